This design comes from an exercise in tuning for small area, a short achievable clock period and few clock cycles per item on the open sky130 flow, not from production work.
Function was checked by simulation only, so behaviour that the tests miss may differ from the original.
Runs are listed by start time; runs that overlapped did not see each other's results, and the first one shown may already differ from the original design.
Some runs may be left out. An edit can pass the tests and still lose a function that they never use.

--- flow/config.mk ---
export PLATFORM = sky130hd
export DESIGN_NAME = flarrath_lpu
export DESIGN_NICKNAME = flarrath_lpu
export VERILOG_FILES = /design/flow/design.v
export SDC_FILE = /design/flow/constraint.sdc
export NUM_CORES = 4
export LEC_CHECK = 0
export CAP_MARGIN = 30
export CORE_MARGIN = 2
export CORE_UTILIZATION = 30
export MAX_ROUTING_LAYER = met4
export SLEW_MARGIN = 30
--- flow/constraint.sdc ---
create_clock -name core_clock -period 50.0 [get_ports {clk}]
set_input_delay 10.0000 -clock core_clock [delete_from_list [all_inputs] [get_ports {clk}]]
set_output_delay 10.0000 -clock core_clock [all_outputs]
set_load 0.01 [all_outputs]
--- flow/design.v ---
module flarrath_lpu (
    input             clk,
    input             rst,
    input             start,
    output            in_ready,
    input      [2:0]  op,
    input      [35:0] x,
    input      [35:0] f0,
    input      [35:0] f1,
    input      [35:0] f2,
    input      [35:0] f3,
    input      [35:0] f4,
    input      [35:0] f5,
    input      [35:0] f6,
    input      [35:0] f7,
    input      [35:0] f8,
    output reg        done,
    output reg        exc,
    output reg [35:0] result,
    output reg [2:0]  wb_en,
    output reg [35:0] wb0,
    output reg [35:0] wb1,
    output reg [35:0] wb2
);
    localparam OP_SCALE  = 3'd0;
    localparam OP_SCALEU = 3'd1;
    localparam OP_CLAMP  = 3'd2;
    localparam OP_MKDUTY = 3'd3;
    localparam OP_PIQ    = 3'd4;
    localparam OP_PIDQ   = 3'd5;
    localparam OP_SLEW   = 3'd6;
    localparam T_INT    = 4'h0;
    localparam T_Q31    = 4'h1;
    localparam T_Q16    = 4'h2;
    localparam T_Q31S   = 4'h3;
    localparam T_Q16S   = 4'h4;
    localparam T_SAMPLE = 4'h9;
    localparam T_DUTY   = 4'hA;
    localparam T_RSVC   = 4'hC;
    localparam T_RSVD   = 4'hD;
    localparam T_POISON = 4'hE;
    localparam T_EMPTY  = 4'hF;
    localparam C_SAMPLE = 3'd0;
    localparam C_INT    = 3'd1;
    localparam C_Q31F   = 3'd2;    
    localparam C_QF     = 3'd3;    
    localparam C_SAME   = 3'd4;    
    localparam [31:0] MAX32 = 32'h7FFF_FFFF;
    localparam [31:0] MIN32 = 32'h8000_0000;
    function [32:0] sat33;
        input [32:0] v;
        begin
            if (v[32] != v[31])
                sat33 = {1'b1, v[32] ? MIN32 : MAX32};
            else
                sat33 = {1'b0, v[31:0]};
        end
    endfunction
    function [32:0] sat34;
        input [33:0] v;
        begin
            if (!(v[33:31] == 3'b000 || v[33:31] == 3'b111))
                sat34 = {1'b1, v[33] ? MIN32 : MAX32};
            else
                sat34 = {1'b0, v[31:0]};
        end
    endfunction
    function is_bad;
        input [3:0] t;
        is_bad = (t == T_RSVC) || (t == T_RSVD) || (t == T_EMPTY);
    endfunction
    function is_q31f;
        input [3:0] t;
        is_q31f = (t == T_Q31) || (t == T_Q31S);
    endfunction
    function is_q16f;
        input [3:0] t;
        is_q16f = (t == T_Q16) || (t == T_Q16S);
    endfunction
    function is_s;
        input [3:0] t;
        is_s = (t == T_Q31S) || (t == T_Q16S);
    endfunction
    function class_ok;
        input [2:0] cls;
        input [3:0] t;
        input [3:0] xt;
        begin
            case (cls)
                C_SAMPLE: class_ok = (t == T_SAMPLE);
                C_INT:    class_ok = (t == T_INT);
                C_Q31F:   class_ok = is_q31f(t);
                C_QF:     class_ok = is_q31f(t) || is_q16f(t);
                default:  class_ok = (is_q31f(t) && is_q31f(xt)) ||
                                     (is_q16f(t) && is_q16f(xt));
            endcase
        end
    endfunction
    function [3:0] n_frame;
        input [2:0] o;
        case (o)
            OP_MKDUTY: n_frame = 4'd1;
            OP_PIQ:    n_frame = 4'd5;
            OP_PIDQ:   n_frame = 4'd9;
            default:   n_frame = 4'd2;
        endcase
    endfunction
    function [2:0] x_class;
        input [2:0] o;
        case (o)
            OP_SCALE, OP_SCALEU: x_class = C_SAMPLE;
            OP_CLAMP:            x_class = C_QF;
            default:             x_class = C_Q31F;
        endcase
    endfunction
    function [2:0] f_class;
        input [2:0] o;
        input [3:0] i;
        case (o)
            OP_CLAMP:  f_class = C_SAME;
            OP_MKDUTY: f_class = C_INT;
            OP_PIQ:    f_class = (i < 2) ? C_QF : C_Q31F;
            OP_PIDQ:   f_class = (i < 3) ? C_QF : C_Q31F;
            default:   f_class = C_Q31F;
        endcase
    endfunction
    reg        rdy;           
    reg        a_v;           
    reg [1:0]  a_st;          
    reg        b_v;           
    reg [2:0]  c_op;
    reg [35:0] c_x;
    reg [35:0] c_f0, c_f1, c_f2, c_f3, c_f4, c_f5, c_f6, c_f7, c_f8;
    assign in_ready = rdy;
    wire op_long = (op == OP_PIQ) || (op == OP_PIDQ);
    wire [1:0] a_last = (c_op == OP_PIDQ) ? 2'd3 : (c_op == OP_PIQ) ? 2'd1 : 2'd0;
    always @(posedge clk) begin
        if (rdy) begin
            c_op <= op;
            c_x  <= x;
            c_f0 <= f0;
            c_f1 <= f1;
            c_f2 <= f2;
            c_f3 <= f3;
            c_f4 <= f4;
            c_f5 <= f5;
            c_f6 <= f6;
            c_f7 <= f7;
            c_f8 <= f8;
        end
    end
    always @(posedge clk) begin
        if (rst) begin
            rdy  <= 1'b1;
            a_v  <= 1'b0;
            a_st <= 2'd0;
            b_v  <= 1'b0;
        end else if (rdy) begin
            a_v  <= start;
            a_st <= 2'd0;
            rdy  <= !(start && op_long);
            b_v  <= a_v;
        end else begin
            a_st <= a_st + 2'd1;
            rdy  <= (a_st + 2'd1 == a_last);
            b_v  <= 1'b0;
        end
    end
    wire [35:0] c_f [0:8];
    assign c_f[0] = c_f0;
    assign c_f[1] = c_f1;
    assign c_f[2] = c_f2;
    assign c_f[3] = c_f3;
    assign c_f[4] = c_f4;
    assign c_f[5] = c_f5;
    assign c_f[6] = c_f6;
    assign c_f[7] = c_f7;
    assign c_f[8] = c_f8;
    wire [3:0]  xt = c_x[35:32];
    wire [31:0] xv = c_x[31:0];
    wire [3:0]  nf = n_frame(c_op);
    reg        chk_exc;
    reg [7:0]  chk_info;
    reg        chk_poison;
    reg [31:0] chk_pval;
    reg        any_s;
    integer    i;
    always @(*) begin
        chk_exc    = 1'b0;
        chk_info   = 8'h00;
        chk_poison = 1'b0;
        chk_pval   = 32'h0;
        any_s      = is_s(xt);
        for (i = 0; i < 9; i = i + 1)
            if (i < nf && is_s(c_f[i][35:32]))
                any_s = 1'b1;
        if (is_bad(xt)) begin
            chk_exc  = 1'b1;
            chk_info = {4'h0, xt};
        end else begin
            for (i = 8; i >= 0; i = i - 1)
                if (i < nf && is_bad(c_f[i][35:32])) begin
                    chk_exc  = 1'b1;
                    chk_info = {4'h3, c_f[i][35:32]};
                end
        end
        if (!chk_exc) begin
            if (xt == T_POISON) begin
                chk_poison = 1'b1;
                chk_pval   = xv;
            end else begin
                for (i = 8; i >= 0; i = i - 1)
                    if (i < nf && c_f[i][35:32] == T_POISON) begin
                        chk_poison = 1'b1;
                        chk_pval   = c_f[i][31:0];
                    end
            end
        end
        if (!chk_exc && !chk_poison) begin
            if (!class_ok(x_class(c_op), xt, xt)) begin
                chk_exc  = 1'b1;
                chk_info = {4'h0, xt};
            end else begin
                for (i = 8; i >= 0; i = i - 1)
                    if (i < nf && !class_ok(f_class(c_op, i[3:0]), c_f[i][35:32], xt)) begin
                        chk_exc  = 1'b1;
                        chk_info = {4'h3, c_f[i][35:32]};
                    end
            end
        end
    end
    reg [31:0] MA, MB;
    reg        MQ16;      
    reg        MFUSE;     
    reg        MSPEC;     
    reg        MSC;       
    reg        MEP, MEG, MET;    
    reg        a_first;   
    wire [65:0] m_rnd  = MQ16 ? 66'h8000 : 66'h4000_0000;
    wire [65:0] m_fadd = MFUSE ? {{3{c_f7[31]}}, c_f7[31:0], 31'h0} : 66'h0;
    wire [65:0] m_corr = MSPEC ? {{35{1'b1}}, 31'h0} : 66'h0;
    wire signed [65:0] m_sum = $signed(MA) * $signed(MB) + $signed(m_rnd) +
                               $signed(m_fadd) + $signed(m_corr);
    wire [49:0] m_t   = MQ16 ? m_sum[65:16] : {{15{m_sum[65]}}, m_sum[65:31]};
    wire        m_sat = !(m_t[49:31] == {19{1'b0}} || m_t[49:31] == {19{1'b1}});
    wire [31:0] m_g   = m_sat ? (m_t[49] ? MIN32 : MAX32) : m_t[31:0];
    reg [32:0] Rp;        
    reg [31:0] Rg;        
    reg [31:0] Rt;        
    reg [31:0] Rs;        
    reg        a_s;       
    wire is_sc   = (c_op == OP_SCALE) || (c_op == OP_SCALEU);
    wire is_cl   = (c_op == OP_CLAMP);
    wire is_piq  = (c_op == OP_PIQ);
    wire is_pid  = (c_op == OP_PIDQ);
    wire is_slew = (c_op == OP_SLEW) || (c_op == 3'd7);
    reg  [31:0] s_a, s_b;
    reg         s_sub;
    reg         s_ev;
    always @(*) begin
        s_a   = xv;
        s_b   = 32'h0;
        s_sub = 1'b0;
        s_ev  = 1'b0;
        if (is_sc) begin
            s_a = c_f1[31:0];
        end else if (is_piq) begin
            s_a  = c_f4[31:0];
            s_b  = Rg;
            s_ev = a_st[0];
        end else if (is_pid) begin
            case (a_st)
                2'd0: begin
                    s_a = xv;  s_b = c_f8[31:0]; s_sub = 1'b1; s_ev = 1'b1;
                end
                2'd2: begin
                    s_a = Rt;  s_b = c_f7[31:0]; s_sub = 1'b1; s_ev = 1'b1;
                end
                2'd3: begin
                    s_a = c_f6[31:0]; s_b = Rg; s_ev = 1'b1;
                end
                default: begin
                    s_a = c_f6[31:0]; s_b = Rg;
                end
            endcase
        end else if (is_slew) begin
            s_b   = c_f0[31:0];
            s_sub = 1'b1;
            s_ev  = 1'b1;
        end
    end
    wire [32:0] s_raw = s_sub ? ({s_a[31], s_a} - {s_b[31], s_b})
                              : ({s_a[31], s_a} + {s_b[31], s_b});
    wire [32:0] s_res = sat33(s_raw);
    wire a_ev = ((MEP | MEG | MET) & !MSC & (m_sat | MSPEC)) | (s_ev & s_res[32]);
    always @(posedge clk) begin
        if (MEP)
            Rp <= MSC ? m_t[32:0] : {m_g[31], m_g};
        if (MEG)
            Rg <= m_g;
        if (MET)
            Rt <= m_g;
        if (rdy)
            Rs <= s_res[31:0];
        a_s     <= (a_first ? 1'b0 : a_s) | a_ev;
        a_first <= rdy;
    end
    wire in_sc  = (op == OP_SCALE) || (op == OP_SCALEU);
    wire in_piq = (op == OP_PIQ);
    wire in_pid = (op == OP_PIDQ);
    always @(posedge clk) begin
        MFUSE <= 1'b0;
        MSPEC <= 1'b0;
        MSC   <= 1'b0;
        MEP   <= 1'b0;
        MEG   <= 1'b0;
        MET   <= 1'b0;
        if (rdy) begin
            MA   <= (op == OP_SCALE)  ? {x[15:0], 16'h0000} :
                    (op == OP_SCALEU) ? {1'b0, x[15:0], 15'h0000} : x[31:0];
            MB   <= in_piq ? f1[31:0] : f0[31:0];
            MQ16 <= in_piq ? is_q16f(f1[35:32]) : (in_pid & is_q16f(f0[35:32]));
            MSC  <= in_sc;
            MEP  <= in_sc | in_pid;
            MEG  <= in_piq;
        end else if (is_pid) begin
            case (a_st)
                2'd0: begin
                    MA   <= s_res[31:0];
                    MB   <= c_f2[31:0];
                    MQ16 <= is_q16f(c_f2[35:32]);
                    MET  <= 1'b1;
                end
                2'd1: begin
                    MA   <= xv;
                    MB   <= c_f1[31:0];
                    MQ16 <= is_q16f(c_f1[35:32]);
                    MEG  <= 1'b1;
                end
                default: begin
                    MA    <= s_res[31:0];
                    MB    <= c_f3[31:0];
                    MQ16  <= 1'b0;
                    MFUSE <= 1'b1;
                    MSPEC <= (s_res[31:0] == MIN32) && (c_f3[31:0] == MIN32);
                    MET   <= 1'b1;
                end
            endcase
        end else begin
            MA   <= xv;
            MB   <= c_f0[31:0];
            MQ16 <= is_q16f(c_f0[35:32]);
            MEP  <= 1'b1;
        end
    end
    reg        bq_sc, bq_cl, bq_md, bq_piq, bq_pid, bq_sl;
    reg        b_usep;
    reg [31:0] b_e;       
    reg [31:0] b_a;       
    reg [31:0] b_lo;      
    reg [31:0] b_hi;      
    reg        b_lohi, b_lomin, b_himax, b_epos, b_eneg;
    reg        b_exc, b_poison, b_anys, b_xq16;
    reg [7:0]  b_info;
    wire [31:0] step = c_f1[31] ? 32'h0 : c_f1[31:0];
    reg  [31:0] n_lo, n_hi, n_a;
    always @(*) begin
        n_a  = c_f0[31:0];
        n_lo = MIN32;
        n_hi = MAX32;
        case (c_op)
            OP_CLAMP: begin
                n_lo = c_f0[31:0];
                n_hi = c_f1[31:0];
            end
            OP_PIQ: begin
                n_a  = c_f4[31:0];
                n_lo = c_f2[31:0];
                n_hi = c_f3[31:0];
            end
            OP_PIDQ: begin
                n_a  = c_f6[31:0];
                n_lo = c_f4[31:0];
                n_hi = c_f5[31:0];
            end
            OP_SLEW, 3'd7: begin
                n_lo = -step;
                n_hi = step;
            end
            default: ;
        endcase
    end
    always @(posedge clk) begin
        bq_sc    <= is_sc;
        bq_cl    <= is_cl;
        bq_md    <= (c_op == OP_MKDUTY);
        bq_piq   <= is_piq;
        bq_pid   <= is_pid;
        bq_sl    <= is_slew;
        b_usep   <= is_sc | is_piq | is_pid;
        b_e      <= chk_poison ? chk_pval : xv;
        b_a      <= n_a;
        b_lo     <= n_lo;
        b_hi     <= n_hi;
        b_lohi   <= $signed(n_lo) > $signed(n_hi);
        b_lomin  <= (n_lo == MIN32);
        b_himax  <= (n_hi == MAX32);
        b_epos   <= !xv[31] && (xv != 32'h0);
        b_eneg   <= xv[31];
        b_exc    <= chk_exc;
        b_info   <= chk_info;
        b_poison <= chk_poison;
        b_anys   <= any_s;
        b_xq16   <= is_q16f(xt);
    end
    wire [33:0] b_t1 = b_usep ? {Rp[32], Rp} : 34'h0;
    wire [33:0] b_t3 = bq_pid ? {{2{Rt[31]}}, Rt} : 34'h0;
    wire [33:0] b_s  = b_t1 + {{2{Rs[31]}}, Rs} + b_t3;
    wire [32:0] b_ss = sat34(b_s);
    wire v_gt = ($signed(b_s) > $signed({{2{b_hi[31]}}, b_hi})) && !b_himax;
    wire v_lt = ($signed(b_s) < $signed({{2{b_lo[31]}}, b_lo})) && !b_lomin;
    wire [31:0] lim = b_lohi ? b_lo : v_gt ? b_hi : v_lt ? b_lo : b_ss[31:0];
    wire hold = b_lohi | (v_gt & b_epos) | (v_lt & b_eneg);
    wire [31:0] ni = hold ? b_a : Rs;
    wire [32:0] sy = sat33({b_a[31], b_a} + {lim[31], lim});
    wire s_all = a_s | b_anys | b_ss[32] | (bq_sl & sy[32]);
    wire [3:0] tag  = s_all ? T_Q31S : T_Q31;
    wire [3:0] tag_cl = b_xq16 ? (b_anys ? T_Q16S : T_Q16) : (b_anys ? T_Q31S : T_Q31);
    reg [35:0] n_result;
    reg [2:0]  n_wb_en;
    reg [35:0] n_wb0;
    always @(*) begin
        n_wb_en = 3'b000;
        n_wb0   = {tag, ni};
        if (bq_sc || bq_piq || bq_pid)
            n_result = {tag, lim};
        else if (bq_cl)
            n_result = {tag_cl, lim};
        else if (bq_md)
            n_result = {T_DUTY, b_a[7:0], b_epos ? b_e[30:7] : 24'h000000};
        else begin
            n_result = {tag, sy[31:0]};
            n_wb0    = {tag, sy[31:0]};
        end
        if (bq_piq || bq_sl)
            n_wb_en = 3'b001;
        if (bq_pid)
            n_wb_en = 3'b111;
        if (b_exc) begin
            n_result = {T_INT, 24'h000000, b_info};
            n_wb_en  = 3'b000;
        end else if (b_poison) begin
            n_result = {T_POISON, b_e};
            n_wb_en  = 3'b000;
        end
    end
    always @(posedge clk) begin
        if (rst)
            done <= 1'b0;
        else
            done <= b_v;
        exc    <= b_exc;
        result <= n_result;
        wb_en  <= n_wb_en;
        wb0    <= n_wb0;
        wb1    <= {tag, Rt};
        wb2    <= {tag, b_e};
    end
endmodule
--- flow/run.sh ---
#!/bin/bash
# synth_recipe.tcl (not shown) runs the flow's synth.tcl, then flattens the netlist and writes it again
# the make line also repeats each setting of config.mk as NAME=value (left out here)
make -C /OpenROAD-flow-scripts/flow DESIGN_CONFIG=/design/flow/config.mk WORK_HOME=/design/flow/orfs CLKGATE_MAP_FILE= SYNTH_SCRIPT=/design/flow/synth_recipe.tcl finish
==> impl_results.md, run 1 <==
* RSZ-0062 raised after global routing: no
* Ports at 516
* CTS Sinks at 856
* Seq cells post-synth at approximately 860
* DR WL/cell at ~30 um
* Compound-gate portion of the synthesized area at 13.4%
* Clock Skews at 0.0845 ns
* Startpoint Class: flop
* Synth Flop Type: edfxtp_1
* Antenna violations before repair at 62
* Least-Margin Pin Slew at 1.18 ns
* Vias per cell at 5.48
* Total GRT Usage at 27.9%
* Largest stage delay on the critical path at 0.63 ns
* Post-synthesis async set-or-reset flop share at 0%
* Post-synthesis mux area share at 3.07%
* Ratio of cells with drive above 1 in the final layout at between 5 and 6%
* Routed vias at roughly 74k
* Worst-Skew Late Latency at 0.87 ns
* Die Y at 544 um
* Crit path buffers/inverters at 1
* Clk slew on worst S/H paths at 0.06 ns
* PortBufs at 506
* Max-cap violation count at 0
* Post_cts resized at 0
* CP Capture Type: output port
* Cells along the critical path: clkdlybuf4s50_1
* Yosys warns at 1
* Worst Path Required at 40.00 ns
* Routed wire length at 407 mm
* Slowest CP cell: clkdlybuf4s50_1
* Synthesized area per cell at 9.40 um2
* Iter 0 DRT Violations at just over 10k
* Clk buf depth at 4
* EDFF count, synth at ~490
* Routability cong. at 1.09
* Netlist cell types at 105
* Simple-gate area share of the yosys netlist at 14.0%
* DRT Pass-1 Iters at 11
* Hold Crit Class: reg2reg
* Mapped cell area at a little under 0.09 mm2
* DRT antenna net count at 0
* Area added between synthesis and finish at 14.6%
* Max Freq at 82.9 MHz
* Top post-synthesis cells by count: inv_1 (1400), nand2_1 (1233), fa_1 (1208), edfxtp_1 (492), clkbuf_1 (477)
* Synth area leader: fa_1
* Post-route cell area at 0.100 mm2
* Global-route wire length before repair at 567 mm
* Main area contributors after synthesis: fa_1 (28%), edfxtp_1 (17%), dfxtp_1 (8.3%)
* Largest net degree at the start of global routing at 173
* H-tree depth at 3
* Area share of xor/xnor cells in the synthesized design at 1.82%
* Fin nets at 11.6k
* Min cycle time layout at roughly 12 ns
* CP Max Fanout at 1
* Num CTS Buffers at 104
* Count leader, synth: inv_1
* Cell family with most CP delay: buffers and inverters
* DRC at 0
* Status: no timing/DRC/antenna violations
* Critical path type: reg2out
* Max-slew headroom at 21.4%
* Post-synthesis cell count at 9322
* Seq/Total Area, Yosys at 25.2%
* Site row count at roughly 200
* Hold_buf cts at 0
* Final Hold Viols at 0
* Number of max-slew violations in the final report at 0
* Synth top area share at 27.6%
* Clock root cell: clkbuf_16
* HPWL after DPL at 333 mm
* CP arrival at 2.06 ns
* Die area at 0.296 mm2
* Vias in the first global route at 72.3k
* Starting Density at 30.1%
* DIE WIDTH at approximately 540 um
* CTS tree: done
* Setup TNS at 0 ns
* Adder-Cell Fraction of Synth Area at about a third
* Core ar. at 0.291 mm2
* Largest family of logic cells by synthesized area: adder cells
* Remaining Overflow, GRT at 0
* Setup violations, final at 0
* DP Area at 0.0968 mm2
* Setup Buffers After CTS at 0
* Finished Core Util at 34.5%
* Final worst-path cycle share at 24.1%
-- layer usage --
| layer | share of wire [%] | GRT usage [%] | vias up |
|---|---|---|---|
| met4 | 6.0 | 13.6 | 0 |
| met1 | 41 | 36.8 | 37800 |
| met2 | 42 | 39.9 | 4358 |
| met5 | 0 | - | - |
| li1 | - | - | 31400 |
| met3 | 11 | 6.61 | 826 |
-- state kept, by name (all words and copies together) (netlist names), 33 cells and up --
name and cells:
c_f6 36, c_f4 36, c_f8 36, wb0 33, Rp 33, result 36
c_f1 36, c_f0 36, c_f7 36, c_f5 36, c_f3 36, c_x 36
c_f2 36
-- path summary, 6_finish.rpt --
path	start	endpoint	slack (ns)	cells past startpoint
worst max-delay path	wb1[5]$_DFF_P_	wb1[5]	37.94	1
worst max register to register	bq_pid$_DFF_P_	result[6]$_SDFF_PP0_	38.00	41
worst min register to register	b_e[6]$_DFF_P_	wb2[6]$_DFF_P_	0.37	0
worst min-delay path	b_e[6]$_DFF_P_	wb2[6]$_DFF_P_	0.37	0
-- metrics by stage --
| stage | setup WS, ns | std cells | hold WS (ns) |
|---|---|---|---|
| 6_report | 37.94 | 13600 | 0.373 |
| 2_1_floorplan | 30.96 | 9329 | 0.326 |
| 4_1_cts | 37.91 | 13500 | 0.374 |
| 3_5_place_dp | 37.25 | 13300 | 0.368 |
| 5_1_grt | 37.43 | 13600 | 0.379 |
| 3_3_place_gp | 37.32 | 13300 | 0.362 |
-- layout make-up --
cell class	instances	area [um2]
flip-flops and latches	856	22100
clock inverters	47	488
diodes	39	97.6
repair buffers	676	6380
inverters	1404	5270
multi-input cells	6502	58300
clock buffers	144	2930
well taps	3900	4880
fillers	30100	190000
-- kinds of logic (layout without fill, tap and decap cells) --
family	count (synthesis)	count (layout)
compound gates	1763	1763
xor+xnor	182	182
fa+ha+maj	1653	1653
buf+inv	1971	2271
flops	856	856
mux	257	257
other cells	2	48
simple gates	2638	2638
-- layout by cell type (no fill, tap or decap), drive strengths merged, types with 53 or more instances in the layout --
master,n
clkbuf,144
nor2,441
nand4,77
o21ai,351
a21oi,432
buf,171
a221o,57
o22ai,53
mux2,92
nand2b,59
a31oi,74
mux2i,165
xor2,69
clkdlybuf4s50,505
ha,445
nand3,76
and2,346
a21o,146
fa,1208
edfxtp,492
inv,1408
dfxtp,364
nand2,1234
nor3,177
a221oi,53
a22oi,98
a211oi,141
xnor2,113
Testbench counts, summed over its fixed seeds: cycles 132,098, items 80,000.
Power of run 1 is left out: the tool's default activity adds up to more than one toggle a clock period on the data nets, which glitch-free logic cannot reach.
==> inputs of run 2 (changes only) <==
--- a/flow/design.v
+++ b/flow/design.v
@@ -234,3 +234,2 @@
     reg        MFUSE;     
-    reg        MSPEC;     
     reg        MSC;       
@@ -238,7 +237,29 @@
     reg        a_first;   
-    wire [65:0] m_rnd  = MQ16 ? 66'h8000 : 66'h4000_0000;
+    wire [32:0] bA  = {MA[31], MA};
+    wire [32:0] bA2 = {MA, 1'b0};
+    wire [32:0] bB  = {MB, 1'b0};
+    wire [65:0] b_row [0:15];
+    wire [65:0] b_neg;
+    genvar gj;
+    generate
+        for (gj = 0; gj < 16; gj = gj + 1) begin : g_booth
+            wire        nb = bB[2*gj+2];
+            wire        on = bB[2*gj+1] ^ bB[2*gj];
+            wire        tw = (bB[2*gj+2] & ~bB[2*gj+1] & ~bB[2*gj]) |
+                             (~bB[2*gj+2] & bB[2*gj+1] & bB[2*gj]);
+            wire [32:0] pp = (({33{on}} & bA) | ({33{tw}} & bA2)) ^ {33{nb}};
+            assign b_row[gj] = {33'd0, ~pp[32], pp[31:0]} << (2*gj);
+            assign b_neg[2*gj]   = nb;
+            assign b_neg[2*gj+1] = 1'b0;
+        end
+    endgenerate
+    assign b_neg[65:32] = 34'd0;
+    localparam [65:0] B_K = 66'h3_AAAA_AAAB_0000_0000;
+    wire [65:0] m_kc   = MQ16 ? (B_K + 66'h8000) : (B_K + 66'h4000_0000);
     wire [65:0] m_fadd = MFUSE ? {{3{c_f7[31]}}, c_f7[31:0], 31'h0} : 66'h0;
-    wire [65:0] m_corr = MSPEC ? {{35{1'b1}}, 31'h0} : 66'h0;
-    wire signed [65:0] m_sum = $signed(MA) * $signed(MB) + $signed(m_rnd) +
-                               $signed(m_fadd) + $signed(m_corr);
+    wire [65:0] m_sum  = b_row[0] + b_row[1] + b_row[2] + b_row[3] +
+                         b_row[4] + b_row[5] + b_row[6] + b_row[7] +
+                         b_row[8] + b_row[9] + b_row[10] + b_row[11] +
+                         b_row[12] + b_row[13] + b_row[14] + b_row[15] +
+                         b_neg + m_kc + m_fadd;
     wire [49:0] m_t   = MQ16 ? m_sum[65:16] : {{15{m_sum[65]}}, m_sum[65:31]};
@@ -294,3 +315,3 @@
     wire [32:0] s_res = sat33(s_raw);
-    wire a_ev = ((MEP | MEG | MET) & !MSC & (m_sat | MSPEC)) | (s_ev & s_res[32]);
+    wire a_ev = ((MEP | MEG | MET) & !MSC & m_sat) | (s_ev & s_res[32]);
     always @(posedge clk) begin
@@ -312,3 +333,2 @@
         MFUSE <= 1'b0;
-        MSPEC <= 1'b0;
         MSC   <= 1'b0;
@@ -344,3 +364,2 @@
                     MFUSE <= 1'b1;
-                    MSPEC <= (s_res[31:0] == MIN32) && (c_f3[31:0] == MIN32);
                     MET   <= 1'b1;
@@ -422,6 +441,9 @@
     wire [31:0] lim = b_lohi ? b_lo : v_gt ? b_hi : v_lt ? b_lo : b_ss[31:0];
+    wire sl_gt = $signed(Rs) > $signed(b_hi);
+    wire sl_lt = $signed(Rs) < $signed(b_lo);
+    wire [31:0] sl_d = sl_gt ? b_hi : sl_lt ? b_lo : Rs;
     wire hold = b_lohi | (v_gt & b_epos) | (v_lt & b_eneg);
     wire [31:0] ni = hold ? b_a : Rs;
-    wire [32:0] sy = sat33({b_a[31], b_a} + {lim[31], lim});
-    wire s_all = a_s | b_anys | b_ss[32] | (bq_sl & sy[32]);
+    wire [32:0] sy = sat33({b_a[31], b_a} + {sl_d[31], sl_d});
+    wire s_all = a_s | b_anys | (bq_sl ? sy[32] : b_ss[32]);
     wire [3:0] tag  = s_all ? T_Q31S : T_Q31;
--- a/flow/config.mk
+++ b/flow/config.mk
@@ -7,5 +7,6 @@
 export LEC_CHECK = 0
+export ABC_AREA = 1
 export CAP_MARGIN = 30
 export CORE_MARGIN = 2
-export CORE_UTILIZATION = 30
+export CORE_UTILIZATION = 45
 export MAX_ROUTING_LAYER = met4
==> run 2 against run 1 <==
  * Synthesized cell count is 3.3% higher
  * Die area is 41% lower
  * Critical endpoint is now MA[24]$_DFF_P_
  * Sequential share of layout area is 3.2 points higher
  * First-iteration DRC count is 16% higher
  * Sequential cell count is 1 lower
  * Via count is 5.3% higher
  * Routed wire length is 4.2% higher
  * Highest routed layer unchanged
  * Cell count is 10% lower
==> impl_results.md, run 2 <==
* Status: no timing/DRC/antenna violations
* Vias per cell at 6.43 (+17%)
* Total GRT Usage at 48.8% (+21 points)
* CTS Sinks at 855 (-0.12%)
* Netlist cell types at 77 (-27%)
* Yosys warns at 1 (unchanged)
* HPWL after DPL at 331 mm (-0.72%)
* Ratio of cells with drive above 1 in the final layout at 4.88% (-0.83 points)
* Setup Buffers After CTS at 0 (unchanged)
* Post-synthesis async set-or-reset flop share at 0% (unchanged)
* Site row count at 152 (-23%)
* Main area contributors after synthesis: edfxtp_1 (19%), fa_1 (13%), dfxtp_1 (9.4%)
* Synth Flop Type: edfxtp_1
* Clk buf depth at 3 (-1)
* Clock Skews at 0.0731 ns (-0.0114 ns)
* Hold Crit Class: reg2reg
* Max-slew headroom at 15.9% (-5.5 points)
* Num CTS Buffers at 93 (-11%)
* Worst-Skew Late Latency at 0.79 ns (-0.08 ns)
* Cells along the critical path: clkdlybuf4s50_1, nor2_1, buf_4, clkinv_1, nor2_1, inv_1, o221ai_1, nand2_1, nand2_1
* Remaining Overflow, GRT at 0 (unchanged)
* Min cycle time layout at 12.33 ns (+0.276 ns)
* CTS tree: done
* Top Metal Used: met4
* Finished Layout Cells at 12.2k (-10%)
* Final worst-path cycle share at 24.7% (+0.55 points)
* Slowest CP cell: nor2_1
* CP Capture Type: flop
* Vias in the first global route at 74.6k (+3.3%)
* Most frequent cells in the layout: nand2_1 (1388), inv_1 (1381), o21ai_0 (776)
* Starting Density at 45.2% (+15 points)
* Hold_buf cts at 0 (unchanged)
* Routed wire length at 424 mm (+4.2%)
* Startpoint Class: primary input
* Ports at 516 (unchanged)
* Max Freq at 81.1 MHz (-2.2%)
* Critical path type: in2reg
* DRT Pass-1 Iters at 10 (-1)
* Synthesized area per cell at 8.02 um2 (-15%)
* CP Max Fanout at 16 (+15)
* Core ar. at 0.171 mm2 (-41%)
* Least-Margin Pin Slew at 1.25 ns (+0.0747 ns)
* Seq/Total Area, Yosys at 28.6% (+3.4 points)
* Placed cells at 12.0k (-10%)
* Seq cells post-synth at 855 (-0.12%)
* DRT antenna net count at 0 (unchanged)
* Fin nets at 11.2k (-3.5%)
* Most common cell after layout, fill and taps aside: nand2_1
* Max-cap violation count at 0 (unchanged)
* Clk slew on worst S/H paths at 0.06 ns (about the same)
* Top post-synthesis cells by count: nand2_1 (1403), inv_1 (1398), o21ai_0 (804), nor2_1 (657), xor2_1 (617)
* Largest stage delay on the critical path at 0.79 ns (+0.16 ns)
* Routed vias at 78.3k (+5.3%)
* PortBufs at 506 (unchanged)
* Synth top area share at 19.1% (-8.5 points)
* Mapped cell area at 0.0772 mm2 (-12%)
* EDFF count, synth at 492 (unchanged)
* Routability cong. at 1.10 (+1.6%)
* Largest net degree at the start of global routing at 199 (+15%)
* Post-synthesis cell count at 9626 (+3.3%)
* Iter 0 DRT Violations at 12.0k (+16%)
* Count leader, synth: nand2_1
* Die area at 0.175 mm2 (-41%)
* Number of max-slew violations in the final report at 0 (unchanged)
* Met1 wire length at 148 mm (-11%)
* Post_cts resized at 0 (unchanged)
* DR WL/cell at 34.8 um (+16%)
* Worst Path Required at 50.70 ns (+10.70 ns)
* RSZ-0062 raised after global routing: no
* Clock root cell: clkbuf_16
* DRC at 0 (unchanged)
* DIE WIDTH at 418 um (-23%)
* Setup TNS at 0 ns (unchanged)
* H-tree depth at 3 (unchanged)
* Antenna violations before repair at 49 (-21%)
* DR WL met2 at 181 mm (+5.2%)
* Synth area leader: edfxtp_1
* Setup violations, final at 0 (unchanged)
* WL met3 at 47.8 mm (+7.8%)
* CP arrival at 13.03 ns (+10.97 ns)
* Global-route wire length before repair at 579 mm (+2.1%)
* Final Hold Viols at 0 (unchanged)
* Area added between synthesis and finish at 13.5%
* Die Y at 418 um (-23%)
run 2: cell types whose count changed in the layout (fill, tap and decap cells not counted), moves of 204 or more:
cell     change
o22ai_1    +531
fa_1       -719
xor2_1     +548
nand3_1    +204
and2_1     -341
nor2_1     +222
o21ai_0    +451
run 2: critical path: cells and delay by family:
family	cells	cell delay, ns
buffers and inverters	4	1.63
AO/OA/AOI/OAI	1	0.27
AND/OR/NAND/NOR	4	1.11
run 2: worst paths after layout:
kind	startpoint	to	slack, ns	cells after the start
max	op[2]	MA[24]$_DFF_P_	37.67	9
min	b_e[5]$_DFF_P_	wb2[5]$_DFF_P_	0.35	0
max reg2reg	MB[21]$_DFF_P_	Rp[29]$_DFFE_PP_	38.61	34
min reg2reg	b_e[5]$_DFF_P_	wb2[5]$_DFF_P_	0.35	0
run 2: area by class of cell:
type,count,area [um2]
clock buffer,132,2680
multi-input combinational,6771,47800
sequential,855,22100
antenna,47,118
clock inverter,42,450
inverter,1432,5380
tap,2233,2790
fill,16500,83400
timing repair buffer,662,6330
run 2: cells by family (layout without fill, tap and decap cells):
kind of cell	count (synthesis)	in the layout	synth area share (%)
and+or+nand+nor	2611	2611	14.1
AOI/OAI and AO/OA	2509	2509	19.2
buffers and inverters	2007	2268	10.0
adders and majority gates	980	980	20.6
DFF	855	855	28.6
xor gates and xnor gates	660	660	7.49
other	2	56	0.00973
muxes	2	2	0.0259
run 2: through the flow:
step / hold WS [ns] / area [um2] / utilization [%] / setup slack, ns
after floorplan: 0.326 / 77200 / - / 30.96
after global placement: 0.338 / 84100 / 49.2 / 36.92
after detailed placement: 0.341 / 84300 / 49.3 / 36.98
after CTS: 0.351 / 87400 / 51.1 / 37.74
after global routing: 0.360 / 87600 / 51.2 / 37.52
final: 0.350 / 87600 / 51.2 / 37.67
run 2: per-layer routing:
metal  track usage (%)  vias to the layer above
met5                 -                        -
met2              71.7                     5976
met4              41.7                        0
met3              12.2                     1804
li1                  -                    32900
met1              55.8                    37600
Testbench counts for the RTL of run 2, summed over its fixed seeds: cycles 132,098, items 80,000.
Power of run 2 is left out for the same reason.
==> inputs of run 3 (changes only) <==
==> flow/flow/run.sh (new file) <==
#!/bin/bash
# Layout flow: the standard ORFS flow (standard synthesis unchanged),
# with two layout choices changed:
#  - port buffers are sky130_fd_sc_hd__buf_2 instead of the default pick;
set -euo pipefail
bash standard.sh \
  "BUFFER_PORTS_ARGS=-buffer_cell sky130_fd_sc_hd__buf_2" \
  "SETUP_SLACK_MARGIN=38.8" \
  finish > flow_make.log 2>&1
==> flow/standard.sh (new file) <==
#!/bin/bash
# synth_recipe.tcl (not shown) runs the flow's synth.tcl, then flattens the netlist and writes it again
# the make line also repeats each setting of config.mk as NAME=value (left out here)
make -C /OpenROAD-flow-scripts/flow DESIGN_CONFIG=/design/flow/config.mk WORK_HOME=/design/flow/orfs CLKGATE_MAP_FILE= SYNTH_SCRIPT=/design/flow/synth_recipe.tcl "${@:-finish}"
removed: flow/run.sh
==> run 3 against run 2 <==
  * Utilization is 1.0 points lower
  * Via count decreased by 1.9%
  * Clock skew up 0.0022 ns
  * Setup slack improved by 1.1 ns
  * Non-clock buffer count up 15
  * Cell count up 0.40%
  * Register-to-register slack improved by 0.60 ns
  * Sequential cell count unchanged
  * Critical path type is now reg2out
  * Critical endpoint is now wb1[33]
  * Largest cell class unchanged
==> impl_results.md, run 3 <==
* Most frequent cells in the layout: nand2_1 (1393), inv_1 (1390), o21ai_0 (774)
* Vias in the first global route at 73.2k (-1.9%)
* Startpoint Class: flop
* Worst Path Required at 40.00 ns (-10.70 ns)
* Cells along the critical path: buf_6
* Core ar. at 0.171 mm2 (unchanged)
* DRT Pass-1 Iters at 9 (-1)
* RSZ-0062 raised after global routing: yes
* Worst-Skew Late Latency at 0.77 ns (-0.02 ns)
* Setup TNS at 0 ns (unchanged)
* Max-slew headroom at 19.4% (+3.5 points)
* Routability cong. at 1.13 (+2.2%)
* Main area contributors after synthesis: edfxtp_1 (19%), fa_1 (13%), dfxtp_1 (9.4%)
* CP Max Fanout at 3 (-13)
* Routed wire length at 415 mm (-2.2%)
* Synth top area share at 19.1% (unchanged)
* Seq/Total Area, Yosys at 28.6% (unchanged)
* Adder-Cell Fraction of Synth Area at 20.6% (unchanged)
* CP Capture Type: output port
* Yosys warns at 1 (unchanged)
* Simple-gate area share of the yosys netlist at 14.1% (unchanged)
* Die area at 0.175 mm2 (unchanged)
* Global-route wire length before repair at 568 mm (-2.0%)
* Site row count at 152 (unchanged)
* Netlist cell types at 77 (unchanged)
* Synthesized area per cell at 8.02 um2 (unchanged)
* Critical path type: reg2out
* Vias per cell at 6.28 (-2.3%)
* DIE WIDTH at 418 um (unchanged)
* Mapped cell area at 0.0772 mm2 (unchanged)
* Synth area leader: edfxtp_1
* Hold Crit Class: reg2reg
* PortBufs at 506 (unchanged)
* Area added between synthesis and finish at 11.2%
* Routed vias at 76.8k (-1.9%)
* Final worst-path cycle share at 22.5% (-2.2 points)
* Min cycle time layout at 11.23 ns (-1.11 ns)
* Final Hold Viols at 0 (unchanged)
* Count leader, synth: nand2_1
* Number of max-slew violations in the final report at 0 (unchanged)
* DR WL/cell at 33.9 um (-2.6%)
* CTS Sinks at 855 (unchanged)
* Top post-synthesis cells by count: nand2_1 (1403), inv_1 (1398), o21ai_0 (804), nor2_1 (657), xor2_1 (617)
* Most common cell after layout, fill and taps aside: nand2_1
* Slowest CP cell: dfxtp_4
* Setup violations, final at 0 (unchanged)
* Clk slew on worst S/H paths at 0.06 ns (about the same)
* Compound-gate portion of the synthesized area at 19.2% (unchanged)
* Largest stage delay on the critical path at 0.36 ns (-0.43 ns)
* EDFF count, synth at 492 (unchanged)
* DRC at 0 (unchanged)
* Area share of xor/xnor cells in the synthesized design at 7.49% (unchanged)
* Clk buf depth at 3 (unchanged)
* Cell family with most CP delay: flip-flops
* Post-synthesis mux area share at 0.0259% (unchanged)
* Largest family of logic cells by synthesized area: adder cells
* Antenna violations before repair at 59 (+20%)
* Status: no timing/DRC/antenna violations
* Fillers at 16.6k (+0.39%)
* HPWL after DPL at 327 mm (-1.3%)
* Final hold slack at 0.345 ns (-0.00529 ns)
* Ratio of cells with drive above 1 in the final layout at 10.6% (+5.7 points)
* Max Freq at 89.1 MHz (+9.9%)
* Clock Skews at 0.0753 ns (+0.00219 ns)
* Synth Flop Type: edfxtp_1
* CP arrival at 1.23 ns (-11.80 ns)
* Max-cap violation count at 0 (unchanged)
* Remaining Overflow, GRT at 0 (unchanged)
* Largest net degree at the start of global routing at 175 (-12%)
* Seq cells post-synth at 855 (unchanged)
* Clock root cell: clkbuf_16
* DRT antenna net count at 0 (unchanged)
* PnR worst setup slack at 38.77 ns (+1.11 ns)
* Iter 0 DRT Violations at 11.0k (-8.3%)
* Pre-CTS setup slack at 37.79 ns (+0.810 ns)
* Num CTS Buffers at 97 (+4.3%)
* Post-synthesis cell count at 9626 (unchanged)
* H-tree depth at 3 (unchanged)
* Post-synthesis async set-or-reset flop share at 0% (unchanged)
* CTS tree: done
* Fin nets at 11.2k (+0.17%)
* Least-Margin Pin Slew at 1.21 ns (-0.0449 ns)
* Crit path buffers/inverters at 1 (-3)
* Die Y at 418 um (unchanged)
* Starting Density at 45.2% (unchanged)
* Total GRT Usage at 47.7% (-1.1 points)
* Ports at 516 (unchanged)
## run 3: path summary, 6_finish.rpt
kind	startpoint	end	slack (ns)	depth (start not counted)
setup / recovery	wb0[33]$_DFF_P_	wb1[33]	38.77	1
hold / removal	b_e[2]$_DFF_P_	wb2[2]$_DFF_P_	0.34	0
setup reg to reg	MB[5]$_DFF_P_	Rp[21]$_DFFE_PP_	39.21	33
hold reg to reg	b_e[2]$_DFF_P_	wb2[2]$_DFF_P_	0.34	0
## run 3: metrics by stage
| stage | cell area (um2) | util, % | cells |
|---|---|---|---|
| floorplan | 77200 | - | 9633 |
| global placement | 81700 | 47.8 | 12000 |
| detailed placement | 81800 | 47.9 | 12000 |
| CTS | 85500 | 50.0 | 12100 |
| global route | 85900 | 50.2 | 12200 |
| finish | 85900 | 50.2 | 12200 |
## run 3: logic make-up (layout without fill, tap and decap cells)
group	Yosys count	after routing
flip-flops	855	855
AO/OA/AOI/OAI	2509	2509
buffers and inverters	2007	2291
multiplexers	2	2
XOR/XNOR	660	660
other	2	82
AND/OR/NAND/NOR	2611	2611
adder cells (fa/ha/maj)	980	980
## run 3: area by class of cell
type | instances | area (um2) | area share, %
Timing Repair Buffer | 677 | 4230 | 4.93
Sequential cell | 855 | 22100 | 25.8
Tap cell | 2233 | 2790 | 3.25
Clock inverter | 62 | 694 | 0.809
Multi-Input combinational cell | 6771 | 47800 | 55.6
Clock buffer | 120 | 2690 | 3.13
Inverter | 1432 | 5380 | 6.26
Antenna cell | 73 | 183 | 0.213
## run 3: worst register-to-register path: cells and delay by family, from the launching register on
kind,cells,cell delay [ns]
AOI/OAI and AO/OA,7,1.79
xor gates and xnor gates,1,0.20
adders and majority gates,7,3.54
buffers and inverters,6,1.97
DFF,1,0.39
and+or+nand+nor,12,2.62
## run 3: timing repair
| item | CTS | global route |
|---|---|---|
| setup buffers | 3 | 0 |
| hold buffers | 0 | 0 |
| endpoints found under the setup margin | 119 | 54 |
| gates cloned | 0 | 0 |
| gates resized for setup | 58 | 41 |
## run 3: metal layers
| metal | wire [um] | global-route usage (%) | share of wire [%] | vias up |
|---|---|---|---|---|
| met5 | 0 | - | 0 | - |
| met4 | 42800 | 38.2 | 10 | 0 |
| met3 | 43400 | 11.7 | 10 | 1359 |
| met2 | 180000 | 71.2 | 43 | 5334 |
| met1 | 149000 | 54.6 | 36 | 37200 |
| li1 | - | - | - | 32900 |
Power of run 3 is left out for the same reason.
--- run 4: outline of the changes from run 3 ---
flow/design.v: 491 -> 1601 lines; modules unchanged: 0
  flarrath_lpu: edited, 491 -> 1601 lines, shown in part
==> module flarrath_lpu, changes in run 4, first 53 of 1203 lines <==
@@ -67,2 +67,40 @@
     endfunction
+    function [34:0] bk34;
+        input [33:0] a;
+        input [33:0] b;
+        input        cin;
+        reg   [33:0] g, p, G, P;
+        integer d, i;
+        begin
+            g = a & b;
+            p = a ^ b;
+            G = g;
+            P = p;
+            G[0] = g[0] | (p[0] & cin);
+            for (d = 1; d < 34; d = d * 2)
+                for (i = 2 * d - 1; i < 34; i = i + 2 * d) begin
+                    G[i] = G[i] | (P[i] & G[i - d]);
+                    P[i] = P[i] & P[i - d];
+                end
+            for (d = 16; d >= 1; d = d / 2)
+                for (i = 3 * d - 1; i < 34; i = i + 2 * d) begin
+                    G[i] = G[i] | (P[i] & G[i - d]);
+                    P[i] = P[i] & P[i - d];
+                end
+            bk34 = {G[33], p ^ {G[32:0], cin}};
+        end
+    endfunction
+    function gt34;
+        input [33:0] a;
+        input [33:0] b;
+        reg   [34:0] t;
+        begin
+            t    = bk34(a ^ {1'b1, 33'h0}, ~(b ^ {1'b1, 33'h0}), 1'b0);
+            gt34 = t[34];
+        end
+    endfunction
+    function [33:0] sx32;
+        input [31:0] v;
+        sx32 = {{2{v[31]}}, v};
+    endfunction
     function is_bad;
@@ -240,26 +278,1093 @@
     wire [32:0] bB  = {MB, 1'b0};
-    wire [65:0] b_row [0:15];
-    wire [65:0] b_neg;
-    genvar gj;
-    generate
-        for (gj = 0; gj < 16; gj = gj + 1) begin : g_booth
-            wire        nb = bB[2*gj+2];
-            wire        on = bB[2*gj+1] ^ bB[2*gj];
-            wire        tw = (bB[2*gj+2] & ~bB[2*gj+1] & ~bB[2*gj]) |
-                             (~bB[2*gj+2] & bB[2*gj+1] & bB[2*gj]);
-            wire [32:0] pp = (({33{on}} & bA) | ({33{tw}} & bA2)) ^ {33{nb}};
==> run 4 against run 3 <==
  * Synthesized area fell by 4.2%
  * Setup slack worse by 0.12 ns
  * Worst hold slack gained 0.0059 ns
  * Non-clock buffer count grew 24
  * Cell count fell by 4.5%
  * Cell area fell by 3.5%
  * Count of clock-buffer cells in the layout is 8 higher
  * Critical path depth did not move
  * Largest cell class unchanged
==> impl_results.md, run 4 <==
* Status: no timing/DRC/antenna violations
* Num CTS Buffers at 97 (unchanged)
* Max-cap violation count at 0 (unchanged)
* Vias per cell at 6.40 (+1.8%)
* Clock root cell: clkbuf_16
* RSZ-0062 raised after global routing: yes
* Crit path buffers/inverters at 1 (unchanged)
* Post-synthesis async set-or-reset flop share at 0% (unchanged)
* Synth Flop Type: edfxtp_1
* Core ar. at 0.163 mm2 (-4.7%)
* Area share of xor/xnor cells in the synthesized design at 6.97% (-0.51 points)
* Remaining Overflow, GRT at 0 (unchanged)
* EDFF count, synth at 492 (unchanged)
* Setup violations, final at 0 (unchanged)
* DRT antenna net count at 0 (unchanged)
* Synth area leader: edfxtp_1
* Routed wire length at 415 mm (+0.13%)
* Starting Density at 45.4% (+0.24 points)
* Site row count at 148 (-2.6%)
* Clk buf depth at 3 (unchanged)
* Largest stage delay on the critical path at 0.48 ns (+0.12 ns)
* Ratio of cells with drive above 1 in the final layout at 11.7% (+1.1 points)
* Die area at 0.168 mm2 (-4.2%)
* Main area contributors after synthesis: edfxtp_1 (20%), fa_1 (14%), dfxtp_1 (9.8%)
* Cell family with most CP delay: flip-flops
* Worst Path Required at 40.00 ns (about the same)
* Max Freq at 88.2 MHz (-1.0%)
* Worst-Skew Late Latency at 0.80 ns (+0.03 ns)
* Die Y at 409 um (-2.1%)
* CP Max Fanout at 3 (unchanged)
* Most common cell after layout, fill and taps aside: inv_1
* Startpoint Class: flop
* Synth top area share at 20.0% (+0.84 points)
* Cells along the critical path: buf_6
* Post-synthesis cell count at 9078 (-5.7%)
* Hold Crit Class: reg2reg
* Fillers at 15.9k (-3.9%)
* PortBufs at 506 (unchanged)
* DIE WIDTH at 409 um (-2.1%)
* Seq/Total Area, Yosys at 29.8% (+1.2 points)
* Hold_buf cts at 0 (unchanged)
* Antenna violations before repair at 94 (+59%)
* Slowest CP cell: dfxtp_4
* Fin nets at 10.6k (-5.2%)
* Post-synthesis mux area share at 0.0135% (-0.012 points)
* Critical path type: reg2out
* Routability cong. at 1.15 (+2.1%)
* Largest net degree at the start of global routing at 166 (-5.1%)
* Largest family of logic cells by synthesized area: adder cells
* Setup TNS at 0 ns (unchanged)
* Mapped cell area at 0.0740 mm2 (-4.2%)
* Ports at 516 (unchanged)
* Simple-gate area share of the yosys netlist at 12.4% (-1.7 points)
* Least-Margin Pin Slew at 1.22 ns (+0.00682 ns)
* Seq cells post-synth at 855 (unchanged)
* Finished Core Util at 50.9% (+0.63 points)
* Final hold slack at 0.351 ns (+0.00585 ns)
* Vias in the first global route at 69.7k (-4.8%)
* Clk slew on worst S/H paths at 0.07 ns (about the same)
* CP Capture Type: output port
* Final worst-path cycle share at 22.7% (+0.23 points)
* Routed vias at 74.7k (-2.8%)
* Max-slew headroom at 18.1% (-1.3 points)
* Count leader, synth: inv_1
* DR WL/cell at 35.6 um (+4.9%)
* CP arrival at 1.34 ns (+0.11 ns)
* Top post-synthesis cells by count: inv_1 (1567), nand2_1 (1303), o21ai_0 (705), o22ai_1 (605), xor2_1 (546)
* Synthesized area per cell at 8.15 um2 (+1.6%)
* Yosys warns at 1 (unchanged)
* Min cycle time layout at 11.34 ns (+0.116 ns)
* DRT Pass-1 Iters at 9 (unchanged)
* Final Hold Viols at 0 (unchanged)
* Clock Skews at 0.0824 ns (+0.00703 ns)
* Global-route wire length before repair at 563 mm (-0.89%)
* DRC at 0 (unchanged)
* HPWL after DPL at 325 mm (-0.55%)
* Netlist cell types at 69 (-10%)
* CTS Sinks at 855 (unchanged)
* Number of max-slew violations in the final report at 0 (unchanged)
* Most frequent cells in the layout: inv_1 (1541), nand2_1 (1289), o21ai_0 (680)
* Total GRT Usage at 49.6% (+2.0 points)
* CTS tree: done
* Iter 0 DRT Violations at 13.1k (+19%)
* Area added between synthesis and finish at 12.1%
* Compound-gate portion of the synthesized area at 19.0% (-0.18 points)
* Adder-Cell Fraction of Synth Area at 20.7% (+0.12 points)
* H-tree depth at 3 (unchanged)
-- run 4: changes by cell type in the layout (fill, tap and decap cells not counted), sizes merged, moves of 71 or more --
cell	previous run	this run
nor2	668	498
inv	1431	1596
o21ai	865	719
nand2	1434	1317
ha	492	385
nand3	284	209
a21oi	521	447
xor2	617	546
-- run 4: logic make-up after synthesis --
| kind of cell | after synthesis |
|---|---|
| other cells | 2 |
| simple gates | 2224 |
| fa+ha+maj | 911 |
| compound gates | 2339 |
| mux | 1 |
| buf+inv | 2157 |
| flops | 855 |
| xor+xnor | 589 |
-- run 4: worst paths after layout --
| check | startpoint | to | slack [ns] | depth (start not counted) |
|---|---|---|---|---|
| setup / recovery | rdy$_SDFF_PP1_ | in_ready | 38.66 | 1 |
| hold / removal | b_e[1]$_DFF_P_ | wb2[1]$_DFF_P_ | 0.35 | 0 |
| setup reg to reg | MB[17]$_DFF_P_ | Rp[29]$_DFFE_PP_ | 39.14 | 33 |
| hold reg to reg | b_e[1]$_DFF_P_ | wb2[1]$_DFF_P_ | 0.35 | 0 |
-- run 4: worst register-to-register path: cells and delay by family, from the launching register on --
family                     cells  cell delay [ns]
AOI/OAI and AO/OA              7             2.53
adders and majority gates      7             3.60
buffers and inverters          6             1.71
xor gates and xnor gates       2             0.47
and+or+nand+nor               11             1.99
DFF                            1             0.31
-- run 4: per-stage QoR --
stage,cell area [um2],std cells,setup WS (ns)
2_1_floorplan,74000,9085,37.07
3_3_place_gp,78600,11400,37.12
3_5_place_dp,78700,11400,37.15
4_1_cts,82400,11600,38.66
5_1_grt,82800,11700,38.67
6_report,82900,11700,38.66
-- run 4: per-layer routing --
metal  track usage [%]  up-vias  wire, um
met1              61.2    36300    155000
met2              66.9     6069    165000
met5                 -        -         0
met3              20.8     1403     63000
met4              30.1        0     32300
li1                  -    30900         -
-- run 4: cell type report --
class,count,area (um2),area share (%)
Tap cell,2175,2720,3.28
Antenna cell,91,228,0.275
Clock inverter,53,518,0.625
Clock buffer,128,2780,3.36
Sequential cell,855,22100,26.7
Inverter,1596,6000,7.24
Multi-Input combinational cell,6073,44000,53.1
Timing Repair Buffer,701,4520,5.45
-- run 4: timing repair --
action,4_1_cts,5_1_grt
setup endpoints to repair,154,158
setup buffers,2,0
gates resized for setup,97,64
gates cloned,0,0
Testbench counts for the RTL of run 4, summed over its fixed seeds: cycles 132,098, items 80,000.
Power of run 4 is left out for the same reason.
==> inputs of run 5 (changes only) <==
--- a/flow/design.v
+++ b/flow/design.v
@@ -1372,4 +1372,4 @@
     wire [31:0] m_g   = m_sat ? (m_t[49] ? MIN32 : MAX32) : m_t[31:0];
-    reg [32:0] Rp;        
-    reg [31:0] Rg;        
+    reg [31:0] Rp;        
+    reg        Rp1;       
     reg [31:0] Rt;        
@@ -1394,3 +1394,3 @@
             s_a  = c_f4[31:0];
-            s_b  = Rg;
+            s_b  = Rs;
             s_ev = a_st[0];
@@ -1405,6 +1405,6 @@
                 2'd3: begin
-                    s_a = c_f6[31:0]; s_b = Rg; s_ev = 1'b1;
+                    s_a = c_f6[31:0]; s_b = Rs; s_ev = 1'b1;
                 end
                 default: begin
-                    s_a = c_f6[31:0]; s_b = Rg;
+                    s_a = c_f6[31:0]; s_b = Rs;
                 end
@@ -1422,9 +1422,11 @@
     always @(posedge clk) begin
-        if (MEP)
-            Rp <= MSC ? m_t[32:0] : {m_g[31], m_g};
-        if (MEG)
-            Rg <= m_g;
+        if (MEP) begin
+            Rp  <= m_g;
+            Rp1 <= MSC & m_sat & !m_t[49];
+        end
         if (MET)
             Rt <= m_g;
-        if (rdy)
+        if (MEG)
+            Rs <= m_g;
+        else if (rdy)
             Rs <= s_res[31:0];
@@ -1485,3 +1487,3 @@
     reg [31:0] b_hi;      
-    reg        b_lohi, b_lomin, b_himax, b_epos, b_eneg;
+    reg        b_lohi, b_epos, b_eneg;
     reg        b_exc, b_poison, b_anys, b_xq16;
@@ -1529,4 +1531,2 @@
         b_lohi   <= gt34(sx32(n_lo), sx32(n_hi));
-        b_lomin  <= (n_lo == MIN32);
-        b_himax  <= (n_hi == MAX32);
         b_epos   <= !xv[31] && (xv != 32'h0);
@@ -1539,3 +1539,3 @@
     end
-    wire [33:0] b_t1 = b_usep ? {Rp[32], Rp} : 34'h0;
+    wire [33:0] b_t1 = b_usep ? sx32(Rp) : 34'h0;
     wire [33:0] b_t2 = sx32(Rs);
@@ -1544,7 +1544,7 @@
     wire [33:0] b_cy = (b_t1 & b_t2) | (b_t1 & b_t3) | (b_t2 & b_t3);
-    wire [34:0] b_sf = bk34(b_cx, {b_cy[32:0], 1'b0}, 1'b0);
+    wire [34:0] b_sf = bk34(b_cx, {b_cy[32:0], 1'b0}, Rp1 & bq_sc);
     wire [33:0] b_s  = b_sf[33:0];
     wire [32:0] b_ss = sat34(b_s);
-    wire v_gt = gt34(b_s, sx32(b_hi)) && !b_himax;
-    wire v_lt = gt34(sx32(b_lo), b_s) && !b_lomin;
+    wire v_gt = gt34(sx32(b_ss[31:0]), sx32(b_hi));
+    wire v_lt = gt34(sx32(b_lo), sx32(b_ss[31:0]));
     wire [31:0] lim = b_lohi ? b_lo : v_gt ? b_hi : v_lt ? b_lo : b_ss[31:0];
==> flow/flow/run.sh (replaced) <==
#!/bin/bash
# Layout flow: the standard ORFS flow (standard synthesis unchanged),
# with these layout choices changed:
#  - port buffers are sky130_fd_sc_hd__buf_2 instead of the default pick;
#  - the ABC buffers are removed at floorplan instead of running a timing
#    repair on the unplaced netlist (REMOVE_ABC_BUFFERS=1);
set -euo pipefail
bash standard.sh \
  "BUFFER_PORTS_ARGS=-buffer_cell sky130_fd_sc_hd__buf_2" \
  "REMOVE_ABC_BUFFERS=1" \
  "SETUP_SLACK_MARGIN=38.8" \
  finish > flow_make.log 2>&1
--- a/flow/config.mk
+++ b/flow/config.mk
@@ -11,2 +11,4 @@
 export CORE_UTILIZATION = 45
+export CTS_CLUSTER_DIAMETER = 100
+export CTS_CLUSTER_SIZE = 20
 export MAX_ROUTING_LAYER = met4
==> run 5 against run 4 <==
  * Count of clock-buffer cells in the layout shrank 49
  * Via count fell by 2.6%
  * First-iteration DRC count shrank 2.8%
  * Worst hold slack better by 0.0077 ns
  * Critical endpoint unchanged
  * Highest routed layer unchanged
  * Non-clock buffer count shrank 4
  * Synthesized cell count decreased by 2.0%
  * Global-route usage is 1.5 points lower
  * Still clean
  * Sequential share of layout area is 0.10 points lower
  * Cell count decreased by 2.8%
  * Sequential cell count fell by 34
  * Clock skew is 0.054 ns lower
  * Fmax grew 0.96%
==> impl_results.md, run 5 <==
* Status: no timing/DRC/antenna violations
* PnR worst setup slack at 38.76 ns (+0.108 ns)
* CP arrival at 1.24 ns (-0.10 ns)
* Synth top area share at 19.0% (-0.93 points)
* Fillers at 16.0k (+0.26%)
* Seq/Total Area, Yosys at 29.0% (-0.80 points)
* Hold_buf cts at 0 (unchanged)
* Ports at 516 (unchanged)
* CTS tree: done
* Vias in the first global route at 67.5k (-3.2%)
* Vias per cell at 6.41 (+0.16%)
* CP Capture Type: output port
* Fin nets at 10.4k (-2.0%)
* CP Max Fanout at 2 (-1)
* Seq cells post-synth at 821 (-4.0%)
* Starting Density at 45.2% (-0.15 points)
* HPWL after DPL at 300 mm (-7.5%)
* Area of the multi-input gates at 0.0439 mm2 (-0.16%)
* Pre-CTS setup slack at 37.25 ns (+0.0909 ns)
* Number of max-slew violations in the final report at 0 (unchanged)
* Startpoint Class: flop
* Largest stage delay on the critical path at 0.42 ns (-0.06 ns)
* Max Freq at 89.0 MHz (+0.96%)
* Setup TNS at 0 ns (unchanged)
* Least-Margin Pin Slew at 1.21 ns (-0.0109 ns)
* Site row count at 147 (-0.68%)
* Num CTS Buffers at 51 (-47%)
* Post-synthesis async set-or-reset flop share at 0% (unchanged)
* Largest net degree at the start of global routing at 194 (+17%)
* H-tree depth at 2 (-1)
* Crit path buffers/inverters at 1 (unchanged)
* Clock Skews at 0.0279 ns (-0.0545 ns)
* Yosys warns at 1 (unchanged)
* Routed vias at 72.7k (-2.6%)
* Most frequent cells in the layout: inv_1 (1463), nand2_1 (1292), o21ai_0 (666)
* Die area at 0.164 mm2 (-1.9%)
* Antenna violations before repair at 49 (-48%)
* Iter 0 DRT Violations at 12.8k (-2.8%)
* Clk slew on worst S/H paths at 0.09 ns (+0.02 ns)
* Total GRT Usage at 48.2% (-1.5 points)
* Most common cell after layout, fill and taps aside: inv_1
* Synthesized area per cell at 8.15 um2 (about the same)
* PortBufs at 506 (unchanged)
* Synth Flop Type: edfxtp_1
* DRT Pass-1 Iters at 9 (unchanged)
* DRC at 0 (unchanged)
* Count leader, synth: inv_1
* Remaining Overflow, GRT at 0 (unchanged)
* Cell family with most CP delay: flip-flops
* Cells along the critical path: buf_6
* Main area contributors after synthesis: edfxtp_1 (19%), fa_1 (15%), dfxtp_1 (10%)
* Max-cap violation count at 0 (unchanged)
* Hold Crit Class: reg2reg
* Area added between synthesis and finish at 9.16%
* Critical path type: reg2out
* Setup violations, final at 0 (unchanged)
* Min cycle time layout at 11.24 ns (-0.108 ns)
* Global-route wire length before repair at 536 mm (-4.8%)
* Final worst-path cycle share at 22.5% (-0.22 points)
* Synth area leader: edfxtp_1
* Routed wire length at 396 mm (-4.6%)
* DRT antenna net count at 0 (unchanged)
* Netlist cell types at 77 (+12%)
* Clock root cell: clkbuf_16
* Die Y at 406 um (-0.95%)
* DIE WIDTH at 406 um (-0.95%)
* Top post-synthesis cells by count: inv_1 (1494), nand2_1 (1304), o21ai_0 (687), o22ai_1 (571), xor2_1 (554)
* Max-slew headroom at 19.6% (+1.5 points)
* Mapped cell area at 0.0726 mm2 (-1.9%)
* Worst-Skew Late Latency at 0.71 ns (-0.09 ns)
* EDFF count, synth at 460 (-6.5%)
* Sequential cell area at 0.0211 mm2 (-4.8%)
* Post-synthesis cell count at 8897 (-2.0%)
* DR WL/cell at 34.9 um (-1.9%)
* Final Hold Viols at 0 (unchanged)
* Slowest CP cell: dfxtp_4
* Core ar. at 0.160 mm2 (-1.6%)
* RSZ-0062 raised after global routing: yes
* Ratio of cells with drive above 1 in the final layout at 10.8% (-0.94 points)
* Worst Path Required at 40.00 ns (about the same)
* Routability cong. at 1.10 (-4.6%)
* Clk buf depth at 3 (unchanged)
* CTS Sinks at 821 (-4.0%)
run 5: cell types whose count changed in the layout (fill, tap and decap cells not counted), moves of 32 or more:
cell	before	now
nand2_2	27	78
diode_2	91	41
clkbuf_16	103	52
o211ai_1	66	132
dfxtp_2	73	14
buf_2	431	497
buf_6	77	9
edfxtp_1	492	460
a31oi_1	118	79
dfxtp_1	288	343
inv_1	1541	1463
o22ai_1	605	571
run 5: cell type report:
type | instances | share of cell area [%]
multi-input cells | 6014 | 55.4
clock inverters | 14 | 0.245
inverters | 1524 | 7.24
diodes | 41 | 0.130
repair buffers | 697 | 5.15
flip-flops and latches | 821 | 26.6
well taps | 2160 | 3.41
clock buffers | 79 | 1.77
run 5: timing repair:
item / in CTS / in global routing
endpoints found under the setup margin: 31 / 39
setup buffers: 3 / 0
gates resized for setup: 25 / 10
run 5: worst register-to-register path, delay by kind of cell (launching register included):
family                   cells  cell delay, ns
adder cells (fa/ha/maj)      5            1.72
buffers and inverters        8            2.08
AO/OA/AOI/OAI               12            3.60
AND/OR/NAND/NOR             13            2.91
flip-flops                   1            0.32
run 5: cell families (layout without fill, tap and decap cells):
family | Yosys count | count (layout) | synth area share [%]
simple gates | 2195 | 2195 | 12.5
buf+inv | 2069 | 2314 | 10.9
compound gates | 2302 | 2302 | 19.3
fa+ha+maj | 910 | 910 | 21.1
mux | 4 | 4 | 0.0552
other cells | 2 | 50 | 0.0104
xor+xnor | 594 | 594 | 7.19
flops | 821 | 821 | 29.0
run 5: stage by stage:
step           std cells  hold WS [ns]  utilization (%)  instance area [um2]
6_report           11400         0.358             49.4                79200
3_3_place_gp       11200         0.347             48.2                77300
5_1_grt            11300         0.372             49.4                79200
2_1_floorplan       8359         0.331                -                70400
4_1_cts            11300         0.359             49.2                79000
3_5_place_dp       11200         0.344             48.2                77300
run 5: final timing paths:
check	startpoint	end	slack [ns]	cells past startpoint
setup / recovery	rdy$_SDFF_PP1_	in_ready	38.76	1
hold / removal	b_e[4]$_DFF_P_	wb2[4]$_DFF_P_	0.36	0
setup reg to reg	bq_pid$_DFF_P_	wb0[15]$_DFF_P_	39.23	38
hold reg to reg	b_e[4]$_DFF_P_	wb2[4]$_DFF_P_	0.36	0
run 5: metal layers:
metal / global-route usage [%] / vias to the layer above / part of all wire [%]
met1: 63.6 / 35200 / 39
met5: - / - / 0
met4: 24.9 / 0 / 6.8
met2: 61.9 / 6089 / 38
met3: 20.1 / 1281 / 16
li1: - / 30100 / -
Testbench counts for the RTL of run 5, summed over its fixed seeds: cycles 132,098, items 80,000.
Power of run 5 is left out for the same reason.
==> inputs of run 6 (changes only) <==
--- a/flow/design.v
+++ b/flow/design.v
@@ -165,2 +165,3 @@
     reg        rdy;           
+    reg        busy;          
     reg        a_v;           
@@ -171,3 +172,3 @@
     reg [35:0] c_f0, c_f1, c_f2, c_f3, c_f4, c_f5, c_f6, c_f7, c_f8;
-    assign in_ready = rdy;
+    assign in_ready = !busy;
     wire op_long = (op == OP_PIQ) || (op == OP_PIDQ);
@@ -176,31 +177,21 @@
         if (rdy) begin
-            c_op <= op;
-            c_x  <= x;
-            c_f0 <= f0;
-            c_f1 <= f1;
-            c_f2 <= f2;
-            c_f3 <= f3;
-            c_f4 <= f4;
-            c_f5 <= f5;
-            c_f6 <= f6;
-            c_f7 <= f7;
-            c_f8 <= f8;
-        end
-    end
-    always @(posedge clk) begin
-        if (rst) begin
-            rdy  <= 1'b1;
-            a_v  <= 1'b0;
-            a_st <= 2'd0;
-            b_v  <= 1'b0;
-        end else if (rdy) begin
-            a_v  <= start;
-            a_st <= 2'd0;
-            rdy  <= !(start && op_long);
-            b_v  <= a_v;
-        end else begin
-            a_st <= a_st + 2'd1;
-            rdy  <= (a_st + 2'd1 == a_last);
-            b_v  <= 1'b0;
+            c_op        <= op;
+            c_x[31:0]   <= x[31:0];
+            c_f1        <= f1;
+            c_f2[31:0]  <= f2[31:0];
+            c_f3[31:0]  <= f3[31:0];
+            c_f4[31:0]  <= f4[31:0];
+            c_f5[31:0]  <= f5[31:0];
+            c_f6[31:0]  <= f6[31:0];
+            c_f7[31:0]  <= f7[31:0];
         end
+        c_x[35:32] <= x[35:32];
+        c_f0       <= f0;
+        c_f2[35:32] <= f2[35:32];
+        c_f3[35:32] <= f3[35:32];
+        c_f4[35:32] <= f4[35:32];
+        c_f5[35:32] <= f5[35:32];
+        c_f6[35:32] <= f6[35:32];
+        c_f7[35:32] <= f7[35:32];
+        c_f8       <= f8;
     end
@@ -269,2 +260,30 @@
     end
+    reg  a_first;         
+    wire early = !rdy && a_first && (chk_exc || chk_poison);
+    always @(posedge clk) begin
+        if (rst) begin
+            rdy  <= 1'b1;
+            busy <= 1'b0;
+            a_v  <= 1'b0;
+            a_st <= 2'd0;
+            b_v  <= 1'b0;
+        end else if (rdy) begin
+            a_v  <= start;
+            a_st <= 2'd0;
+            rdy  <= !(start && op_long);
+            busy <= start && op_long;
+            b_v  <= a_v;
+        end else if (early) begin
+            a_v  <= 1'b0;
+            a_st <= 2'd0;
+            rdy  <= 1'b1;
+            busy <= 1'b0;
+            b_v  <= 1'b1;
+        end else begin
+            a_st <= a_st + 2'd1;
+            rdy  <= (a_st + 2'd1 == a_last);
+            busy <= (a_st + 2'd1 != a_last);
+            b_v  <= 1'b0;
+        end
+    end
     reg [31:0] MA, MB;
@@ -274,3 +293,2 @@
     reg        MEP, MEG, MET;    
-    reg        a_first;   
     wire [32:0] bA  = {MA[31], MA};
@@ -1426,4 +1444,3 @@
         end
-        if (MET)
-            Rt <= m_g;
+        Rt <= m_g;     
         if (MEG)
@@ -1489,2 +1506,3 @@
     reg        b_exc, b_poison, b_anys, b_xq16;
+    reg        a_anys;    
     reg [7:0]  b_info;
@@ -1526,3 +1544,3 @@
         b_usep   <= is_sc | is_piq | is_pid;
-        b_e      <= chk_poison ? chk_pval : xv;
+        b_e      <= (a_first && chk_poison) ? chk_pval : xv;
         b_a      <= n_a;
@@ -1533,6 +1551,8 @@
         b_eneg   <= xv[31];
-        b_exc    <= chk_exc;
+        b_exc    <= a_first && chk_exc;
         b_info   <= chk_info;
-        b_poison <= chk_poison;
-        b_anys   <= any_s;
+        b_poison <= a_first && chk_poison;
+        b_anys   <= a_first ? any_s : a_anys;
+        if (a_first)
+            a_anys <= any_s;
         b_xq16   <= is_q16f(xt);
==> run 6 against run 5 <==
  * Still clean on timing, DRC and antenna
  * Fmax fell by 0.35%
  * Utilization up 0.46 points
  * Via count is 1.0% lower
  * Sequential share of layout area decreased by 1.2 points
  * Synthesized area shrank 1.9%
  * Worst hold slack got worse by 0.0029 ns
  * Die area decreased by 1.9%
  * Largest cell class unchanged
==> impl_results.md, run 6 <==
* Status: no timing/DRC/antenna violations
* Global-route wire length before repair at 533 mm (-0.39%)
* Startpoint Class: flop
* Ports at 516 (unchanged)
* Setup Buffers After CTS at 0 (-3)
* CP Capture Type: output port
* Final Hold Viols at 0 (unchanged)
* Die area at 0.161 mm2 (-1.9%)
* Area of the multi-input gates at 0.0439 mm2 (about the same)
* Largest family of logic cells by synthesized area: adder cells
* Least-Margin Pin Slew at 1.19 ns (-0.0135 ns)
* Largest net degree at the start of global routing at 166 (-14%)
* Hold Crit Class: reg2reg
* PortBufs at 506 (unchanged)
* Fin nets at 10.4k (+0.12%)
* Max-slew headroom at 19.7% (+0.14 points)
* Clk buf depth at 3 (unchanged)
* Most frequent cells in the layout: inv_1 (1451), nand2_1 (1199), o21ai_0 (645)
* Site row count at 145 (-1.4%)
* Synth Flop Type: dfxtp_1
* Post-synthesis async set-or-reset flop share at 0% (unchanged)
* Simple-gate area share of the yosys netlist at 12.7% (+0.27 points)
* PnR worst setup slack at 38.72 ns (-0.0397 ns)
* CP Max Fanout at 1 (-1)
* Crit path buffers/inverters at 1 (unchanged)
* Cells along the critical path: buf_6
* DP Area at 0.0757 mm2 (-2.0%)
* Ratio of cells with drive above 1 in the final layout at 10.6% (-0.18 points)
* Finished Core Util at 49.8% (+0.46 points)
* Synth area leader: fa_1
* HPWL after DPL at 299 mm (-0.41%)
* M1 GR Usage at 61.7% (-1.9 points)
* Max-cap violation count at 0 (unchanged)
* Hold_sp: b_e[2]$_DFF_P_
* Post-route cell area at 0.0780 mm2 (-1.5%)
* Post-synthesis mux area share at 0.0281% (-0.027 points)
* Synthesized area per cell at 7.97 um2 (-2.2%)
* Die Y at 402 um (-0.94%)
* H-tree depth at 2 (unchanged)
* Starting Density at 45.5% (+0.23 points)
* Slowest CP cell: dfxtp_4
* Netlist cell types at 67 (-13%)
* Origin of the worst setup path: wb0[11]$_DFF_P_
* Count leader, synth: inv_1
* CP arrival at 1.28 ns (+0.04 ns)
* Setup TNS at 0 ns (unchanged)
* Final worst-path cycle share at 22.6% (+0.079 points)
* Fillers at 15.4k (-3.4%)
* Worst-Skew Late Latency at 0.75 ns (+0.04 ns)
* Cell family with most CP delay: flip-flops
* Sequential cell area at 0.0199 mm2 (-5.8%)
* GR peak layer: met2
* Area added between synthesis and finish at 9.63%
* Setup violations, final at 0 (unchanged)
* Min cycle time layout at 11.28 ns (+0.0397 ns)
* Num CTS Buffers at 52 (+2.0%)
* Yosys warns at 1 (unchanged)
* Routed wire length at 393 mm (-0.70%)
* Met2 Usage GRT at 64.9% (+2.9 points)
* DRT Pass-1 Iters at 7 (-2)
* Number of max-slew violations in the final report at 0 (unchanged)
* DRT antenna net count at 0 (unchanged)
* Pre-CTS setup slack at 37.46 ns (+0.211 ns)
* Synth top area share at 14.8% (-4.2 points)
* Clock Skews at 0.0729 ns (+0.0450 ns)
* Post-synthesis cell count at 8926 (+0.33%)
* Antenna violations before repair at 62 (+27%)
* Core ar. at 0.157 mm2 (-2.4%)
* Max Freq at 88.7 MHz (-0.35%)
* CTS tree: done
* Mapped cell area at 0.0712 mm2 (-1.9%)
* DRC at 0 (unchanged)
* Critical R2R Launch: MB[13]$_DFF_P_
* Clock root cell: clkbuf_16
* DIE WIDTH at 402 um (-0.94%)
* Largest stage delay on the critical path at 0.41 ns (about the same)
* Vias in the first global route at 67.2k (-0.49%)
* Vias per cell at 6.40 (-0.17%)
* Seq/Total Area, Yosys at 27.7% (-1.3 points)
* Remaining Overflow, GRT at 0 (unchanged)
* EDFF count, synth at 329 (-28%)
* RSZ-0062 raised after global routing: yes
* Most common cell after layout, fill and taps aside: inv_1
* Seq cells post-synth at 822 (+0.12%)
* Iter 0 DRT Violations at 11.9k (-6.9%)
* Area share of xor/xnor cells in the synthesized design at 7.25% (+0.054 points)
* Main area contributors after synthesis: fa_1 (15%), edfxtp_1 (14%), dfxtp_1 (14%)
* Worst Path Required at 40.00 ns (about the same)
* Critical path type: reg2out
* CTS Sinks at 822 (+0.12%)
* Total GRT Usage at 48.5% (+0.32 points)
* DR WL/cell at 34.9 um (+0.13%)
* Compound-gate portion of the synthesized area at 19.7% (+0.40 points)
* Adder-Cell Fraction of Synth Area at 21.5% (+0.41 points)
* Clk slew on worst S/H paths at 0.10 ns (about the same)
* Top post-synthesis cells by count: inv_1 (1485), nand2_1 (1210), o21ai_0 (672), nor2_1 (607), xor2_1 (536)
* Global routing usage on met3 at 20.5% (+0.33 points)
* Routed vias at 72.0k (-1.0%)
* Routability cong. at 1.09 (-1.1%)
## run 6: cell count changes after synthesis, moves of 17 or more
cell	delta
nand2_2	-61
nand2_1	-94
nand3_1	+32
o21ai_1	+38
o22ai_1	-46
o221ai_1	+51
dfxtp_1	+132
a31oi_1	+17
xor2_1	-18
nor2_1	+135
o211ai_1	-38
o21bai_1	+22
edfxtp_1	-131
## run 6: cell families after synthesis
kind of cell,count (synthesis)
AO/OA/AOI/OAI,2307
AND/OR/NAND/NOR,2224
other,2
buffers and inverters,2071
flip-flops,822
adder cells (fa/ha/maj),910
XOR/XNOR,588
multiplexers,2
## run 6: area by class of cell
type / instances / share of cell area (%)
flip-flops and latches: 822 / 25.4
multi-input cells: 6040 / 56.2
well taps: 2058 / 3.30
repair buffers: 683 / 5.48
inverters: 1522 / 7.34
clock buffers: 77 / 1.82
clock inverters: 15 / 0.260
diodes: 39 / 0.125
## run 6: path summary, 6_finish.rpt
check	to	slack (ns)	depth (start not counted)
hold reg to reg	wb2[2]$_DFF_P_	0.36	0
setup reg to reg	Rs[21]$_DFFE_PP_	39.20	34
hold / removal	wb2[2]$_DFF_P_	0.36	0
setup / recovery	wb0[11]	38.72	1
## run 6: what timing repair did
action / in CTS / in global routing
cloned: 0 / 0
pin swaps: 0 / 0
resized for setup: 66 / 87
hold buffers: 0 / 0
endpoints found under the setup margin: 87 / 143
## run 6: through the flow
step | instances | hold slack (ns)
6_report | 11300 | 0.355
5_1_grt | 11300 | 0.361
4_1_cts | 11200 | 0.357
3_5_place_dp | 11100 | 0.342
3_3_place_gp | 11100 | 0.341
2_1_floorplan | 8384 | 0.331
## run 6: routing by layer
metal / routed length (um) / vias to the layer above / share of wire, %
li1: - / 30100 / -
met1: 150000 / 34800 / 38
met2: 154000 / 5884 / 39
met3: 62300 / 1193 / 16
met4: 26700 / 0 / 6.8
met5: 0 / - / 0
Testbench counts for the RTL of run 6, summed over its fixed seeds: cycles 131,404, items 80,000.
Power of run 6 is left out for the same reason.
==> inputs of run 7 (changes only) <==
--- a/flow/config.mk
+++ b/flow/config.mk
@@ -8,5 +8,5 @@
 export ABC_AREA = 1
-export CAP_MARGIN = 30
+export CAP_MARGIN = 20
 export CORE_MARGIN = 2
-export CORE_UTILIZATION = 45
+export CORE_UTILIZATION = 50
 export CTS_CLUSTER_DIAMETER = 100
@@ -14,2 +14,2 @@
 export MAX_ROUTING_LAYER = met4
-export SLEW_MARGIN = 30
+export SLEW_MARGIN = 20
==> run 7 against run 6 <==
  * Sequential cell count did not move
  * Register-to-register slack got worse by 0.08 ns
  * Still clean on timing, DRC and antenna
  * Utilization increased by 5.0 points
  * Synthesized area stayed put
  * Largest cell class unchanged
  * Non-clock buffer count rose by 3
==> impl_results.md, run 7 <==
* Status: no timing/DRC/antenna violations
* Iter 0 DRT Violations at 14.0k (+18%)
* DIE WIDTH at 381 um (-5.1%)
* HPWL after DPL at 289 mm (-3.2%)
* CP Max Fanout at 1 (unchanged)
* Vias in the first global route at 68.8k (+2.4%)
* Hold Crit Class: reg2reg
* Netlist cell types at 67 (unchanged)
* Cells along the critical path: buf_6
* DR WL/cell at 34.1 um (-2.3%)
* Area added between synthesis and finish at 8.86%
* Routed wire length at 379 mm (-3.7%)
* Most common cell after layout, fill and taps aside: inv_1
* H-tree depth at 2 (unchanged)
* Synth area leader: fa_1
* Setup violations, final at 0 (unchanged)
* Clk slew on worst S/H paths at 0.10 ns (about the same)
* Synthesized area per cell at 7.97 um2 (unchanged)
* Die area at 0.145 mm2 (-9.9%)
* Most frequent cells in the layout: inv_1 (1468), nand2_1 (1204), o21ai_0 (652)
* Largest net degree at the start of global routing at 83 (-50%)
* Critical path type: reg2out
* Synth top area share at 14.8% (unchanged)
* Min cycle time layout at 11.31 ns (+0.0392 ns)
* Routed vias at 73.1k (+1.5%)
* Top post-synthesis cells by count: inv_1 (1485), nand2_1 (1210), o21ai_0 (672), nor2_1 (607), xor2_1 (536)
* Routability cong. at 1.14 (+5.3%)
* Post-synthesis cell count at 8926 (unchanged)
* Final worst-path cycle share at 22.6% (+0.078 points)
* Clk buf depth at 3 (unchanged)
* Core ar. at 0.141 mm2 (-9.7%)
* Number of max-slew violations in the final report at 0 (unchanged)
* Post-route cell area at 0.0775 mm2 (-0.71%)
* Num CTS Buffers at 50 (-3.8%)
* Seq/Total Area, Yosys at 27.7% (unchanged)
* Yosys warns at 1 (unchanged)
* Clock root cell: clkbuf_16
* Max Freq at 88.4 MHz (-0.35%)
* DP Area at 0.0755 mm2 (-0.28%)
* Ratio of cells with drive above 1 in the final layout at 9.85% (-0.73 points)
* Ports at 516 (unchanged)
* Remaining Overflow, GRT at 0 (unchanged)
* Max-slew headroom at 11.9% (-7.8 points)
* Die Y at 381 um (-5.1%)
* DRC at 0 (unchanged)
* CTS tree: done
* DRT Pass-1 Iters at 12 (+5)
* Least-Margin Pin Slew at 1.31 ns (+0.115 ns)
* CTS Sinks at 822 (unchanged)
* PortBufs at 506 (unchanged)
* Seq cells post-synth at 822 (unchanged)
* Clock Skews at 0.0973 ns (+0.0244 ns)
* Post-synthesis async set-or-reset flop share at 0% (unchanged)
* Worst Path Required at 40.00 ns (about the same)
* CP Capture Type: output port
* Main area contributors after synthesis: fa_1 (15%), edfxtp_1 (14%), dfxtp_1 (14%)
* RSZ-0062 raised after global routing: yes
* Worst-Skew Late Latency at 0.75 ns (about the same)
* Mapped cell area at 0.0712 mm2 (unchanged)
* DRT antenna net count at 0 (unchanged)
* Max-cap violation count at 0 (unchanged)
* Slowest CP cell: dfxtp_4
* Starting Density at 50.3% (+4.9 points)
* Startpoint Class: flop
* EDFF count, synth at 329 (unchanged)
* Crit path buffers/inverters at 1 (unchanged)
* Site row count at 138 (-4.8%)
* Cell family with most CP delay: flip-flops
* Count leader, synth: inv_1
* Global-route wire length before repair at 520 mm (-2.6%)
* Synth Flop Type: dfxtp_1
* Final Hold Viols at 0 (unchanged)
* Setup Buffers After CTS at 0 (unchanged)
* Setup TNS at 0 ns (unchanged)
* Fillers at 13.3k (-14%)
* Largest stage delay on the critical path at 0.47 ns (+0.06 ns)
* CP arrival at 1.31 ns (+0.03 ns)
* Fin nets at 10.4k (+0.019%)
* Vias per cell at 6.59 (+3.0%)
* Total GRT Usage at 52.0% (+3.5 points)
* Antenna violations before repair at 54 (-13%)
run 7: cell count changes in the layout (fill, tap and decap cells not counted), sizes merged:
cell      before   now
inv         1510  1504
buf          681   686
clkinvlp       1     0
bufinv         0     1
diode         39    43
clkbuf        79    77
clkinv        26    30
o21ai        740   741
run 7: path summary, 6_finish.rpt:
path | from | slack (ns) | end | depth (start not counted)
min | b_e[3]$_DFF_P_ | 0.36 | wb2[3]$_DFF_P_ | 0
max reg2reg | a_st[0]$_SDFF_PP0_ | 39.12 | MA[19]$_DFF_P_ | 44
min reg2reg | b_e[3]$_DFF_P_ | 0.36 | wb2[3]$_DFF_P_ | 0
max | wb1[2]$_DFF_P_ | 38.69 | wb1[2] | 1
run 7: cell type report:
type	instances	area (um2)	area share [%]
antenna	43	108	0.139
clock buffer	77	1350	1.75
timing repair buffer	686	4060	5.24
multi-input combinational	6041	43900	56.6
tap	1890	2360	3.05
inverter	1522	5720	7.38
clock inverter	13	198	0.255
sequential	822	19800	25.6
run 7: metrics by stage:
step                      hold slack [ns]  setup WS (ns)  cells  util, %
after CTS                           0.359          38.72  11000     54.6
after floorplan                     0.331          36.51   8384        -
after global routing                0.369          38.70  11100     54.8
after detailed placement            0.344          37.31  11000     53.4
after global placement              0.338          37.39  11000     53.4
final                               0.359          38.69  11100     54.8
run 7: repair_timing:
item | CTS | global route
hold buffers | 0 | 0
gates resized for setup | 58 | 21
endpoints found under the setup margin | 88 | 83
gates cloned | 0 | 1
pin swaps | 0 | 1
run 7: logic make-up (layout without fill, tap and decap cells):
family                   Yosys count  count (layout)  share of synthesized area [%]
AO/OA/AOI/OAI                   2307            2308                           19.7
XOR/XNOR                         588             588                           7.25
adder cells (fa/ha/maj)          910             910                           21.5
buffers and inverters           2071            2298                           11.1
flip-flops                       822             822                           27.7
multiplexers                       2               2                         0.0281
other                              2              52                         0.0106
AND/OR/NAND/NOR                 2224            2224                           12.7
run 7: per-layer routing:
metal	part of all wire, %	vias up	global-route usage, %
li1	-	30100	-
met1	36	34500	64.2
met2	38	6810	67.5
met3	18	1697	25.2
met4	8.5	0	31.1
met5	0	-	-
Power of run 7 is left out for the same reason.
==> inputs of run 8 (changes only) <==
--- a/flow/config.mk
+++ b/flow/config.mk
@@ -10,3 +10,3 @@
 export CORE_MARGIN = 2
-export CORE_UTILIZATION = 50
+export CORE_UTILIZATION = 45
 export CTS_CLUSTER_DIAMETER = 100
==> run 8 against run 7 <==
  * Cell count grew 1.5%
  * Clock skew fell by 0.029 ns
  * Setup slack gained 0.065 ns
  * Synthesized cell count unchanged
  * Count of clock-buffer cells in the layout unchanged
==> impl_results.md, run 8 <==
* Status: no timing/DRC/antenna violations
* R2R cell count at 32 (-27%)
* DR WL/cell at 34.9 um (+2.2%)
* Max-cap violation count at 0 (unchanged)
* Remaining Overflow, GRT at 0 (unchanged)
* PnR worst setup slack at 38.75 ns (+0.0648 ns)
* Pre-CTS setup slack at 37.43 ns (+0.115 ns)
* Slowest CP cell: dfxtp_4
* Hold Path Depth at 0 (unchanged)
* Starting Density at 45.5% (-4.9 points)
* CP Capture Type: output port
* DRT antenna net count at 0 (unchanged)
* Die area at 0.161 mm2 (+11%)
* Worst Path Required at 40.00 ns (about the same)
* Vias per cell at 6.39 (-2.9%)
* EDFF count, synth at 329 (unchanged)
* Most common cell after layout, fill and taps aside: inv_1
* Antenna violations before repair at 67 (+24%)
* Clock Skews at 0.0686 ns (-0.0288 ns)
* Yosys warns at 1 (unchanged)
* H-tree depth at 2 (unchanged)
* Post-synthesis async set-or-reset flop share at 0% (unchanged)
* Setup violations, final at 0 (unchanged)
* Setup Buffers After CTS at 0 (unchanged)
* CP Max Fanout at 1 (unchanged)
* Routed vias at 72.0k (-1.5%)
* Mapped cell area at 0.0712 mm2 (unchanged)
* Iter 0 DRT Violations at 11.9k (-15%)
* Seq/Total Area, Yosys at 27.7% (unchanged)
* Post-synthesis cell count at 8926 (unchanged)
* Synth area leader: fa_1
* DRT Pass-1 Iters at 11 (-1)
* Routed wire length at 393 mm (+3.8%)
* Final Hold Viols at 0 (unchanged)
* Most frequent cells in the layout: inv_1 (1452), nand2_1 (1200), o21ai_0 (649)
* Die Y at 402 um (+5.4%)
* Num CTS Buffers at 52 (+4.0%)
* PortBufs at 506 (unchanged)
* Top post-synthesis cells by count: inv_1 (1485), nand2_1 (1210), o21ai_0 (672), nor2_1 (607), xor2_1 (536)
* Synthesized area per cell at 7.97 um2 (unchanged)
* Critical R2R Launch: MB[13]$_DFF_P_
* Total GRT Usage at 48.6% (-3.4 points)
* Max Freq at 88.9 MHz (+0.58%)
* Hold_sp: b_e[2]$_DFF_P_
* HPWL after DPL at 299 mm (+3.3%)
* Clock root cell: clkbuf_16
* Clk buf depth at 3 (unchanged)
* Cell family with most CP delay: flip-flops
* Number of max-slew violations in the final report at 0 (unchanged)
* FF-to-FF setup slack at 39.14 ns (+0.02 ns)
* Worst-Skew Late Latency at 0.76 ns (about the same)
* Hold_buf cts at 0 (unchanged)
* Synth Flop Type: dfxtp_1
* CTS Sinks at 822 (unchanged)
* Crit path buffers/inverters at 1 (unchanged)
* Cells along the critical path: buf_6
* Ratio of cells with drive above 1 in the final layout at 10.5% (+0.67 points)
* Min cycle time layout at 11.25 ns (-0.0648 ns)
* DRC at 0 (unchanged)
* RSZ-0062 raised after global routing: yes
* DIE WIDTH at 402 um (+5.4%)
* Vias in the first global route at 67.2k (-2.3%)
* Synth top area share at 14.8% (unchanged)
* CP arrival at 1.25 ns (-0.06 ns)
* Count leader, synth: inv_1
* Critical path type: reg2out
* Ports at 516 (unchanged)
* Largest net degree at the start of global routing at 166 (+100%)
* Final worst-path cycle share at 22.5% (-0.13 points)
* Post-route cell area at 0.0780 mm2 (+0.62%)
* Routability cong. at 1.09 (-5.0%)
* Area added between synthesis and finish at 9.54%
* Least-Margin Pin Slew at 1.35 ns (+0.0402 ns)
* Netlist cell types at 67 (unchanged)
* Seq cells post-synth at 822 (unchanged)
* CTS tree: done
* Hold Crit Class: reg2reg
* Core ar. at 0.157 mm2 (+11%)
* Largest stage delay on the critical path at 0.38 ns (-0.09 ns)
* Worst R2R End: Rs[21]$_DFFE_PP_
* Worst Hold End: wb2[2]$_DFF_P_
* DP Area at 0.0757 mm2 (+0.24%)
* Global-route wire length before repair at 535 mm (+2.9%)
* Main area contributors after synthesis: fa_1 (15%), edfxtp_1 (14%), dfxtp_1 (14%)
* Fin nets at 10.4k (-0.038%)
* Clk slew on worst S/H paths at 0.10 ns (about the same)
* Startpoint Class: flop
* Max-slew headroom at 9.22% (-2.7 points)
* Site row count at 145 (+5.1%)
* Post_cts resized at 100 (+72%)
* Setup TNS at 0 ns (unchanged)
[run 8: layout make-up]
cell class,instances,area [um2]
inverter,1522,5730
timing repair buffer,681,4250
clock inverter,15,220
sequential,822,19900
clock buffer,77,1400
multi-input combinational,6040,43800
fill,15500,78600
tap,2058,2570
antenna,46,115
[run 8: logic make-up (layout without fill, tap and decap cells)]
kind of cell	after synthesis	count (layout)	share of synthesized area, %
XOR/XNOR	588	588	7.25
adder cells (fa/ha/maj)	910	910	21.5
flip-flops	822	822	27.7
AND/OR/NAND/NOR	2224	2224	12.7
AO/OA/AOI/OAI	2307	2307	19.7
buffers and inverters	2071	2295	11.1
other	2	55	0.0106
multiplexers	2	2	0.0281
[run 8: how the worst max path moves through the flow]
stage	cells past startpoint	to	start	slack (ns)
global route	1	wb0[9]	wb0[9]$_DFF_P_	38.74
finish	1	wb0[9]	wb0[9]$_DFF_P_	38.75
global placement	8	MA[16]$_DFF_P_	op[2]	37.41
detailed placement	8	MA[20]$_DFF_P_	op[2]	37.43
CTS	1	wb0[9]	wb0[9]$_DFF_P_	38.74
floorplan	2	Rs[0]$_DFFE_PP_	rdy$_SDFF_PP1_	36.51
[run 8: per-stage QoR]
stage          instances  hold WS, ns  util (%)
2_1_floorplan       8384        0.331         -
3_3_place_gp       11100        0.341      48.4
3_5_place_dp       11100        0.342      48.4
4_1_cts            11200        0.354      49.6
5_1_grt            11300        0.357      49.8
6_report           11300        0.352      49.8
[run 8: routing by layer]
layer / vias to the layer above / part of all wire, % / routed length (um) / global-route usage [%]
li1: 30200 / - / - / -
met1: 34800 / 38 / 150000 / 62.1
met2: 5885 / 40 / 155000 / 65.2
met3: 1129 / 16 / 61800 / 19.9
met4: 0 / 6.7 / 26200 / 25.0
met5: - / 0 / 0 / -
[run 8: worst register-to-register path: cells and delay by family (launching register included)]
| kind | cells | cell delay [ns] |
|---|---|---|
| buffers and inverters | 5 | 1.57 |
| and+or+nand+nor | 12 | 2.11 |
| AOI/OAI and AO/OA | 7 | 2.27 |
| xor gates and xnor gates | 1 | 0.20 |
| DFF | 1 | 0.37 |
| adders and majority gates | 7 | 4.04 |
Power of run 8 is left out for the same reason.

[separate check: timing with driven ports]
The flow's constraints put no driver on any port. The routed layouts listed below were extracted and timed again, unchanged, in two steps. Step 1: set_driving_cell puts a clkbuf_16 on clk and a buf_2 on each other input, an assumption about the parent block. Step 2 times the ports against the registers' clock, not the clock port: input delays grow and output delays shrink by t, the midpoint of the rising clock arrivals with the driver on. Slacks: ideal ports / drivers / drivers and shift; pairs: ideal ports / drivers.
run	shift t [ns]	setup slack, ns	latest minus earliest clock arrival (ns)	slew at the worst register clock pin (ns)	cell pins on the clock port's net
run 1	0.932	37.943 / 37.840 / 37.130	0.088 / 0.089	0.08 / 0.08	1
run 2	0.839	37.666 / 37.718 / 36.880	0.073 / 0.073	0.09 / 0.09	1
run 3	0.806	38.772 / 38.698 / 38.095	0.079 / 0.078	0.08 / 0.08	1
run 4	0.857	38.656 / 38.556 / 38.129	0.083 / 0.083	0.10 / 0.10	1
run 5	0.777	38.765 / 38.680 / 38.159	0.031 / 0.030	0.10 / 0.10	1
run 6	0.804	38.725 / 38.631 / 38.181	0.076 / 0.076	0.10 / 0.10	1
run 7	0.787	38.686 / 38.602 / 38.097	0.098 / 0.099	0.11 / 0.11	1
run 8	0.821	38.751 / 38.654 / 38.164	0.072 / 0.072	0.10 / 0.10	1
After both steps setup and hold are still met in every run listed. The setup slack of run 1, which loses most, moves by -0.103 ns with the drivers and by -0.813 ns with both steps.
